Context: an optimization exercise on an open-source flow, tuned for small area. The choices shown serve that exercise and are no tape-out recipe. RTL that was checked went through simulation tests only; none was proved equivalent to the original. The runs stand in the order in which they began. Some may have run side by side, so a run need not build on the results above it, and the first need not be the original design. Not every run is shown, and edits may drop behaviour that the tests do not exercise. Only the layout flow was run in runs 2 to 5; the RTL was not checked for function there.

### flow/run.sh
#!/bin/bash
# synth_recipe.tcl (not shown) runs the flow's synth.tcl, then flattens the netlist and writes it again
# the make line also repeats each setting of config.mk as NAME=value (left out here)
make -C /OpenROAD-flow-scripts/flow DESIGN_CONFIG=/design/flow/config.mk WORK_HOME=/design/flow/orfs CLKGATE_MAP_FILE= SYNTH_SCRIPT=/design/flow/synth_recipe.tcl finish
### flow/config.mk
export PLATFORM = sky130hd
export DESIGN_NAME = lk7_g1_fetch
export DESIGN_NICKNAME = lk7_g1_fetch
export VERILOG_FILES = /design/flow/design.v
export SDC_FILE = /design/flow/constraint.sdc
export NUM_CORES = 4
export LEC_CHECK = 0
export CAP_MARGIN = 20
export CORE_AREA = 10 10 690 690
export DIE_AREA = 0 0 700 700
export SLEW_MARGIN = 20
### flow/constraint.sdc
create_clock -name core_clock -period 8.0 [get_ports {clk}]
set_input_delay 1.6000 -clock core_clock [delete_from_list [all_inputs] [get_ports {clk}]]
set_output_delay 1.6000 -clock core_clock [all_outputs]
set_load 0.01 [all_outputs]
### flow/design.v
module lk7_ecc_enc (
    input  wire [95:0] data,
    output reg  [7:0]  check
);
    integer p, b, k;
    always @* begin
        check = 8'd0;
        k = 0;
        for (p = 1; p < 104; p = p + 1) begin
            if ((p & (p - 1)) != 0) begin
                for (b = 0; b < 7; b = b + 1)
                    if (((p >> b) & 1) != 0)
                        check[b] = check[b] ^ data[k];
                k = k + 1;
            end
        end
        check[7] = (^data) ^ (^check[6:0]);
    end
endmodule
module lk7_fetch_check (
    input  wire [103:0] code,         
    input  wire [11:0]  sched_len,    
    output reg  [95:0]  word,         
    output wire [7:0]   syndrome,
    output wire         corrected,
    output wire         uncorrectable,
    output wire         rm_fault,     
    output wire         rm_word,      
    output wire         rm_aux,       
    output wire         sb_fault,     
    output wire [1:0]   sb_field,     
    output wire         pb_fault,     
    output wire [2:0]   pb_class,     
    output wire         exec          
);
    wire [95:0] data  = code[95:0];
    wire [7:0]  chk_s = code[103:96];
    wire [7:0] chk_c;
    lk7_ecc_enc u_enc (.data(data), .check(chk_c));
    wire [6:0] s_low = chk_s[6:0] ^ chk_c[6:0];
    wire       s_par = (^data) ^ (^chk_s);
    assign syndrome = {s_par, s_low};
    wire any_err = (syndrome != 8'd0);
    assign corrected     = s_par && (s_low <= 7'd103);
    assign uncorrectable = any_err && !corrected;
    integer p, k;
    always @* begin
        word = data;
        k = 0;
        for (p = 1; p < 104; p = p + 1) begin
            if ((p & (p - 1)) != 0) begin
                if (corrected && {25'd0, s_low} == p)
                    word[k] = ~data[k];
                k = k + 1;
            end
        end
    end
    wire [3:0]  mode = word[75:72];
    wire [10:0] aux  = word[86:76];
    wire [2:0]  pwr  = word[89:87];
    wire [5:0]  rsvd = word[95:90];
    reg [10:0] aux_mask;
    always @* begin
        case (mode)
            4'h2:    aux_mask = 11'h007;   
            4'h3:    aux_mask = 11'h1FF;   
            4'h4:    aux_mask = 11'h7FF;   
            4'h5:    aux_mask = 11'h001;   
            4'h6:    aux_mask = 11'h1FF;   
            4'h7:    aux_mask = 11'h003;   
            4'h8:    aux_mask = 11'h03F;   
            4'h9:    aux_mask = 11'h1FF;   
            4'hA:    aux_mask = 11'h001;   
            4'hB:    aux_mask = 11'h3FF;   
            4'hC:    aux_mask = 11'h03F;   
            default: aux_mask = 11'h000;   
        endcase
    end
    wire mode_rsvd = (mode >= 4'hD);
    wire rw = (rsvd != 6'd0);
    wire ra = ((aux & ~aux_mask) != 11'd0);
    reg [3:0] op_bad;
    reg [13:0] op;
    integer i;
    always @* begin
        for (i = 0; i < 4; i = i + 1) begin
            op = word[16 + 14*i +: 14];
            case (op[13:12])
                2'b00: op_bad[i] = !(({1'b0, op[11:0]} < {1'b0, sched_len}) ||
                                     (op[11:0] >= 12'h800 && op[11:0] <= 12'h9FF));
                2'b01: op_bad[i] = (op[11:0] > 12'h00F);
                2'b10: op_bad[i] = (op[11:0] > 12'h3FF);
                default: op_bad[i] = !(op[11:0] == 12'h000 || op[11:0] == 12'h001 ||
                                       op[11:0] == 12'h002 || op[11:0] == 12'h004 ||
                                       op[11:0] == 12'h005 || op[11:0] == 12'h008 ||
                                       (op[11:0] >= 12'h010 && op[11:0] <= 12'h013) ||
                                       (op[11:0] >= 12'h018 && op[11:0] <= 12'h01B));
            endcase
        end
    end
    wire sb_any = (mode != 4'h0) && !mode_rsvd && (op_bad != 4'd0);
    reg [1:0] sb_low;
    always @* begin
        if (op_bad[0])      sb_low = 2'd0;
        else if (op_bad[1]) sb_low = 2'd1;
        else if (op_bad[2]) sb_low = 2'd2;
        else                sb_low = 2'd3;
    end
    reg [2:0] act;
    always @* begin
        case (mode)
            4'h0: act = 3'd0;
            4'h1: act = 3'd1;
            4'h2, 4'h3, 4'hC: act = 3'd2;
            4'h4, 4'hB: act = 3'd3;
            4'h5, 4'h6, 4'h8, 4'h9: act = 3'd4;
            4'h7: act = aux[1] ? 3'd6 : 3'd5;
            4'hA: act = 3'd7;
            default: act = 3'd0;
        endcase
    end
    wire pb_any = !mode_rsvd && (pwr < act);
    assign rm_word  = !uncorrectable && rw;
    assign rm_aux   = !uncorrectable && ra;
    assign rm_fault = !uncorrectable && (rw || ra || mode_rsvd);
    assign sb_fault = !uncorrectable && sb_any;
    assign sb_field = sb_fault ? sb_low : 2'd0;
    assign pb_fault = !uncorrectable && pb_any;
    assign pb_class = pb_fault ? act : 3'd0;
    assign exec     = !uncorrectable && !rm_fault && !sb_fault && !pb_fault;
endmodule
module lk7_g1_fetch #(
    parameter NBP = 8
) (
    input  wire               clk,
    input  wire               rst_n,           
    input  wire               fetch_valid,
    input  wire [11:0]        sched_len,
    input  wire [NBP*104-1:0] fetch_code,
    input  wire               wr_valid,
    input  wire [95:0]        wr_data,
    output reg                out_valid,
    output reg  [NBP*96-1:0]  out_word,
    output reg  [NBP*8-1:0]   out_syndrome,
    output reg  [NBP-1:0]     out_corrected,
    output reg  [NBP-1:0]     out_uncorrectable,
    output reg  [NBP-1:0]     out_rm_fault,
    output reg  [NBP-1:0]     out_rm_word,
    output reg  [NBP-1:0]     out_rm_aux,
    output reg  [NBP-1:0]     out_sb_fault,
    output reg  [NBP*2-1:0]   out_sb_field,
    output reg  [NBP-1:0]     out_pb_fault,
    output reg  [NBP*3-1:0]   out_pb_class,
    output reg  [NBP-1:0]     out_exec,
    output reg                wr_check_valid,
    output reg  [7:0]         wr_check
);
    wire [NBP*96-1:0] c_word;
    wire [NBP*8-1:0]  c_syn;
    wire [NBP-1:0]    c_corr, c_unc, c_rm, c_rmw, c_rma, c_sb, c_pb, c_exec;
    wire [NBP*2-1:0]  c_sbf;
    wire [NBP*3-1:0]  c_pbc;
    genvar g;
    generate
        for (g = 0; g < NBP; g = g + 1) begin : bp
            lk7_fetch_check u_chk (
                .code         (fetch_code[g*104 +: 104]),
                .sched_len    (sched_len),
                .word         (c_word[g*96 +: 96]),
                .syndrome     (c_syn[g*8 +: 8]),
                .corrected    (c_corr[g]),
                .uncorrectable(c_unc[g]),
                .rm_fault     (c_rm[g]),
                .rm_word      (c_rmw[g]),
                .rm_aux       (c_rma[g]),
                .sb_fault     (c_sb[g]),
                .sb_field     (c_sbf[g*2 +: 2]),
                .pb_fault     (c_pb[g]),
                .pb_class     (c_pbc[g*3 +: 3]),
                .exec         (c_exec[g])
            );
        end
    endgenerate
    wire [7:0] enc_check;
    lk7_ecc_enc u_wenc (.data(wr_data), .check(enc_check));
    always @(posedge clk) begin
        if (!rst_n) begin
            out_valid      <= 1'b0;
            wr_check_valid <= 1'b0;
        end else begin
            out_valid      <= fetch_valid;
            wr_check_valid <= wr_valid;
        end
        out_word          <= c_word;
        out_syndrome      <= c_syn;
        out_corrected     <= c_corr;
        out_uncorrectable <= c_unc;
        out_rm_fault      <= c_rm;
        out_rm_word       <= c_rmw;
        out_rm_aux        <= c_rma;
        out_sb_fault      <= c_sb;
        out_sb_field      <= c_sbf;
        out_pb_fault      <= c_pb;
        out_pb_class      <= c_pbc;
        out_exec          <= c_exec;
        wr_check          <= enc_check;
    end
endmodule
==> impl_metrics.tcl, run 1 <==
set metrics [dict create \
    status "complete, no violations" \
    cp-end-kind "flop" \
    slew_headroom 0.0298 \
    grt_start_max_net_pins 28 \
    area_delta_synth_final_pct 57.0 \
    coreArea_um2 460000 \
    antenna_found_initial 183 \
    postSynthAreaPerCell_um2 9.18 \
    drt_iter0_markers 7047 \
    cts_tree "done" \
    place_area_um2 107000 \
    cp.required_ps 8770 \
    nets 12152 \
    row_count 249 \
    clock.fmax_mhz 131 \
    multiInputGateArea_um2 50100 \
    die_h_um 700 \
    synth_area_leaders "dfxtp_1 27%, xnor2_1 24%, xnor3_1 7.5%" \
    worstPathMaxFanout 5 \
    whs_path_depth 2 \
    gp_congestion 1.00 \
    async_flop_share 0 \
    hold_buffers 0 \
    io_buffers 1889 \
    ys.flop_type "dfxtp_1" \
    remaining_drc_errors 0 \
    clock-sinks 946 \
    synth_comb_area_leader "XOR/XNOR gates" \
    synthTopCellsByCount "1915 x xnor2_1, 946 x dfxtp_1, 704 x nand2_1, 481 x xor2_1, 459 x nor2_1" \
    hpwl_um 526000 \
    max-cap-violations 0 \
    clk_pin_slew_ps 60 \
    post-synth-top-area-fraction 0.265 \
    synth_compound_area_frac 0.0995 \
    syn-cell-area_um2 71400 \
    cts_setup_buffers 0 \
    muxShareOfSynthArea 0.00396 \
    hold_ws_ps 1310 \
    drive_gt1_frac 0.164 \
    design.die.area_um2 490000 \
    yosysMostFrequentCell "xnor2_1" \
    final_cells 17157 \
    synth-simple-area-share 0.142 \
    drt-pass1-iter-count 6 \
    synth-edff-count 0 \
    die_w_um 700 \
    ys.warnings.count 3 \
    ys_types 117 \
    cts_buffers 142 \
    report.final.hold_viol_count 0 \
    crit_start "fetch_code[12]" \
    clockRootBuffer "clkbuf_16" \
    cts_resized 0 \
    routed_wl_um 594000 \
    critPathKind "input port to flop" \
    grt_usage 0.230 \
    worst_pin_slew_ps 1440 \
    wire_per_inst_um 34.6 \
    seq_area_um2 18900 \
    synthAdderAreaFrac 0.0675 \
    via_per_inst 4.29 \
    place_inst 16833 \
    antenna_left 0 \
    slew_viol_final 0 \
    min_period_ps 7630 \
    grt_overflow_total 0 \
    clock_path_buffers 4 \
    htreeDepth 4 \
    post-synth-top-area-cell "dfxtp_1" \
    io_pins 1890 \
    synth_xor_area_frac 0.389 \
    grt_pass1_vias 72711 \
    grt_setup_unrepaired "false" \
    setup_viol 0 \
    ys_ff_latch 946 \
    final_area_um2 112000 \
    hp-class "input port to flop" \
    min_from "fetch_valid" \
    start_util 0.155 \
    place_ws_ps -322 \
    synth_nets 9097 \
    fillers 50232 \
    ys_seq_area_frac 0.265 \
    grt_pass1_wl_um 750000 \
    final.period_utilization 0.954 \
    critPathArrivalTime_ps 8400 \
    dr_total_vias 73572 \
    synth_cells 7773 \
    hold_end "out_valid" \
    worst_slack_ps 369 \
    critPathLaunchType "input port" \
]
==> critical path: stages <==
cell	delay, ps
clkdlybuf4s50_1	820
xnor3_1	520
xnor2_1	420
xnor2_1	140
xnor2_1	140
buf_4	150
xnor2_1	170
or3_1	450
buf_4	180
a21oi_1	140
buf_4	180
nand2_1	150
xnor2_1	620
ha_1	360
nand2_1	70
nor4_1	50
o31a_1	110
a2bb2oi_1	160
o21ai_1	110
a32oi_1	120
o32ai_1	720
nand2_1	120
buf_4	170
o311ai_2	330
buf_4	210
and4_1	180
==> layout by cell type (no fill, tap or decap), types with 49 or more instances in the layout <==
| cell type | count |
|---|---|
| a21o_1 | 67 |
| a21oi_1 | 224 |
| and2_1 | 52 |
| buf_4 | 1343 |
| clkbuf_16 | 143 |
| clkdlybuf4s50_1 | 1888 |
| dfxtp_1 | 946 |
| diode_2 | 65 |
| ha_1 | 380 |
| inv_1 | 210 |
| nand2_1 | 704 |
| nand2b_1 | 92 |
| nand3_1 | 139 |
| nand4_1 | 84 |
| nor2_1 | 459 |
| nor2b_1 | 88 |
| nor3_1 | 142 |
| nor4_1 | 49 |
| o21ai_0 | 221 |
| xnor2_1 | 1914 |
| xnor3_1 | 239 |
| xor2_1 | 481 |
==> through the flow <==
step / setup TNS [ps] / util
floorplan: 0 / -
global placement: -1850 / 0.232
detailed placement: -1820 / 0.232
CTS: 0 / 0.243
global route: 0 / 0.243
finish: 0 / 0.243
==> per-layer routing <==
metal / wire length [um] / track usage
met5: 660 / 0
met4: 33500 / 0.109
met3: 60800 / 0.0801
met2: 266000 / 0.371
met1: 232000 / 0.272
==> worst max-delay path by stage <==
| stage | cells after the start | end |
|---|---|---|
| global route | 30 | out_exec[0] |
| CTS | 30 | out_exec[0] |
| finish | 26 | out_exec[0] |
| detailed placement | 30 | out_sb_field[0] |
| floorplan | 29 | out_sb_field[0] |
| global placement | 24 | out_exec[6] |
==> final cells by class <==
| class | instances | share of cell area |
|---|---|---|
| diodes | 65 | 0.00145 |
| clock buffers | 177 | 0.0347 |
| clock inverters | 82 | 0.00970 |
| inverters | 244 | 0.00844 |
| multi-input cells | 6249 | 0.447 |
| flip-flops and latches | 946 | 0.169 |
| well taps | 6149 | 0.0686 |
| repair buffers | 3245 | 0.261 |
==> cells by family (layout without fill, tap and decap cells) <==
group	Yosys count	in the layout
other	0	65
adders and majority gates	386	386
and+or+nand+nor	2084	2084
DFF	946	946
muxes	27	27
xor gates and xnor gates	2703	2703
buffers and inverters	578	3748
AOI/OAI and AO/OA	1049	1049
==> registers in the layout, indices dropped and copies added, names as in the netlist <==
signal	cells
out_rm_fault	8
out_rm_word	8
out_corrected	8
out_sb_fault	8
out_pb_class	24
wr_check	8
out_word	768
out_sb_field	16
out_rm_aux	8
out_uncorrectable	8
out_pb_fault	8
wr_check_valid	1
out_valid	1
out_exec	8
out_syndrome	64
Power of run 1 is not shown: the default activity estimate is doubtful for this run.
==> inputs of run 2 (changes only) <==
--- a/flow/design.v
+++ b/flow/design.v
@@ -18,10 +18,10 @@
     end
 endmodule
 module lk7_fetch_check (
-    input  wire [103:0] code,         
+    input  wire [95:0]  data,         
+    input  wire [7:0]   syndrome,     
     input  wire [11:0]  sched_len,    
     output reg  [95:0]  word,         
-    output wire [7:0]   syndrome,
     output wire         corrected,
     output wire         uncorrectable,
     output wire         rm_fault,     
@@ -33,23 +33,17 @@
     output wire [2:0]   pb_class,     
     output wire         exec          
 );
-    wire [95:0] data  = code[95:0];
-    wire [7:0]  chk_s = code[103:96];
-    wire [7:0] chk_c;
-    lk7_ecc_enc u_enc (.data(data), .check(chk_c));
-    wire [6:0] s_low = chk_s[6:0] ^ chk_c[6:0];
-    wire       s_par = (^data) ^ (^chk_s);
-    assign syndrome = {s_par, s_low};
-    wire any_err = (syndrome != 8'd0);
+    wire [6:0] s_low = syndrome[6:0];
+    wire       s_par = syndrome[7];
     assign corrected     = s_par && (s_low <= 7'd103);
-    assign uncorrectable = any_err && !corrected;
+    assign uncorrectable = (syndrome != 8'd0) && !corrected;
     integer p, k;
     always @* begin
         word = data;
         k = 0;
         for (p = 1; p < 104; p = p + 1) begin
             if ((p & (p - 1)) != 0) begin
-                if (corrected && {25'd0, s_low} == p)
+                if (s_par && {25'd0, s_low} == p)
                     word[k] = ~data[k];
                 k = k + 1;
             end
@@ -140,49 +134,36 @@
     input  wire               wr_valid,
     input  wire [95:0]        wr_data,
     output reg                out_valid,
-    output reg  [NBP*96-1:0]  out_word,
+    output wire [NBP*96-1:0]  out_word,
     output reg  [NBP*8-1:0]   out_syndrome,
-    output reg  [NBP-1:0]     out_corrected,
-    output reg  [NBP-1:0]     out_uncorrectable,
-    output reg  [NBP-1:0]     out_rm_fault,
-    output reg  [NBP-1:0]     out_rm_word,
-    output reg  [NBP-1:0]     out_rm_aux,
-    output reg  [NBP-1:0]     out_sb_fault,
-    output reg  [NBP*2-1:0]   out_sb_field,
-    output reg  [NBP-1:0]     out_pb_fault,
-    output reg  [NBP*3-1:0]   out_pb_class,
-    output reg  [NBP-1:0]     out_exec,
+    output wire [NBP-1:0]     out_corrected,
+    output wire [NBP-1:0]     out_uncorrectable,
+    output wire [NBP-1:0]     out_rm_fault,
+    output wire [NBP-1:0]     out_rm_word,
+    output wire [NBP-1:0]     out_rm_aux,
+    output wire [NBP-1:0]     out_sb_fault,
+    output wire [NBP*2-1:0]   out_sb_field,
+    output wire [NBP-1:0]     out_pb_fault,
+    output wire [NBP*3-1:0]   out_pb_class,
+    output wire [NBP-1:0]     out_exec,
     output reg                wr_check_valid,
     output reg  [7:0]         wr_check
 );
-    wire [NBP*96-1:0] c_word;
-    wire [NBP*8-1:0]  c_syn;
-    wire [NBP-1:0]    c_corr, c_unc, c_rm, c_rmw, c_rma, c_sb, c_pb, c_exec;
-    wire [NBP*2-1:0]  c_sbf;
-    wire [NBP*3-1:0]  c_pbc;
+    wire [NBP*8-1:0] c_syn;
     genvar g;
     generate
-        for (g = 0; g < NBP; g = g + 1) begin : bp
-            lk7_fetch_check u_chk (
-                .code         (fetch_code[g*104 +: 104]),
-                .sched_len    (sched_len),
-                .word         (c_word[g*96 +: 96]),
-                .syndrome     (c_syn[g*8 +: 8]),
-                .corrected    (c_corr[g]),
-                .uncorrectable(c_unc[g]),
-                .rm_fault     (c_rm[g]),
-                .rm_word      (c_rmw[g]),
-                .rm_aux       (c_rma[g]),
-                .sb_fault     (c_sb[g]),
-                .sb_field     (c_sbf[g*2 +: 2]),
-                .pb_fault     (c_pb[g]),
-                .pb_class     (c_pbc[g*3 +: 3]),
-                .exec         (c_exec[g])
-            );
+        for (g = 0; g < NBP; g = g + 1) begin : bps
+            wire [95:0] d = fetch_code[g*104 +: 96];
+            wire [7:0]  c = fetch_code[g*104+96 +: 8];
+            wire [7:0]  chk;
+            lk7_ecc_enc u_enc (.data(d), .check(chk));
+            assign c_syn[g*8 +: 8] = {(^d) ^ (^c), chk[6:0] ^ c[6:0]};
         end
     endgenerate
     wire [7:0] enc_check;
     lk7_ecc_enc u_wenc (.data(wr_data), .check(enc_check));
+    reg [NBP*96-1:0] r_data;
+    reg [11:0]       r_len;
     always @(posedge clk) begin
         if (!rst_n) begin
             out_valid      <= 1'b0;
@@ -191,18 +172,33 @@
             out_valid      <= fetch_valid;
             wr_check_valid <= wr_valid;
         end
-        out_word          <= c_word;
-        out_syndrome      <= c_syn;
-        out_corrected     <= c_corr;
-        out_uncorrectable <= c_unc;
-        out_rm_fault      <= c_rm;
-        out_rm_word       <= c_rmw;
-        out_rm_aux        <= c_rma;
-        out_sb_fault      <= c_sb;
-        out_sb_field      <= c_sbf;
-        out_pb_fault      <= c_pb;
-        out_pb_class      <= c_pbc;
-        out_exec          <= c_exec;
-        wr_check          <= enc_check;
-    end
+        r_len        <= sched_len;
+        out_syndrome <= c_syn;
+        wr_check     <= enc_check;
+    end
+    generate
+        for (g = 0; g < NBP; g = g + 1) begin : rd
+            always @(posedge clk) r_data[g*96 +: 96] <= fetch_code[g*104 +: 96];
+        end
+    endgenerate
+    generate
+        for (g = 0; g < NBP; g = g + 1) begin : bp
+            lk7_fetch_check u_chk (
+                .data         (r_data[g*96 +: 96]),
+                .syndrome     (out_syndrome[g*8 +: 8]),
+                .sched_len    (r_len),
+                .word         (out_word[g*96 +: 96]),
+                .corrected    (out_corrected[g]),
+                .uncorrectable(out_uncorrectable[g]),
+                .rm_fault     (out_rm_fault[g]),
+                .rm_word      (out_rm_word[g]),
+                .rm_aux       (out_rm_aux[g]),
+                .sb_fault     (out_sb_fault[g]),
+                .sb_field     (out_sb_field[g*2 +: 2]),
+                .pb_fault     (out_pb_fault[g]),
+                .pb_class     (out_pb_class[g*3 +: 3]),
+                .exec         (out_exec[g])
+            );
+        end
+    endgenerate
 endmodule
--- a/flow/config.mk
+++ b/flow/config.mk
@@ -6,6 +6,6 @@
 export NUM_CORES = 4
 export LEC_CHECK = 0
 export CAP_MARGIN = 20
-export CORE_AREA = 10 10 690 690
-export DIE_AREA = 0 0 700 700
+export CORE_MARGIN = 2
+export CORE_UTILIZATION = 50
 export SLEW_MARGIN = 20
==> run 2 against run 1 <==
Net effect:
- the run now fails in I/O pin placement (3_2_place_iop)
- synthesized area down 8.9%
- synthesized cell count is 4.5% lower
==> impl_metrics.tcl, run 2 <==
set metrics [dict create \
    ys_types 110 \
    postSynthAreaPerCell_um2 8.76 \
    synth_nets 8749 \
    synth_cells 7425 \
    synth-edff-count 0 \
    muxShareOfSynthArea 0.00194 \
    start_util 0.503 \
    synth_compound_area_frac 0.109 \
    die_h_um 365 \
    ys_ff_latch 854 \
    row_count 132 \
    synth-simple-area-share 0.164 \
    ys_seq_area_frac 0.263 \
    die_w_um 365 \
    synth_xor_area_frac 0.353 \
    synthTopCellsByCount "1930 x xnor2_1, 854 x dfxtp_1, 612 x xor2_1, 597 x nand2_1, 506 x nor2_1" \
    error "[ERROR PPL-0024] Number of IO pins (1890) exceeds maximum number of available positions (1316). Increase the die perimeter from 1458.46um to 2570.40um." \
    synth_comb_area_leader "XOR/XNOR gates" \
    syn-cell-area_um2 65000 \
    post-synth-top-area-fraction 0.263 \
    haltStage "I/O pin placement (3_2_place_iop)" \
    synthAdderAreaFrac 0.0733 \
    yosysMostFrequentCell "xnor2_1" \
    synth_area_leaders "dfxtp_1 26%, xnor2_1 26%, xor2_1 8.2%" \
    ys.flop_type "dfxtp_1" \
    post-synth-top-area-cell "dfxtp_1" \
    status "did not finish" \
    async_flop_share 0 \
    ys.warnings.count 3 \
]
[run 2: changes by cell type after synthesis, sizes merged, moves of 38 or more]
cell    previous run  this run
o21ai            239       199
clkbuf           204       133
xor2             486       612
xnor3            242        30
a21o              67       125
nand2            708       598
nor2             468       506
dfxtp            946       854
[run 2: kinds of logic after synthesis]
group | count (synthesis)
AOI/OAI and AO/OA | 1047
buffers and inverters | 516
DFF | 854
muxes | 12
xor gates and xnor gates | 2573
adders and majority gates | 381
and+or+nand+nor | 2042
==> inputs of run 3 (changes only) <==
--- a/flow/design.v
+++ b/flow/design.v
@@ -35,16 +35,27 @@
 );
     wire [6:0] s_low = syndrome[6:0];
     wire       s_par = syndrome[7];
-    assign corrected     = s_par && (s_low <= 7'd103);
-    assign uncorrectable = (syndrome != 8'd0) && !corrected;
+    wire s_big = s_low[6] & s_low[5] & (s_low[4] | s_low[3]);
+    assign corrected     = s_par & ~s_big;
+    assign uncorrectable = s_par ? s_big : (s_low != 7'd0);
+    wire [6:0]  hsel;
+    wire [15:0] lsel;
+    genvar gh, gl;
+    generate
+        for (gh = 0; gh < 7; gh = gh + 1) begin : hd
+            assign hsel[gh] = s_par & (s_low[6:4] == gh);
+        end
+        for (gl = 0; gl < 16; gl = gl + 1) begin : ld
+            assign lsel[gl] = (s_low[3:0] == gl);
+        end
+    endgenerate
     integer p, k;
     always @* begin
         word = data;
         k = 0;
         for (p = 1; p < 104; p = p + 1) begin
             if ((p & (p - 1)) != 0) begin
-                if (s_par && {25'd0, s_low} == p)
-                    word[k] = ~data[k];
+                word[k] = data[k] ^ (hsel[p >> 4] & lsel[p & 15]);
                 k = k + 1;
             end
         end
@@ -70,36 +81,42 @@
             default: aux_mask = 11'h000;   
         endcase
     end
-    wire mode_rsvd = (mode >= 4'hD);
-    wire rw = (rsvd != 6'd0);
-    wire ra = ((aux & ~aux_mask) != 11'd0);
-    reg [3:0] op_bad;
-    reg [13:0] op;
-    integer i;
-    always @* begin
-        for (i = 0; i < 4; i = i + 1) begin
-            op = word[16 + 14*i +: 14];
+    wire mode_rsvd = mode[3] & mode[2] & (mode[1] | mode[0]);
+    wire rw = |rsvd;
+    wire ra = |(aux & ~aux_mask);
+    function lt12(input [11:0] a, input [11:0] b);
+        integer j;
+        reg c;
+        begin
+            c = 1'b0;
+            for (j = 0; j < 12; j = j + 1)
+                c = (~a[j] & b[j]) | ((~a[j] | b[j]) & c);
+            lt12 = c;
+        end
+    endfunction
+    function op_ok(input [13:0] op, input [11:0] L);
+        reg [11:0] x;
+        begin
+            x = op[11:0];
             case (op[13:12])
-                2'b00: op_bad[i] = !(({1'b0, op[11:0]} < {1'b0, sched_len}) ||
-                                     (op[11:0] >= 12'h800 && op[11:0] <= 12'h9FF));
-                2'b01: op_bad[i] = (op[11:0] > 12'h00F);
-                2'b10: op_bad[i] = (op[11:0] > 12'h3FF);
-                default: op_bad[i] = !(op[11:0] == 12'h000 || op[11:0] == 12'h001 ||
-                                       op[11:0] == 12'h002 || op[11:0] == 12'h004 ||
-                                       op[11:0] == 12'h005 || op[11:0] == 12'h008 ||
-                                       (op[11:0] >= 12'h010 && op[11:0] <= 12'h013) ||
-                                       (op[11:0] >= 12'h018 && op[11:0] <= 12'h01B));
+                2'b00: op_ok = lt12(x, L) | (x[11:9] == 3'b100);
+                2'b01: op_ok = (x[11:4] == 8'd0);
+                2'b10: op_ok = (x[11:10] == 2'd0);
+                default: op_ok = (x[11:5] == 7'd0) &
+                                 (x[4] ? ~x[2] :
+                                  (x[3] ? (x[2:0] == 3'd0) : (x[2:0] != 3'd3 && x[2:0] != 3'd6 && x[2:0] != 3'd7)));
             endcase
         end
-    end
-    wire sb_any = (mode != 4'h0) && !mode_rsvd && (op_bad != 4'd0);
-    reg [1:0] sb_low;
-    always @* begin
-        if (op_bad[0])      sb_low = 2'd0;
-        else if (op_bad[1]) sb_low = 2'd1;
-        else if (op_bad[2]) sb_low = 2'd2;
-        else                sb_low = 2'd3;
-    end
+    endfunction
+    wire [3:0] op_bad;
+    genvar gi;
+    generate
+        for (gi = 0; gi < 4; gi = gi + 1) begin : opc
+            assign op_bad[gi] = ~op_ok(word[16 + 14*gi +: 14], sched_len);
+        end
+    endgenerate
+    wire sb_any = (mode != 4'h0) & ~mode_rsvd & (|op_bad);
+    wire [1:0] sb_low = op_bad[0] ? 2'd0 : op_bad[1] ? 2'd1 : op_bad[2] ? 2'd2 : 2'd3;
     reg [2:0] act;
     always @* begin
         case (mode)
@@ -113,15 +130,15 @@
             default: act = 3'd0;
         endcase
     end
-    wire pb_any = !mode_rsvd && (pwr < act);
-    assign rm_word  = !uncorrectable && rw;
-    assign rm_aux   = !uncorrectable && ra;
-    assign rm_fault = !uncorrectable && (rw || ra || mode_rsvd);
-    assign sb_fault = !uncorrectable && sb_any;
+    wire pb_any = (pwr < act);
+    assign rm_word  = ~uncorrectable & rw;
+    assign rm_aux   = ~uncorrectable & ra;
+    assign rm_fault = ~uncorrectable & (rw | ra | mode_rsvd);
+    assign sb_fault = ~uncorrectable & sb_any;
     assign sb_field = sb_fault ? sb_low : 2'd0;
-    assign pb_fault = !uncorrectable && pb_any;
+    assign pb_fault = ~uncorrectable & pb_any;
     assign pb_class = pb_fault ? act : 3'd0;
-    assign exec     = !uncorrectable && !rm_fault && !sb_fault && !pb_fault;
+    assign exec     = ~uncorrectable & ~(rw | ra | mode_rsvd) & ~sb_any & ~pb_any;
 endmodule
 module lk7_g1_fetch #(
     parameter NBP = 8
--- a/flow/config.mk
+++ b/flow/config.mk
@@ -6,6 +6,6 @@
 export NUM_CORES = 4
 export LEC_CHECK = 0
 export CAP_MARGIN = 20
-export CORE_MARGIN = 2
-export CORE_UTILIZATION = 50
+export CORE_AREA = 2 2 898 148
+export DIE_AREA = 0 0 900 150
 export SLEW_MARGIN = 20
==> run 3 against run 2 <==
Net effect:
- synthesized area down 2.5%
- the run now finishes clean
- synthesized cell count up 1.8%
==> impl_metrics.tcl, run 3 <==
set metrics [dict create \
    yosysMostFrequentCell "xnor2_1" \
    ys_types 110 \
    nets 10207 \
    slew_viol_final 0 \
    die_w_um 900 \
    worstPathMaxFanout 23 \
    cp-end-kind "output pin" \
    whs_path_depth 1 \
    ys_seq_area_frac 0.270 \
    critPathLaunchType "flop" \
    grt_start_max_net_pins 39 \
    ys_ff_latch 854 \
    path_buf_inv 2 \
    setup_viol 0 \
    synth_nets 8516 \
    slowest_delay_ps 950 \
    coreArea_um2 129000 \
    largest_reg_flops 768 \
    clock.fmax_mhz 129 \
    remaining_drc_errors 0 \
    clock-sinks 854 \
    async_flop_share 0 \
    area_delta_synth_final_pct 35.9 \
    grt_setup_unrepaired "false" \
    routed_wl_um 329000 \
    start_util 0.491 \
    critPathKind "flop to output pin" \
    synth_area_leaders "dfxtp_1 27%, xnor2_1 27%, xor2_1 7.7%" \
    cp_cell_sequence "and4bb_2, nand2_1, xor2_1, inv_1, a222oi_1, o221a_2, o211ai_1, and3_1, a221oi_1, o2111ai_1, a2111oi_2, clkdlybuf4s50_1" \
    place_area_um2 83800 \
    clk_pin_slew_ps 90 \
    mostFrequentLayoutCells "1927 x xnor2_1, 1889 x clkdlybuf4s50_1, 839 x dfxtp_1" \
    synthTopCellsByCount "1927 x xnor2_1, 854 x dfxtp_1, 588 x nand2_1, 571 x nor2_1, 554 x xor2_1" \
    clockRootBuffer "clkbuf_16" \
    final.period_utilization 0.968 \
    drt-pass1-iter-count 27 \
    cts_buffers 67 \
    place_ws_ps 793 \
    grt_usage 0.458 \
    final_area_um2 86200 \
    crit_family "compound AO/OA/AOI/OAI gates" \
    grt_pass1_vias 61706 \
    drt_iter0_markers 11052 \
    via_per_inst 6.13 \
    min_period_ps 7750 \
    post-synth-top-area-fraction 0.270 \
    die_h_um 150 \
    postSynthAreaPerCell_um2 8.39 \
    htreeDepth 3 \
    reg.largest.list "r_data (768), out_syndrome (64), r_len (12)" \
    fin_setup_tns_ps 0 \
    slew_headroom 0.168 \
    critPathArrivalTime_ps 6150 \
    hold_end "r_len[4]" \
    cts_tree "done" \
    design.die.area_um2 135000 \
    grt_pass1_wl_um 449000 \
    ys.warnings.count 3 \
    dr_total_vias 67941 \
    worst_slack_ps 255 \
    io_buffers 1889 \
    grt_overflow_total 0 \
    final_common_cell "xnor2_1" \
    antenna_found_initial 19 \
    report.final.hold_viol_count 0 \
    synth_cells 7556 \
    top_register "r_data" \
    hpwl_um 270000 \
    antenna_left 0 \
    drive_gt1_frac 0.0450 \
    ys.flop_type "dfxtp_1" \
    syn-cell-area_um2 63400 \
    status "complete, no violations" \
    clock_path_buffers 3 \
    post-synth-top-area-cell "dfxtp_1" \
    row_count 53 \
    io_pins 1890 \
    hold_ws_ps 1330 \
    wire_per_inst_um 29.7 \
    gp_congestion 1.08 \
    hp-class "input port to flop" \
    min_from "sched_len[4]" \
    worst_pin_slew_ps 1230 \
    max-cap-violations 0 \
    crit_slowest_cell "dfxtp_1" \
    cts_setup_buffers 0 \
    synth-edff-count 0 \
    cp.required_ps 6400 \
]
run 3: changes by cell type after synthesis, moves of 48 or more:
cell | before | now
ha_1 | 380 | 16
inv_1 | 214 | 352
o21ai_0 | 192 | 243
nand4_1 | 86 | 38
nor2_1 | 506 | 571
a22oi_1 | 19 | 76
maj3_1 | 1 | 51
clkbuf_1 | 133 | 245
a21o_1 | 125 | 24
xor2_1 | 612 | 554
or3_1 | 31 | 90
run 3: final cells by class:
class / count / area (um2)
clock inverter: 29 / 328
multi-input combinational: 5929 / 43200
sequential: 854 / 17100
tap: 1760 / 2200
clock buffer: 92 / 1940
timing repair buffer: 2034 / 20000
inverter: 361 / 1360
fill: 10735 / 42900
antenna: 19 / 47.5
run 3: worst max-delay path by stage:
stage / start / end / slack (ps) / cells after the start
2_1_floorplan: out_syndrome[51] / out_exec[6] / 2850 / 14
3_3_place_gp: out_syndrome[25] / out_exec[3] / 880 / 11
3_5_place_dp: out_syndrome[24] / out_exec[3] / 790 / 11
4_1_cts: out_syndrome[24] / out_exec[3] / 50 / 11
5_1_grt: out_syndrome[3] / out_exec[0] / 120 / 11
6_report: out_syndrome[43] / out_exec[5] / 250 / 12
run 3: kinds of logic (layout without fill, tap and decap cells):
logic type | Yosys count | count (layout) | share of synthesized area
DFF | 854 | 854 | 0.270
AOI/OAI and AO/OA | 1281 | 1281 | 0.138
xor gates and xnor gates | 2512 | 2512 | 0.354
adders and majority gates | 72 | 72 | 0.0121
buffers and inverters | 773 | 2516 | 0.0520
and+or+nand+nor | 2058 | 2058 | 0.174
muxes | 6 | 6 | 0.000967
other | 0 | 19 | 0
run 3: repair_timing:
item,CTS,global route
resized for setup,0,2
hold buffers,0,0
endpoints found under the setup margin,0,1
endpoints found under the hold margin,0,0
run 3: routing by layer:
layer / GRT usage / share of wire / up-vias
met2: 0.648 / 0.40 / 5231
met3: 0.198 / 0.16 / 883
li1: - / - / 29087
met5: 0.0282 / 0.0018 / -
met4: 0.122 / 0.034 / 12
met1: 0.629 / 0.40 / 32728
run 3: through the flow:
step,instances,utilization
after global placement,10937,0.649
after CTS,11059,0.667
after floorplan,7556,-
after global routing,11070,0.667
final,11078,0.668
after detailed placement,10938,0.649
Power of run 3 is not shown: the default activity estimate is doubtful for this run.
==> inputs of run 4 (changes only) <==
--- a/flow/config.mk
+++ b/flow/config.mk
@@ -6,6 +6,6 @@
 export NUM_CORES = 4
 export LEC_CHECK = 0
 export CAP_MARGIN = 20
-export CORE_AREA = 2 2 898 148
-export DIE_AREA = 0 0 900 150
+export CORE_AREA = 10 10 690 690
+export DIE_AREA = 0 0 700 700
 export SLEW_MARGIN = 20
==> run 4 against run 3 <==
Net effect:
- flip-flop and latch count stayed put
- utilization down 46 points
- non-clock buffer count rose by 82
- global-route usage fell by 23 points
- die area rose to 3.6 times the previous value
- synthesized area unchanged
- first-iteration DRC count down 18%
- routed wire length increased by 79%
- final cell count is 42% higher
==> impl_metrics.tcl, run 4 <==
set metrics [dict create \
    synthTopCellsByCount "1927 x xnor2_1, 854 x dfxtp_1, 588 x nand2_1, 571 x nor2_1, 554 x xor2_1" \
    met1_usage 0.282 \
    cp.required_ps 6400 \
    drive_gt1_frac 0.0655 \
    grt_overflow_total 0 \
    die_w_um 700 \
    clockRootBuffer "clkbuf_16" \
    die_h_um 700 \
    grt_start_max_net_pins 52 \
    nets 10339 \
    setup_viol 0 \
    fillers 51426 \
    worstPathMaxFanout 21 \
    top_register "r_data" \
    drt_iter0_markers 9075 \
    worst_pin_slew_ps 1310 \
    ys_types 110 \
    grt_pass1_wl_um 732000 \
    wire_per_inst_um 37.4 \
    syn-cell-area_um2 63400 \
    synth-edff-count 0 \
    clk_pin_slew_ps 60 \
    final_cells 15697 \
    grt-busiest-layer "met2" \
    final_area_um2 94200 \
    post-synth-top-area-cell "dfxtp_1" \
    place_inst 15404 \
    ys.flop_type "dfxtp_1" \
    row_count 249 \
    min_period_ps 7830 \
    clock-sinks 854 \
    hp-class "input port to flop" \
    hpwl_um 512000 \
    gp_congestion 1.03 \
    max-cap-violations 0 \
    report.final.hold_viol_count 0 \
    clock_path_buffers 4 \
    path_buf_inv 3 \
    start_util 0.138 \
    grt_use_met2 0.347 \
    dr_total_vias 69624 \
    synth_area_leaders "dfxtp_1 27%, xnor2_1 27%, xor2_1 7.7%" \
    cts_tree "done" \
    coreArea_um2 460000 \
    slew_viol_final 0 \
    grt_pass1_vias 65786 \
    ys_ff_latch 854 \
    cp-end-kind "output pin" \
    via_per_inst 4.44 \
    critPathKind "flop to output pin" \
    place_area_um2 90000 \
    antenna_found_initial 144 \
    min_from "sched_len[10]" \
    reg.largest.list "r_data (768), out_syndrome (64), r_len (12)" \
    mostFrequentLayoutCells "1927 x xnor2_1, 1870 x clkdlybuf4s50_1, 838 x dfxtp_1" \
    slowest_delay_ps 760 \
    critPathArrivalTime_ps 6230 \
    drt-pass1-iter-count 10 \
    synth_nets 8516 \
    final_common_cell "xnor2_1" \
    final_util 0.205 \
    htreeDepth 3 \
    crit_family "simple AND/OR/NAND/NOR gates" \
    synth_cells 7556 \
    status "complete, no violations" \
    yosysMostFrequentCell "xnor2_1" \
    grt_util_met3 0.0946 \
    clock.fmax_mhz 128 \
    crit_slowest_cell "dfxtp_1" \
    hold_end "r_len[10]" \
    cp_cell_sequence "buf_4, nor4bb_1, buf_4, nand2_1, xor2_1, a21oi_1, maj3_1, a311oi_1, o2111ai_1, nor3_1, nand3_1, a2111oi_2, clkdlybuf4s50_1" \
    critPathLaunchType "flop" \
    area_delta_synth_final_pct 48.6 \
    post-synth-top-area-fraction 0.270 \
    cts_buffers 117 \
    whs_path_depth 1 \
    slew_headroom 0.121 \
    async_flop_share 0 \
    antenna_left 0 \
    ys.warnings.count 3 \
    remaining_drc_errors 0 \
    routed_wl_um 587000 \
    largest_reg_flops 768 \
    grt_usage 0.225 \
    final.period_utilization 0.979 \
    hold_ws_ps 1130 \
    design.die.area_um2 490000 \
    ys_seq_area_frac 0.270 \
    postSynthAreaPerCell_um2 8.39 \
    io_pins 1890 \
    crit_top_cell "buf_4" \
    io_buffers 1889 \
    hold_buffers 0 \
]
-- run 4: cell families (layout without fill, tap and decap cells) --
kind of cell             count (synthesis)  after routing  synth area share
AO/OA/AOI/OAI                         1281           1281             0.138
adder cells (fa/ha/maj)                 72             72            0.0121
buffers and inverters                  773           2686            0.0520
other                                    0             79                 0
flip-flops                             854            854             0.270
XOR/XNOR                              2512           2512             0.354
AND/OR/NAND/NOR                       2058           2058             0.174
multiplexers                             6              6          0.000967
-- run 4: through the flow --
| stage | setup slack [ps] | setup TNS [ps] |
|---|---|---|
| detailed placement | 816 | 0 |
| CTS | 35.3 | 0 |
| finish | 171 | 0 |
| global placement | 729 | 0 |
| floorplan | 2850 | 0 |
| global route | -6.97 | -6.97 |
-- run 4: per-layer routing --
| layer | share of wire | routed length (um) | vias to the layer above |
|---|---|---|---|
| met5 | 0.00039 | 230 | - |
| met3 | 0.12 | 73200 | 838 |
| met4 | 0.041 | 24100 | 34 |
| met2 | 0.43 | 252000 | 4688 |
| li1 | - | - | 29446 |
| met1 | 0.40 | 237000 | 34618 |
-- run 4: cell type report --
class | count | area [um2] | share of cell area
Clock inverter | 62 | 656 | 0.00696
Clock buffer | 147 | 3280 | 0.0349
Timing Repair Buffer | 2116 | 20600 | 0.219
Inverter | 361 | 1380 | 0.0146
Tap cell | 6149 | 7690 | 0.0817
Sequential cell | 854 | 17100 | 0.182
Antenna cell | 79 | 198 | 0.00210
Multi-Input combinational cell | 5929 | 43300 | 0.459
-- run 4: how the worst max path moves through the flow --
stage                     start              end  slack, ps  depth (start not counted)
2_1_floorplan  out_syndrome[51]      out_exec[6]       2850                         14
3_3_place_gp   out_syndrome[57]  out_sb_fault[7]        730                         11
3_5_place_dp   out_syndrome[57]  out_sb_fault[7]        820                         11
4_1_cts         out_syndrome[3]  out_sb_field[0]         40                         13
5_1_grt         out_syndrome[0]  out_sb_field[0]         -7                         13
6_report       out_syndrome[27]      out_exec[3]        170                         13
-- run 4: repair_timing --
action / CTS / global route
gates resized for setup: 3 / 10
setup buffers: 0 / 5
endpoints found under the setup margin: 3 / 10
pin swaps: 0 / 2
Power of run 4 is not shown: the default activity estimate is doubtful for this run.
==> inputs of run 5 (changes only) <==
==> flow/flow/run.sh (new file) <==
#!/bin/bash
# Own layout flow: the standard layout (standard.sh), with two changes:
#  - synthesis maps with an area-oriented ABC script (flow/area.abc) and does not
#    extract half/full adders; registers and their names are those of the standard
#    synthesis (same script otherwise: synth_recipe.tcl with ORFS synth.tcl);
#  - the port buffers that global placement inserts are sky130_fd_sc_hd__buf_1.
set -euo pipefail
W=$(pwd)
mkdir -p "$W/custom"
# ORFS synth.tcl with the final ABC call using flow/area.abc
sed 's|log_cmd abc {\*}\$abc_args|log_cmd abc -script $::env(MY_ABC_SCRIPT) {*}[lrange $abc_args 2 end]|' \
    "$FLOW_HOME/scripts/synth.tcl" > "$W/custom/synth.tcl"
grep -q 'MY_ABC_SCRIPT' "$W/custom/synth.tcl"
sed "s|source \$::env(SCRIPTS_DIR)/synth.tcl|source $W/custom/synth.tcl|" \
    "$W/synth_recipe.tcl" > "$W/custom/synth_recipe.tcl"
grep -q "$W/custom/synth.tcl" "$W/custom/synth_recipe.tcl"
export MY_ABC_SCRIPT="$W/flow/area.abc"
bash "$W/standard.sh" \
    "SYNTH_SCRIPT=$W/custom/synth_recipe.tcl" \
    "ADDER_MAP_FILE=" \
    "BUFFER_PORTS_ARGS=-buffer_cell sky130_fd_sc_hd__buf_1" \
    finish > "$W/flow_make.log" 2>&1
==> flow/flow/area.abc (new file) <==
&get -n
&st
&dch
&nf -a
&st
&syn2
&synch2
&nf -a
&put
==> flow/standard.sh (new file) <==
#!/bin/bash
# synth_recipe.tcl (not shown) runs the flow's synth.tcl, then flattens the netlist and writes it again
# the make line also repeats each setting of config.mk as NAME=value (left out here)
make -C /OpenROAD-flow-scripts/flow DESIGN_CONFIG=/design/flow/config.mk WORK_HOME=/design/flow/orfs CLKGATE_MAP_FILE= SYNTH_SCRIPT=/design/flow/synth_recipe.tcl "${@:-finish}"
--- a/flow/config.mk
+++ b/flow/config.mk
@@ -6,6 +6,6 @@
 export NUM_CORES = 4
 export LEC_CHECK = 0
 export CAP_MARGIN = 20
-export CORE_AREA = 10 10 690 690
-export DIE_AREA = 0 0 700 700
+export CORE_AREA = 2 2 898 148
+export DIE_AREA = 0 0 900 150
 export SLEW_MARGIN = 20
removed: flow/run.sh
==> run 5 against run 4 <==
Net effect:
- still clean
- synthesized cell count down 14%
- non-clock buffer count down 66
- utilization up 33 points
- via count down 9.8%
- routed wire length down 39%
- die area down 72%
- worst hold slack worse by 150 ps
- first-iteration DRC count up 33%
- critical path depth up 4
- cell area down 26%
- count of clock-buffer cells in the layout down 57
- fmax up 0.99%
- critical path type unchanged
- largest cell class unchanged
- highest routed layer unchanged
==> impl_metrics.tcl, run 5 <==
set metrics [dict create \
    status "complete, no violations" \
    ys.warnings.count 3 \
    antenna_found_initial 47 \
    post-synth-top-area-cell "dfxtp_1" \
    synth_area_leaders "dfxtp_1 30%, xnor2_1 29%, xor2_1 10%" \
    ys_seq_area_frac 0.302 \
    slew_viol_final 0 \
    grt_pass1_vias 54262 \
    grt_setup_unrepaired "false" \
    drt-pass1-iter-count 28 \
    grt_overflow_total 0 \
    htreeDepth 3 \
    final_util 0.538 \
    design.die.area_um2 135000 \
    hpwl_um 303000 \
    clock.fmax_mhz 129 \
    final_area_um2 69400 \
    clock-sinks 854 \
    die_h_um 150 \
    row_count 53 \
    clk_pin_slew_ps 90 \
    hp-class "input port to flop" \
    cts_tree "done" \
    yosysMostFrequentCell "xnor2_1" \
    antenna_left 0 \
    max-cap-violations 0 \
    min_period_ps 7750 \
    top_register "r_data" \
    routed_wl_um 357000 \
    area_delta_synth_final_pct 22.7 \
    largest_reg_flops 768 \
    gp_congestion 1.30 \
    grt_usage 0.499 \
    wire_per_inst_um 34.5 \
    async_flop_share 0 \
    slew_headroom 0.0783 \
    postSynthAreaPerCell_um2 8.76 \
    start_util 0.438 \
    cp-end-kind "output pin" \
    remaining_drc_errors 0 \
    clock_path_buffers 3 \
    ys_types 71 \
    ys_ff_latch 854 \
    grt_pass1_wl_um 462000 \
    fillers 12595 \
    setup_viol 0 \
    place_area_um2 66700 \
    synth_cells 6464 \
    io_pins 1890 \
    die_w_um 900 \
    via_per_inst 6.06 \
    worst_pin_slew_ps 1370 \
    post-synth-top-area-fraction 0.302 \
    critPathArrivalTime_ps 6150 \
    cts_buffers 67 \
    nets 9455 \
    grt_start_max_net_pins 34 \
    ys.flop_type "dfxtp_1" \
    drive_gt1_frac 0.0410 \
    seq_area_um2 17100 \
    critPathKind "flop to output pin" \
    final_common_cell "xnor2_1" \
    clockRootBuffer "clkbuf_16" \
    syn-cell-area_um2 56600 \
    fin_setup_tns_ps 0 \
    drt_iter0_markers 12039 \
    io_buffers 1889 \
    worstPathMaxFanout 18 \
    synth_nets 7408 \
    dr_total_vias 62818 \
    mostFrequentLayoutCells "1893 x xnor2_1, 1884 x buf_1, 839 x dfxtp_1" \
    synthTopCellsByCount "1898 x xnor2_1, 854 x dfxtp_1, 675 x xor2_1, 641 x nand2_1, 449 x nor2_1" \
    multiInputGateArea_um2 37800 \
    hold_buffers 0 \
    critPathLaunchType "flop" \
    cp.required_ps 6400 \
    synth-edff-count 0 \
    hold_ws_ps 980 \
    report.final.hold_viol_count 0 \
    reg.largest.list "r_data (768), out_syndrome (64), r_len (12)" \
    final.period_utilization 0.969 \
    coreArea_um2 129000 \
]
run 5: cell count changes in the layout (fill, tap and decap cells not counted), sizes merged, moves of 52 or more:
| cell | previous run | this run |
|---|---|---|
| a21oi | 271 | 151 |
| buf | 246 | 2045 |
| clkbuf | 147 | 95 |
| clkdlybuf4s50 | 1870 | 0 |
| clkinv | 34 | 401 |
| inv | 371 | 14 |
| nand2 | 588 | 641 |
| nor2 | 571 | 449 |
| o21ai | 255 | 136 |
| or3 | 90 | 20 |
| xor2 | 554 | 675 |
run 5: logic make-up (layout without fill, tap and decap cells):
group	after synthesis	in the layout	synth area share
and+or+nand+nor	1682	1682	0.147
xor gates and xnor gates	2601	2601	0.409
AOI/OAI and AO/OA	777	777	0.0922
DFF	854	854	0.302
buffers and inverters	474	2571	0.0362
muxes	1	1	0.000177
other	0	50	0
adders and majority gates	75	75	0.0133
run 5: routing by layer:
layer	track usage	routed length (um)
met5	0.150	2450
met4	0.146	14600
met3	0.342	72200
met2	0.634	129000
met1	0.647	139000
run 5: final timing paths:
kind	depth (start not counted)	endpoint	from
worst min-delay path	1	r_len[4]	sched_len[4]
worst max-delay path	17	out_exec[2]	out_syndrome[18]
run 5: timing repair:
item | CTS | global route
endpoints found under the setup margin | 0 | 7
gates resized for setup | 0 | 9
setup buffers | 0 | 3
run 5: critical path, cell delays in order (launching register included):
cell	delay (ps)
dfxtp_1	710
nor4bb_2	880
buf_4	270
nand2_1	70
xor2_1	360
clkinv_1	210
a22oi_1	230
a222oi_1	130
a21oi_1	180
maj3_1	190
maj3_1	160
a21oi_1	40
o21ai_0	230
a221oi_1	100
o31ai_1	810
a31oi_1	400
nor4_1	310
buf_1	180
run 5: area by class of cell:
cell class | instances | area share
multi-input combinational | 5136 | 0.544
sequential | 854 | 0.247
timing repair buffer | 2050 | 0.120
tap | 1760 | 0.0317
clock buffer | 90 | 0.0277
inverter | 402 | 0.0217
clock inverter | 29 | 0.00656
antenna | 50 | 0.00180
run 5: stage by stage:
step / instances / worst slack [ps]
3_3_place_gp: 10198 / 1230
5_1_grt: 10356 / 87.6
6_report: 10371 / 247
4_1_cts: 10317 / 235
2_1_floorplan: 6464 / 1550
3_5_place_dp: 10198 / 1040
Power of run 5 is not shown: the default activity estimate is doubtful for this run.
==> inputs of run 6 (changes only) <==
==> flow/design.v (replaced) <==
module lk7_ecc_enc (
    input  wire [95:0] data,
    output reg  [7:0]  check
);
    integer p, b, k;
    always @* begin
        check = 8'd0;
        k = 0;
        for (p = 1; p < 104; p = p + 1) begin
            if ((p & (p - 1)) != 0) begin
                for (b = 0; b < 7; b = b + 1)
                    if (((p >> b) & 1) != 0)
                        check[b] = check[b] ^ data[k];
                k = k + 1;
            end
        end
        check[7] = (^data) ^ (^check[6:0]);
    end
endmodule
module lk7_fetch_correct (
    input  wire [103:0] code,         
    output reg  [95:0]  word,         
    output wire [7:0]   syndrome      
);
    wire [95:0] data  = code[95:0];
    wire [7:0]  chk_s = code[103:96];
    wire [7:0] chk_c;
    lk7_ecc_enc u_enc (.data(data), .check(chk_c));
    wire [6:0] s_low = chk_s[6:0] ^ chk_c[6:0];
    wire       s_par = (^data) ^ (^chk_s);
    assign syndrome = {s_par, s_low};
    wire [6:0]  hsel;
    wire [15:0] lsel;
    genvar gh, gl;
    generate
        for (gh = 0; gh < 7; gh = gh + 1) begin : hd
            assign hsel[gh] = s_par & (s_low[6:4] == gh);
        end
        for (gl = 0; gl < 16; gl = gl + 1) begin : ld
            assign lsel[gl] = (s_low[3:0] == gl);
        end
    endgenerate
    integer p, k;
    always @* begin
        word = data;
        k = 0;
        for (p = 1; p < 104; p = p + 1) begin
            if ((p & (p - 1)) != 0) begin
                word[k] = data[k] ^ (hsel[p >> 4] & lsel[p & 15]);
                k = k + 1;
            end
        end
    end
endmodule
module lk7_fetch_check (
    input  wire [95:0]  word,         
    input  wire [7:0]   syndrome,     
    input  wire [11:0]  sched_len,    
    output wire         corrected,
    output wire         uncorrectable,
    output wire         rm_fault,     
    output wire         rm_word,      
    output wire         rm_aux,       
    output wire         sb_fault,     
    output wire [1:0]   sb_field,     
    output wire         pb_fault,     
    output wire [2:0]   pb_class,     
    output wire         exec          
);
    wire [6:0] s_low = syndrome[6:0];
    wire       s_par = syndrome[7];
    wire s_big = s_low[6] & s_low[5] & (s_low[4] | s_low[3]);
    assign corrected     = s_par & ~s_big;
    assign uncorrectable = s_par ? s_big : (s_low != 7'd0);
    wire [3:0]  mode = word[75:72];
    wire [10:0] aux  = word[86:76];
    wire [2:0]  pwr  = word[89:87];
    wire [5:0]  rsvd = word[95:90];
    wire [15:0] m;
    genvar gm;
    generate
        for (gm = 0; gm < 16; gm = gm + 1) begin : md
            assign m[gm] = (mode == gm);
        end
    endgenerate
    wire al10 = m[4];
    wire al9  = al10 | m[11];
    wire al8  = al9 | m[3] | m[6] | m[9];
    wire al5  = al8 | m[8] | m[12];
    wire al2  = al5 | m[2];
    wire al1  = al2 | m[7];
    wire al0  = al1 | m[5] | m[10];
    wire [10:0] aux_mask = {al10, al9, al8, al8, al8, al5, al5, al5, al2, al1, al0};
    wire mode_rsvd = mode[3] & mode[2] & (mode[1] | mode[0]);
    wire rw = |rsvd;
    wire ra = |(aux & ~aux_mask);
    function lt11(input [10:0] a, input [10:0] b);
        integer j;
        reg c;
        begin
            c = 1'b0;
            for (j = 0; j < 11; j = j + 1)
                c = (~a[j] & b[j]) | (~a[j] & c) | (b[j] & c);
            lt11 = c;
        end
    endfunction
    function op_ok(input [13:0] op, input [11:0] L);
        reg [11:0] x;
        reg z5;
        begin
            x = op[11:0];
            z5 = ~|x[11:5];
            case (op[13:12])
                2'b00: op_ok = x[11] ? ~(x[10] | x[9]) : (L[11] | lt11(x[10:0], L[10:0]));
                2'b01: op_ok = z5 & ~x[4];
                2'b10: op_ok = ~(x[11] | x[10]);
                default: op_ok = z5 &
                                 (x[4] ? ~x[2] :
                                  (x[3] ? (x[2:0] == 3'd0) : (x[2:0] != 3'd3 && x[2:0] != 3'd6 && x[2:0] != 3'd7)));
            endcase
        end
    endfunction
    wire [3:0] op_bad;
    genvar gi;
    generate
        for (gi = 0; gi < 4; gi = gi + 1) begin : opc
            assign op_bad[gi] = ~op_ok(word[16 + 14*gi +: 14], sched_len);
        end
    endgenerate
    wire sb_any = (mode != 4'h0) & ~mode_rsvd & (|op_bad);
    wire [1:0] sb_low = op_bad[0] ? 2'd0 : op_bad[1] ? 2'd1 : op_bad[2] ? 2'd2 : 2'd3;
    wire c1 = m[1];
    wire c2 = m[2] | m[3] | m[12];
    wire c3 = m[4] | m[11];
    wire c4 = m[5] | m[6] | m[8] | m[9];
    wire c5 = m[7] & ~aux[1];
    wire c6 = m[7] & aux[1];
    wire c7 = m[10];
    wire [2:0] act = {c4 | c5 | c6 | c7, c2 | c3 | c6 | c7, c1 | c3 | c5 | c7};
    wire pb_any = (pwr < act);
    assign rm_word  = ~uncorrectable & rw;
    assign rm_aux   = ~uncorrectable & ra;
    assign rm_fault = ~uncorrectable & (rw | ra | mode_rsvd);
    assign sb_fault = ~uncorrectable & sb_any;
    assign sb_field = sb_fault ? sb_low : 2'd0;
    assign pb_fault = ~uncorrectable & pb_any;
    assign pb_class = pb_fault ? act : 3'd0;
    assign exec     = ~uncorrectable & ~(rw | ra | mode_rsvd) & ~sb_any & ~pb_any;
endmodule
module lk7_g1_fetch #(
    parameter NBP = 8
) (
    input  wire               clk,
    input  wire               rst_n,           
    input  wire               fetch_valid,
    input  wire [11:0]        sched_len,
    input  wire [NBP*104-1:0] fetch_code,
    input  wire               wr_valid,
    input  wire [95:0]        wr_data,
    output reg                out_valid,
    output reg  [NBP*96-1:0]  out_word,
    output reg  [NBP*8-1:0]   out_syndrome,
    output wire [NBP-1:0]     out_corrected,
    output wire [NBP-1:0]     out_uncorrectable,
    output wire [NBP-1:0]     out_rm_fault,
    output wire [NBP-1:0]     out_rm_word,
    output wire [NBP-1:0]     out_rm_aux,
    output wire [NBP-1:0]     out_sb_fault,
    output wire [NBP*2-1:0]   out_sb_field,
    output wire [NBP-1:0]     out_pb_fault,
    output wire [NBP*3-1:0]   out_pb_class,
    output wire [NBP-1:0]     out_exec,
    output reg                wr_check_valid,
    output reg  [7:0]         wr_check
);
    wire [NBP*96-1:0] c_word;
    wire [NBP*8-1:0]  c_syn;
    genvar g;
    generate
        for (g = 0; g < NBP; g = g + 1) begin : bpc
            lk7_fetch_correct u_cor (
                .code    (fetch_code[g*104 +: 104]),
                .word    (c_word[g*96 +: 96]),
                .syndrome(c_syn[g*8 +: 8])
            );
        end
    endgenerate
    wire [7:0] enc_check;
    lk7_ecc_enc u_wenc (.data(wr_data), .check(enc_check));
    reg [11:0] r_len;
    always @(posedge clk) begin
        if (!rst_n) begin
            out_valid      <= 1'b0;
            wr_check_valid <= 1'b0;
        end else begin
            out_valid      <= fetch_valid;
            wr_check_valid <= wr_valid;
        end
        r_len        <= sched_len;
        out_word     <= c_word;
        out_syndrome <= c_syn;
        wr_check     <= enc_check;
    end
    generate
        for (g = 0; g < NBP; g = g + 1) begin : bp
            lk7_fetch_check u_chk (
                .word         (out_word[g*96 +: 96]),
                .syndrome     (out_syndrome[g*8 +: 8]),
                .sched_len    (r_len),
                .corrected    (out_corrected[g]),
                .uncorrectable(out_uncorrectable[g]),
                .rm_fault     (out_rm_fault[g]),
                .rm_word      (out_rm_word[g]),
                .rm_aux       (out_rm_aux[g]),
                .sb_fault     (out_sb_fault[g]),
                .sb_field     (out_sb_field[g*2 +: 2]),
                .pb_fault     (out_pb_fault[g]),
                .pb_class     (out_pb_class[g*3 +: 3]),
                .exec         (out_exec[g])
            );
        end
    endgenerate
endmodule
==> run 6 against run 5 <==
Net effect:
- utilization decreased by 2.1 points
- worst setup slack better by 1000 ps
- first-iteration DRC count fell by 15%
- critical path depth shrank 4
- final cell count decreased by 2.5%
- highest routed layer unchanged
- global-route usage shrank 1.7 points
- non-clock buffer count shrank 118
==> impl_metrics.tcl, run 6 <==
set metrics [dict create \
    fin_setup_tns_ps 0 \
    dr_total_vias 59529 \
    slew_headroom 0.0469 \
    drive_gt1_frac 0.0220 \
    routed_wl_um 344000 \
    status "complete, no violations" \
    hpwl_um 293000 \
    place_ws_ps 2280 \
    clock.fmax_mhz 148 \
    io_pins 1890 \
    design.die.area_um2 135000 \
    async_flop_share 0 \
    clockRootBuffer "clkbuf_16" \
    final.period_utilization 0.844 \
    reg.largest.list "out_word (768), out_syndrome (64), r_len (12)" \
    max-cap-violations 0 \
    worstPathMaxFanout 26 \
    drt_iter0_markers 10203 \
    clk_pin_slew_ps 110 \
    ys.flop_type "dfxtp_1" \
    ys_ff_latch 854 \
    cts_tree "done" \
    hold_buffers 0 \
    grt_pass1_vias 52510 \
    ys_seq_area_frac 0.310 \
    worst_pin_slew_ps 1410 \
    nets 9203 \
    report.final.hold_viol_count 0 \
    setup_viol 0 \
    grt_start_max_net_pins 65 \
    post-synth-top-area-fraction 0.327 \
    cts_setup_buffers 0 \
    post-synth-top-area-cell "xnor2_1" \
    postSynthAreaPerCell_um2 8.73 \
    coreArea_um2 129000 \
    critPathKind "flop to output pin" \
    synth-edff-count 0 \
    slowest_delay_ps 710 \
    grt_overflow_total 0 \
    cts_buffers 67 \
    grt_setup_unrepaired "false" \
    mostFrequentLayoutCells "2056 x xnor2_1, 1889 x buf_1, 851 x dfxtp_1" \
    htreeDepth 3 \
    via_per_inst 5.89 \
    cp_cell_sequence "clkinv_2, a21oi_1, a2bb2oi_1, o21a_1, o21a_1, o21a_1, o21a_1, o41ai_1, a21oi_1, o22ai_1, nor3_1, o2111a_1, buf_1" \
    hp-class "input port to flop" \
    final_common_cell "xnor2_1" \
    worst_slack_ps 1250 \
    drt-pass1-iter-count 9 \
    largest_reg_flops 768 \
    row_count 53 \
    min_period_ps 6750 \
    area_delta_synth_final_pct 20.9 \
    start_util 0.428 \
    grt_pass1_wl_um 449000 \
    synthTopCellsByCount "2060 x xnor2_1, 854 x dfxtp_1, 746 x nor2_1, 586 x nand2_1, 575 x xor2_1" \
    syn-cell-area_um2 55200 \
    yosysMostFrequentCell "xnor2_1" \
    top_register "out_word" \
    crit_top_cell "o21a_1" \
    final_area_um2 66800 \
    wire_per_inst_um 34.0 \
    ys_types 53 \
    path_buf_inv 2 \
    crit_slowest_cell "clkinv_2" \
    remaining_drc_errors 0 \
    synth_area_leaders "xnor2_1 33%, dfxtp_1 31%, xor2_1 9.1%" \
    grt_usage 0.482 \
    die_h_um 150 \
    ys.warnings.count 4 \
    critPathLaunchType "flop" \
    antenna_left 0 \
    clock-sinks 854 \
    synth_cells 6330 \
    crit_family "compound AO/OA/AOI/OAI gates" \
    antenna_found_initial 42 \
    final_util 0.517 \
    critPathArrivalTime_ps 5150 \
    cts_resized 0 \
    place_area_um2 64400 \
    cp.required_ps 6400 \
    synth_nets 7274 \
    die_w_um 900 \
    cp-end-kind "output pin" \
    slew_viol_final 0 \
    fillers 12657 \
    gp_congestion 1.28 \
    clock_path_buffers 3 \
    io_buffers 1889 \
]
[run 6: kinds of logic (layout without fill, tap and decap cells)]
| family | Yosys count | after routing | share of synthesized area |
|---|---|---|---|
| buffers and inverters | 168 | 2150 | 0.0163 |
| adder cells (fa/ha/maj) | 11 | 11 | 0.00199 |
| other | 0 | 37 | 0 |
| multiplexers | 1 | 1 | 0.000181 |
| AND/OR/NAND/NOR | 1825 | 1825 | 0.146 |
| XOR/XNOR | 2651 | 2651 | 0.424 |
| flip-flops | 854 | 854 | 0.310 |
| AO/OA/AOI/OAI | 820 | 820 | 0.102 |
[run 6: metal layers]
| layer | track usage | vias to the layer above | share of wire |
|---|---|---|---|
| li1 | - | 24751 | - |
| met5 | 0.0405 | - | 0.0019 |
| met1 | 0.682 | 29093 | 0.43 |
| met3 | 0.278 | 816 | 0.18 |
| met2 | 0.599 | 4841 | 0.36 |
| met4 | 0.120 | 28 | 0.033 |
[run 6: worst paths after layout]
check | from | to | slack (ps) | depth (start not counted)
max | r_len[1] | out_exec[4] | 1250 | 13
min | sched_len[1] | r_len[1] | 960 | 1
[run 6: area by class of cell]
| class | instances | area, um2 | share of cell area |
|---|---|---|---|
| timing repair buffer | 1932 | 7430 | 0.111 |
| multi-input combinational | 5308 | 37300 | 0.559 |
| tap | 1760 | 2200 | 0.0330 |
| clock buffer | 82 | 1800 | 0.0270 |
| sequential | 854 | 17100 | 0.256 |
| clock inverter | 40 | 422 | 0.00632 |
| antenna | 37 | 92.6 | 0.00139 |
| inverter | 96 | 383 | 0.00573 |
[run 6: metrics by stage]
step           hold WS, ps  std cells
2_1_floorplan         1630       6330
3_3_place_gp          1690       9950
3_5_place_dp          1700       9950
4_1_cts                945      10072
5_1_grt                960      10093
6_report               956      10109
Power of run 6 is not shown: the default activity estimate is doubtful for this run.
==> inputs of run 7 (changes only) <==
--- a/flow/design.v
+++ b/flow/design.v
@@ -1,34 +1,420 @@
 module lk7_ecc_enc (
     input  wire [95:0] data,
-    output reg  [7:0]  check
+    output wire [7:0]  check
 );
-    integer p, b, k;
-    always @* begin
-        check = 8'd0;
-        k = 0;
-        for (p = 1; p < 104; p = p + 1) begin
-            if ((p & (p - 1)) != 0) begin
-                for (b = 0; b < 7; b = b + 1)
-                    if (((p >> b) & 1) != 0)
-                        check[b] = check[b] ^ data[k];
-                k = k + 1;
-            end
-        end
-        check[7] = (^data) ^ (^check[6:0]);
-    end
+    wire e0 = data[0] ^ data[1];
+    wire e1 = data[3] ^ data[4];
+    wire e2 = data[6] ^ data[8];
+    wire e3 = data[10] ^ data[11];
+    wire e4 = data[13] ^ data[15];
+    wire e5 = data[17] ^ data[19];
+    wire e6 = data[21] ^ data[23];
+    wire e7 = data[25] ^ data[26];
+    wire e8 = data[28] ^ data[30];
+    wire e9 = data[32] ^ data[34];
+    wire e10 = data[36] ^ data[38];
+    wire e11 = data[40] ^ data[42];
+    wire e12 = data[44] ^ data[46];
+    wire e13 = data[48] ^ data[50];
+    wire e14 = data[52] ^ data[54];
+    wire e15 = data[56] ^ data[57];
+    wire e16 = data[59] ^ data[61];
+    wire e17 = data[63] ^ data[65];
+    wire e18 = data[67] ^ data[69];
+    wire e19 = data[71] ^ data[73];
+    wire e20 = data[75] ^ data[77];
+    wire e21 = data[79] ^ data[81];
+    wire e22 = data[83] ^ data[85];
+    wire e23 = data[87] ^ data[89];
+    wire e24 = data[91] ^ data[93];
+    wire e25 = data[95] ^ e0;
+    wire e26 = e1 ^ e2;
+    wire e27 = e3 ^ e4;
+    wire e28 = e5 ^ e6;
+    wire e29 = e7 ^ e8;
+    wire e30 = e9 ^ e10;
+    wire e31 = e11 ^ e12;
+    wire e32 = e13 ^ e14;
+    wire e33 = e15 ^ e16;
+    wire e34 = e17 ^ e18;
+    wire e35 = e19 ^ e20;
+    wire e36 = e21 ^ e22;
+    wire e37 = e23 ^ e24;
+    wire e38 = e25 ^ e26;
+    wire e39 = e27 ^ e28;
+    wire e40 = e29 ^ e30;
+    wire e41 = e31 ^ e32;
+    wire e42 = e33 ^ e34;
+    wire e43 = e35 ^ e36;
+    wire e44 = e37 ^ e38;
+    wire e45 = e39 ^ e40;
+    wire e46 = e41 ^ e42;
+    wire e47 = e43 ^ e44;
+    wire e48 = e45 ^ e46;
+    wire e49 = e47 ^ e48;
+    wire e50 = data[2] ^ data[3];
+    wire e51 = data[5] ^ data[6];
+    wire e52 = data[7] ^ data[8];
+    wire e53 = data[9] ^ data[10];
+    wire e54 = data[12] ^ data[13];
+    wire e55 = data[14] ^ data[15];
+    wire e56 = data[16] ^ data[17];
+    wire e57 = data[18] ^ data[19];
+    wire e58 = data[20] ^ data[21];
+    wire e59 = data[22] ^ data[23];
+    wire e60 = data[24] ^ data[25];
+    wire e61 = data[27] ^ data[28];
+    wire e62 = data[29] ^ data[30];
+    wire e63 = data[31] ^ data[32];
+    wire e64 = data[33] ^ data[34];
+    wire e65 = data[35] ^ data[36];
+    wire e66 = data[37] ^ data[38];
+    wire e67 = data[39] ^ data[40];
+    wire e68 = data[41] ^ data[42];
+    wire e69 = data[43] ^ data[44];
+    wire e70 = data[45] ^ data[46];
+    wire e71 = data[47] ^ data[48];
+    wire e72 = data[49] ^ data[50];
+    wire e73 = data[51] ^ data[52];
+    wire e74 = data[53] ^ data[54];
+    wire e75 = data[55] ^ data[56];
+    wire e76 = data[58] ^ data[59];
+    wire e77 = data[60] ^ data[61];
+    wire e78 = data[62] ^ data[63];
+    wire e79 = data[64] ^ data[65];
+    wire e80 = data[66] ^ data[67];
+    wire e81 = data[68] ^ data[69];
+    wire e82 = data[70] ^ data[71];
+    wire e83 = data[72] ^ data[73];
+    wire e84 = data[74] ^ data[75];
+    wire e85 = data[76] ^ data[77];
+    wire e86 = data[78] ^ data[79];
+    wire e87 = data[80] ^ data[81];
+    wire e88 = data[82] ^ data[83];
+    wire e89 = data[84] ^ data[85];
+    wire e90 = data[86] ^ data[87];
+    wire e91 = data[88] ^ data[89];
+    wire e92 = data[90] ^ data[91];
+    wire e93 = data[92] ^ data[93];
+    wire e94 = data[94] ^ data[95];
+    wire e95 = data[0] ^ e50;
+    wire e96 = e51 ^ e53;
+    wire e97 = e54 ^ e56;
+    wire e98 = e58 ^ e60;
+    wire e99 = e61 ^ e63;
+    wire e100 = e65 ^ e67;
+    wire e101 = e69 ^ e71;
+    wire e102 = e73 ^ e75;
+    wire e103 = e76 ^ e78;
+    wire e104 = e80 ^ e82;
+    wire e105 = e84 ^ e86;
+    wire e106 = e88 ^ e90;
+    wire e107 = e92 ^ e94;
+    wire e108 = e95 ^ e96;
+    wire e109 = e97 ^ e98;
+    wire e110 = e99 ^ e100;
+    wire e111 = e101 ^ e102;
+    wire e112 = e103 ^ e104;
+    wire e113 = e105 ^ e106;
+    wire e114 = e107 ^ e108;
+    wire e115 = e109 ^ e110;
+    wire e116 = e111 ^ e112;
+    wire e117 = e113 ^ e114;
+    wire e118 = e115 ^ e116;
+    wire e119 = e117 ^ e118;
+    wire e120 = data[1] ^ e50;
+    wire e121 = data[4] ^ e51;
+    wire e122 = e52 ^ e53;
+    wire e123 = data[11] ^ e54;
+    wire e124 = e55 ^ e56;
+    wire e125 = e57 ^ e58;
+    wire e126 = e59 ^ e60;
+    wire e127 = data[26] ^ e61;
+    wire e128 = e62 ^ e63;
+    wire e129 = e64 ^ e65;
+    wire e130 = e66 ^ e67;
+    wire e131 = e68 ^ e69;
+    wire e132 = e70 ^ e71;
+    wire e133 = e72 ^ e73;
+    wire e134 = e74 ^ e75;
+    wire e135 = data[57] ^ e76;
+    wire e136 = e77 ^ e78;
+    wire e137 = e79 ^ e80;
+    wire e138 = e81 ^ e82;
+    wire e139 = e83 ^ e84;
+    wire e140 = e85 ^ e86;
+    wire e141 = e87 ^ e88;
+    wire e142 = e89 ^ e90;
+    wire e143 = e91 ^ e92;
+    wire e144 = e93 ^ e94;
+    wire e145 = e120 ^ e122;
+    wire e146 = e124 ^ e126;
+    wire e147 = e128 ^ e130;
+    wire e148 = e132 ^ e134;
+    wire e149 = e136 ^ e138;
+    wire e150 = e140 ^ e142;
+    wire e151 = e144 ^ e145;
+    wire e152 = e146 ^ e147;
+    wire e153 = e148 ^ e149;
+    wire e154 = e150 ^ e151;
+    wire e155 = e152 ^ e153;
+    wire e156 = e154 ^ e155;
+    wire e157 = data[0] ^ e120;
+    wire e158 = e121 ^ e122;
+    wire e159 = e123 ^ e124;
+    wire e160 = e125 ^ e126;
+    wire e161 = e127 ^ e128;
+    wire e162 = e129 ^ e130;
+    wire e163 = e131 ^ e132;
+    wire e164 = e133 ^ e134;
+    wire e165 = e135 ^ e136;
+    wire e166 = e137 ^ e138;
+    wire e167 = e139 ^ e140;
+    wire e168 = e141 ^ e142;
+    wire e169 = e143 ^ e144;
+    wire e170 = e158 ^ e160;
+    wire e171 = e162 ^ e164;
+    wire e172 = e166 ^ e168;
+    wire e173 = e170 ^ e171;
+    wire e174 = e172 ^ e173;
+    wire e175 = e157 ^ e158;
+    wire e176 = e159 ^ e160;
+    wire e177 = e161 ^ e162;
+    wire e178 = e163 ^ e164;
+    wire e179 = e165 ^ e166;
+    wire e180 = e167 ^ e168;
+    wire e181 = e176 ^ e178;
+    wire e182 = e180 ^ e181;
+    wire e183 = e175 ^ e176;
+    wire e184 = e177 ^ e178;
+    wire e185 = e179 ^ e180;
+    wire e186 = e184 ^ e169;
+    wire e187 = e183 ^ e184;
+    wire e188 = e185 ^ e169;
+    wire e189 = e187 ^ e188;
+    wire e190 = e189 ^ e49;
+    wire e191 = e119 ^ e156;
+    wire e192 = e174 ^ e182;
+    wire e193 = e186 ^ e188;
+    wire e194 = e190 ^ e191;
+    wire e195 = e192 ^ e193;
+    wire e196 = e194 ^ e195;
+    assign check = {e196, e188, e186, e182, e174, e156, e119, e49};
+endmodule
+module lk7_ecc_syn (
+    input  wire [103:0] code,         
+    output wire [7:0]   syndrome
+);
+    wire s0 = code[96] ^ code[0];
+    wire s1 = code[1] ^ code[3];
+    wire s2 = code[4] ^ code[6];
+    wire s3 = code[8] ^ code[10];
+    wire s4 = code[11] ^ code[13];
+    wire s5 = code[15] ^ code[17];
+    wire s6 = code[19] ^ code[21];
+    wire s7 = code[23] ^ code[25];
+    wire s8 = code[26] ^ code[28];
+    wire s9 = code[30] ^ code[32];
+    wire s10 = code[34] ^ code[36];
+    wire s11 = code[38] ^ code[40];
+    wire s12 = code[42] ^ code[44];
+    wire s13 = code[46] ^ code[48];
+    wire s14 = code[50] ^ code[52];
+    wire s15 = code[54] ^ code[56];
+    wire s16 = code[57] ^ code[59];
+    wire s17 = code[61] ^ code[63];
+    wire s18 = code[65] ^ code[67];
+    wire s19 = code[69] ^ code[71];
+    wire s20 = code[73] ^ code[75];
+    wire s21 = code[77] ^ code[79];
+    wire s22 = code[81] ^ code[83];
+    wire s23 = code[85] ^ code[87];
+    wire s24 = code[89] ^ code[91];
+    wire s25 = code[93] ^ code[95];
+    wire s26 = s0 ^ s1;
+    wire s27 = s2 ^ s3;
+    wire s28 = s4 ^ s5;
+    wire s29 = s6 ^ s7;
+    wire s30 = s8 ^ s9;
+    wire s31 = s10 ^ s11;
+    wire s32 = s12 ^ s13;
+    wire s33 = s14 ^ s15;
+    wire s34 = s16 ^ s17;
+    wire s35 = s18 ^ s19;
+    wire s36 = s20 ^ s21;
+    wire s37 = s22 ^ s23;
+    wire s38 = s24 ^ s25;
+    wire s39 = s26 ^ s27;
+    wire s40 = s28 ^ s29;
+    wire s41 = s30 ^ s31;
+    wire s42 = s32 ^ s33;
+    wire s43 = s34 ^ s35;
+    wire s44 = s36 ^ s37;
+    wire s45 = s38 ^ s39;
+    wire s46 = s40 ^ s41;
+    wire s47 = s42 ^ s43;
+    wire s48 = s44 ^ s45;
+    wire s49 = s46 ^ s47;
+    wire s50 = s48 ^ s49;
+    wire s51 = code[103] ^ code[96];
+    wire s52 = code[97] ^ code[0];
+    wire s53 = code[98] ^ code[1];
+    wire s54 = code[2] ^ code[3];
+    wire s55 = code[99] ^ code[4];
+    wire s56 = code[5] ^ code[6];
+    wire s57 = code[7] ^ code[8];
+    wire s58 = code[9] ^ code[10];
+    wire s59 = code[100] ^ code[11];
+    wire s60 = code[12] ^ code[13];
+    wire s61 = code[14] ^ code[15];
+    wire s62 = code[16] ^ code[17];
+    wire s63 = code[18] ^ code[19];
+    wire s64 = code[20] ^ code[21];
+    wire s65 = code[22] ^ code[23];
+    wire s66 = code[24] ^ code[25];
+    wire s67 = code[101] ^ code[26];
+    wire s68 = code[27] ^ code[28];
+    wire s69 = code[29] ^ code[30];
+    wire s70 = code[31] ^ code[32];
+    wire s71 = code[33] ^ code[34];
+    wire s72 = code[35] ^ code[36];
+    wire s73 = code[37] ^ code[38];
+    wire s74 = code[39] ^ code[40];
+    wire s75 = code[41] ^ code[42];
+    wire s76 = code[43] ^ code[44];
+    wire s77 = code[45] ^ code[46];
+    wire s78 = code[47] ^ code[48];
+    wire s79 = code[49] ^ code[50];
+    wire s80 = code[51] ^ code[52];
+    wire s81 = code[53] ^ code[54];
+    wire s82 = code[55] ^ code[56];
+    wire s83 = code[102] ^ code[57];
+    wire s84 = code[58] ^ code[59];
+    wire s85 = code[60] ^ code[61];
+    wire s86 = code[62] ^ code[63];
+    wire s87 = code[64] ^ code[65];
+    wire s88 = code[66] ^ code[67];
+    wire s89 = code[68] ^ code[69];
+    wire s90 = code[70] ^ code[71];
+    wire s91 = code[72] ^ code[73];
+    wire s92 = code[74] ^ code[75];
+    wire s93 = code[76] ^ code[77];
+    wire s94 = code[78] ^ code[79];
+    wire s95 = code[80] ^ code[81];
+    wire s96 = code[82] ^ code[83];
+    wire s97 = code[84] ^ code[85];
+    wire s98 = code[86] ^ code[87];
+    wire s99 = code[88] ^ code[89];
+    wire s100 = code[90] ^ code[91];
+    wire s101 = code[92] ^ code[93];
+    wire s102 = code[94] ^ code[95];
+    wire s103 = s52 ^ s54;
+    wire s104 = s56 ^ s58;
+    wire s105 = s60 ^ s62;
+    wire s106 = s64 ^ s66;
+    wire s107 = s68 ^ s70;
+    wire s108 = s72 ^ s74;
+    wire s109 = s76 ^ s78;
+    wire s110 = s80 ^ s82;
+    wire s111 = s84 ^ s86;
+    wire s112 = s88 ^ s90;
+    wire s113 = s92 ^ s94;
+    wire s114 = s96 ^ s98;
+    wire s115 = s100 ^ s102;
+    wire s116 = s103 ^ s104;
+    wire s117 = s105 ^ s106;
+    wire s118 = s107 ^ s108;
+    wire s119 = s109 ^ s110;
+    wire s120 = s111 ^ s112;
+    wire s121 = s113 ^ s114;
+    wire s122 = s115 ^ s116;
+    wire s123 = s117 ^ s118;
+    wire s124 = s119 ^ s120;
+    wire s125 = s121 ^ s122;
+    wire s126 = s123 ^ s124;
+    wire s127 = s125 ^ s126;
+    wire s128 = s51 ^ s52;
+    wire s129 = s53 ^ s54;
+    wire s130 = s55 ^ s56;
+    wire s131 = s57 ^ s58;
+    wire s132 = s59 ^ s60;
+    wire s133 = s61 ^ s62;
+    wire s134 = s63 ^ s64;
+    wire s135 = s65 ^ s66;
+    wire s136 = s67 ^ s68;
+    wire s137 = s69 ^ s70;
+    wire s138 = s71 ^ s72;
+    wire s139 = s73 ^ s74;
+    wire s140 = s75 ^ s76;
+    wire s141 = s77 ^ s78;
+    wire s142 = s79 ^ s80;
+    wire s143 = s81 ^ s82;
+    wire s144 = s83 ^ s84;
+    wire s145 = s85 ^ s86;
+    wire s146 = s87 ^ s88;
+    wire s147 = s89 ^ s90;
+    wire s148 = s91 ^ s92;
+    wire s149 = s93 ^ s94;
+    wire s150 = s95 ^ s96;
+    wire s151 = s97 ^ s98;
+    wire s152 = s99 ^ s100;
+    wire s153 = s101 ^ s102;
+    wire s154 = s129 ^ s131;
+    wire s155 = s133 ^ s135;
+    wire s156 = s137 ^ s139;
+    wire s157 = s141 ^ s143;
+    wire s158 = s145 ^ s147;
+    wire s159 = s149 ^ s151;
+    wire s160 = s153 ^ s154;
+    wire s161 = s155 ^ s156;
+    wire s162 = s157 ^ s158;
+    wire s163 = s159 ^ s160;
+    wire s164 = s161 ^ s162;
+    wire s165 = s163 ^ s164;
+    wire s166 = s128 ^ s129;
+    wire s167 = s130 ^ s131;
+    wire s168 = s132 ^ s133;
+    wire s169 = s134 ^ s135;
+    wire s170 = s136 ^ s137;
+    wire s171 = s138 ^ s139;
+    wire s172 = s140 ^ s141;
+    wire s173 = s142 ^ s143;
+    wire s174 = s144 ^ s145;
+    wire s175 = s146 ^ s147;
+    wire s176 = s148 ^ s149;
+    wire s177 = s150 ^ s151;
+    wire s178 = s152 ^ s153;
+    wire s179 = s167 ^ s169;
+    wire s180 = s171 ^ s173;
+    wire s181 = s175 ^ s177;
+    wire s182 = s179 ^ s180;
+    wire s183 = s181 ^ s182;
+    wire s184 = s166 ^ s167;
+    wire s185 = s168 ^ s169;
+    wire s186 = s170 ^ s171;
+    wire s187 = s172 ^ s173;
+    wire s188 = s174 ^ s175;
+    wire s189 = s176 ^ s177;
+    wire s190 = s185 ^ s187;
+    wire s191 = s189 ^ s190;
+    wire s192 = s184 ^ s185;
+    wire s193 = s186 ^ s187;
+    wire s194 = s188 ^ s189;
+    wire s195 = s193 ^ s178;
+    wire s196 = s192 ^ s193;
+    wire s197 = s194 ^ s178;
+    wire s198 = s196 ^ s197;
+    assign syndrome = {s198, s197, s195, s191, s183, s165, s127, s50};
 endmodule
 module lk7_fetch_correct (
     input  wire [103:0] code,         
     output reg  [95:0]  word,         
     output wire [7:0]   syndrome      
 );
-    wire [95:0] data  = code[95:0];
-    wire [7:0]  chk_s = code[103:96];
-    wire [7:0] chk_c;
-    lk7_ecc_enc u_enc (.data(data), .check(chk_c));
-    wire [6:0] s_low = chk_s[6:0] ^ chk_c[6:0];
-    wire       s_par = (^data) ^ (^chk_s);
-    assign syndrome = {s_par, s_low};
+    wire [95:0] data = code[95:0];
+    lk7_ecc_syn u_syn (.code(code), .syndrome(syndrome));
+    wire [6:0] s_low = syndrome[6:0];
+    wire       s_par = syndrome[7];
     wire [6:0]  hsel;
     wire [15:0] lsel;
     genvar gh, gl;
@@ -98,10 +484,10 @@
         integer j;
         reg c;
         begin
-            c = 1'b0;
+            c = 1'b1;    
             for (j = 0; j < 11; j = j + 1)
-                c = (~a[j] & b[j]) | (~a[j] & c) | (b[j] & c);
-            lt11 = c;
+                c = (a[j] & ~b[j]) | (a[j] & c) | (~b[j] & c);
+            lt11 = ~c;
         end
     endfunction
     function op_ok(input [13:0] op, input [11:0] L);
==> flow/flow/run.sh (replaced) <==
#!/bin/bash
# Own layout flow: the standard layout (standard.sh), with two changes:
#  - synthesis maps with an area-oriented ABC script (flow/area.abc) and does not
#    extract half/full adders; registers and their names are those of the standard
#    synthesis (same script otherwise: synth_recipe.tcl with ORFS synth.tcl);
#    three-input XOR cells are left out of that mapping;
#  - the port buffers that global placement inserts are sky130_fd_sc_hd__buf_1;
#  - clock tree synthesis adds no dummy loads.
set -euo pipefail
W=$(pwd)
mkdir -p "$W/custom"
# ORFS synth.tcl with the final ABC call using flow/area.abc
sed 's|log_cmd abc {\*}\$abc_args|log_cmd abc -script $::env(MY_ABC_SCRIPT) {*}[lrange $abc_args 2 end] -dont_use sky130_fd_sc_hd__xor3_1 -dont_use sky130_fd_sc_hd__xor3_2 -dont_use sky130_fd_sc_hd__xor3_4 -dont_use sky130_fd_sc_hd__xnor3_1 -dont_use sky130_fd_sc_hd__xnor3_2 -dont_use sky130_fd_sc_hd__xnor3_4|' \
    "$FLOW_HOME/scripts/synth.tcl" > "$W/custom/synth.tcl"
grep -q 'MY_ABC_SCRIPT' "$W/custom/synth.tcl"
sed "s|source \$::env(SCRIPTS_DIR)/synth.tcl|source $W/custom/synth.tcl|" \
    "$W/synth_recipe.tcl" > "$W/custom/synth_recipe.tcl"
grep -q "$W/custom/synth.tcl" "$W/custom/synth_recipe.tcl"
export MY_ABC_SCRIPT="$W/flow/area.abc"
bash "$W/standard.sh" \
    "SYNTH_SCRIPT=$W/custom/synth_recipe.tcl" \
    "ADDER_MAP_FILE=" \
    "BUFFER_PORTS_ARGS=-buffer_cell sky130_fd_sc_hd__buf_1" \
    "CTS_ARGS=-sink_clustering_enable -repair_clock_nets -dont_use_dummy_load" \
    finish > "$W/flow_make.log" 2>&1
==> run 7 against run 6 <==
Net effect:
- still clean
- routed wire length grew 5.7%
- critical path depth grew 2
- utilization shrank 1.7 points
- global-route usage grew 2.6 points
- synthesized cell count shrank 3.4%
- sequential share of layout area grew 0.87 points
- count of clock-buffer cells in the layout shrank 15
- fmax shrank 7.2%
- final cell count shrank 2.6%
==> impl_metrics.tcl, run 7 <==
set metrics [dict create \
    status "complete, no violations" \
    ys.warnings.count 3 \
    via_per_inst 5.99 \
    row_count 53 \
    coreArea_um2 129000 \
    area_delta_synth_final_pct 20.5 \
    final_area_um2 64600 \
    postSynthAreaPerCell_um2 8.76 \
    slew_viol_final 0 \
    synth-edff-count 0 \
    critPathLaunchType "flop" \
    grt_pass1_vias 51678 \
    cts_setup_buffers 0 \
    mostFrequentLayoutCells "2299 x xnor2_1, 1882 x buf_1, 855 x nand2_1" \
    dr_total_vias 59031 \
    clk_pin_slew_ps 80 \
    synth_comb_area_leader "XOR/XNOR gates" \
    fillers 12709 \
    antenna_left 0 \
    grt_usage 0.508 \
    fin_setup_tns_ps 0 \
    largest_reg_flops 768 \
    async_flop_share 0 \
    syn-cell-area_um2 53600 \
    wire_per_inst_um 36.9 \
    whs_path_depth 1 \
    nets 8997 \
    drt-pass1-iter-count 10 \
    place_area_um2 62700 \
    hold_ws_ps 1030 \
    synth_cells 6117 \
    hpwl_um 312000 \
    ys.flop_type "dfxtp_1" \
    multiInputGateArea_um2 35700 \
    grt_setup_unrepaired "false" \
    hp-class "input port to flop" \
    grt_start_max_net_pins 65 \
    synth_nets 7061 \
    final_common_cell "xnor2_1" \
    clock.fmax_mhz 137 \
    remaining_drc_errors 0 \
    ys_seq_area_frac 0.319 \
    cts_tree "done" \
    critPathArrivalTime_ps 5680 \
    die_h_um 150 \
    cp-end-kind "output pin" \
    die_w_um 900 \
    drive_gt1_frac 0.0197 \
    min_period_ps 7280 \
    final.period_utilization 0.910 \
    synth_compound_area_frac 0.0988 \
    synthAdderAreaFrac 0.00561 \
    synth_xor_area_frac 0.420 \
    yosysMostFrequentCell "xnor2_1" \
    clock-sinks 854 \
    clockRootBuffer "clkbuf_16" \
    wl_met1_um 147000 \
    post-synth-top-area-fraction 0.376 \
    synth_area_leaders "xnor2_1 38%, dfxtp_1 32%, nand2_1 6.0%" \
    setup_viol 0 \
    clock_path_buffers 3 \
    routed_wl_um 363000 \
    muxShareOfSynthArea 0.000561 \
    cts_resized 0 \
    slew_headroom 0.107 \
    drt_iter0_markers 9951 \
    start_util 0.415 \
    grt_pass1_wl_um 463000 \
    final_util 0.500 \
    routed-wl-met3_um 78700 \
    antenna_found_initial 57 \
    route.met2.wl_um 123000 \
    grt_overflow_total 0 \
    routed.top_layer "met5" \
    worst_pin_slew_ps 1330 \
    htreeDepth 3 \
    report.final.hold_viol_count 0 \
    cts_buffers 67 \
    critPathKind "flop to output pin" \
    ys_types 56 \
    cp.required_ps 6400 \
    io_buffers 1889 \
    seq_area_um2 17100 \
    gp_congestion 1.21 \
    hold_buffers 0 \
    post-synth-top-area-cell "xnor2_1" \
    io_pins 1890 \
    ys_ff_latch 854 \
    worstPathMaxFanout 30 \
    synthTopCellsByCount "2301 x xnor2_1, 856 x nand2_1, 854 x dfxtp_1, 504 x nor2_1, 268 x xor2_1" \
    synth-simple-area-share 0.140 \
    reg.largest.list "out_word (768), out_syndrome (64), r_len (12)" \
    max-cap-violations 0 \
    top_register "out_word" \
    design.die.area_um2 135000 \
]
[run 7: cell count changes in the layout (fill, tap and decap cells not counted), moves of 24 or more]
cell,before,now
xor2_1,574,268
nand2_1,585,855
nor2_1,743,487
xnor2_1,2056,2299
o21a_1,153,54
a21o_1,1,44
o21ai_0,72,114
a211oi_1,36,8
and2_0,34,6
nor3_1,75,47
o21bai_1,0,26
nand2b_1,80,56
[run 7: cell type report]
class | count | area share
diodes | 37 | 0.00143
clock buffers | 67 | 0.0260
inverters | 85 | 0.00527
multi-input cells | 5106 | 0.553
flip-flops and latches | 854 | 0.265
well taps | 1760 | 0.0341
repair buffers | 1939 | 0.116
[run 7: critical path: stages, from the launching register on]
cell and delay (ps):
dfxtp_2 320, buf_4 490, clkinv_2 810, buf_4 480
o22ai_1 180, o21bai_1 160, a21o_1 140, a21o_1 100
a21o_1 110, a2111o_1 130, a21oi_1 70, o31ai_1 310
o21ai_0 190, o311ai_0 930, nor4bb_1 230, buf_1 290
[run 7: through the flow]
step | std cells | setup slack (ps)
6_report | 9848 | 723
5_1_grt | 9823 | 763
2_1_floorplan | 6117 | 2750
3_3_place_gp | 9742 | 1980
3_5_place_dp | 9743 | 1850
4_1_cts | 9810 | 1110
[run 7: worst paths after layout]
check | startpoint | end | slack [ps]
max | r_len[2] | out_sb_field[12] | 720
min | sched_len[9] | r_len[9] | 1030
[run 7: metal layers]
metal	vias to the layer above	global-route usage
li1	23955	-
met1	28860	0.675
met2	5229	0.598
met3	921	0.406
met4	66	0.111
met5	-	0.128
[run 7: kinds of logic (layout without fill, tap and decap cells)]
group / after synthesis / in the layout
flops: 854 / 854
other cells: 0 / 37
mux: 3 / 3
simple gates: 1727 / 1727
buf+inv: 157 / 2091
compound gates: 777 / 777
fa+ha+maj: 30 / 30
xor+xnor: 2569 / 2569
Power of run 7 is not shown: the default activity estimate is doubtful for this run.
==> inputs of run 8 (changes only) <==
==> flow/run.sh (new file) <==
#!/bin/bash
# synth_recipe.tcl (not shown) runs the flow's synth.tcl, then flattens the netlist and writes it again
# the make line also repeats each setting of config.mk as NAME=value (left out here)
make -C /OpenROAD-flow-scripts/flow DESIGN_CONFIG=/design/flow/config.mk WORK_HOME=/design/flow/orfs CLKGATE_MAP_FILE= SYNTH_SCRIPT=/design/flow/synth_recipe.tcl finish
removed: flow/flow/run.sh
removed: flow/flow/area.abc
removed: flow/standard.sh
==> run 8 against run 7 <==
Net effect:
- via count down 0.18%
- routed wire length down 5.8%
- first-iteration DRC count up 5.2%
- critical path depth down 5
- count of clock-buffer cells in the layout up 28
- flip-flop and latch count unchanged
- fmax up 0.93%
==> impl_metrics.tcl, run 8 <==
set metrics [dict create \
    htreeDepth 3 \
    ys.warnings.count 3 \
    critPathLaunchType "flop" \
    antenna_left 0 \
    synth-edff-count 0 \
    crit_family "buffers and inverters" \
    top_register "out_word" \
    clockRootBuffer "clkbuf_16" \
    cp.required_ps 6400 \
    cts_buffers 67 \
    multiInputGateArea_um2 37200 \
    final_common_cell "xnor2_1" \
    async_flop_share 0 \
    status "complete, no violations" \
    nets 9178 \
    dr_total_vias 58926 \
    start_util 0.432 \
    synthAdderAreaFrac 0.0202 \
    coreArea_um2 129000 \
    wire_per_inst_um 34.0 \
    critPathKind "flop to output pin" \
    hp-class "input port to flop" \
    synth-simple-area-share 0.146 \
    grt_start_max_net_pins 36 \
    grt_setup_unrepaired "false" \
    synth_cells 6429 \
    report.final.hold_viol_count 0 \
    gp_congestion 1.09 \
    clock-sinks 854 \
    reg.largest.list "out_word (768), out_syndrome (64), r_len (12)" \
    clock.fmax_mhz 139 \
    clock_path_buffers 3 \
    critPathArrivalTime_ps 5610 \
    die_h_um 150 \
    antenna_found_initial 39 \
    via_per_inst 5.85 \
    area_delta_synth_final_pct 41.0 \
    synth_comb_area_leader "XOR/XNOR gates" \
    post-synth-top-area-cell "xnor2_1" \
    clk_pin_slew_ps 80 \
    slowest_delay_ps 890 \
    mostFrequentLayoutCells "2232 x xnor2_1, 1889 x clkdlybuf4s50_1, 853 x nand2_1" \
    ys_types 91 \
    seq_area_um2 17100 \
    cp_cell_sequence "clkinv_2, buf_4, a22oi_1, o21a_1, o211a_1, o211ai_1, a221oi_1, a31oi_1, nor4b_1, clkdlybuf4s50_1" \
    yosysMostFrequentCell "xnor2_1" \
    syn-cell-area_um2 55800 \
    grt_pass1_wl_um 447000 \
    remaining_drc_errors 0 \
    grt_usage 0.480 \
    fin_setup_tns_ps 0 \
    setup_viol 0 \
    largest_reg_flops 768 \
    cts_tree "done" \
    ys_ff_latch 854 \
    grt_pass1_vias 52357 \
    worstPathMaxFanout 35 \
    drt-pass1-iter-count 27 \
    ys.flop_type "dfxtp_1" \
    synth_compound_area_frac 0.0911 \
    worst_pin_slew_ps 1320 \
    min_period_ps 7210 \
    cts_resized 0 \
    synth_area_leaders "xnor2_1 35%, dfxtp_1 31%, nand2_1 5.7%" \
    cts_setup_buffers 0 \
    synthTopCellsByCount "2232 x xnor2_1, 854 x dfxtp_1, 854 x nand2_1, 498 x nor2_1, 261 x xor2_1" \
    crit_slowest_cell "clkinv_2" \
    drt_iter0_markers 10471 \
    io_buffers 1889 \
    cp-end-kind "output pin" \
    muxShareOfSynthArea 0.000740 \
    die_w_um 900 \
    max-cap-violations 0 \
    hpwl_um 291000 \
    hold_buffers 0 \
    ys_seq_area_frac 0.306 \
    design.die.area_um2 135000 \
    synth_nets 7389 \
    slew_headroom 0.112 \
    fillers 11213 \
    drive_gt1_frac 0.0315 \
    grt_overflow_total 0 \
    row_count 53 \
    post-synth-top-area-fraction 0.350 \
    path_buf_inv 3 \
    synth_xor_area_frac 0.408 \
    postSynthAreaPerCell_um2 8.68 \
    final.period_utilization 0.901 \
    slew_viol_final 0 \
    io_pins 1890 \
    routed_wl_um 342000 \
]
run 8: changes by cell type in the layout (fill, tap and decap cells not counted), sizes merged, moves of 58 or more:
cell,delta
buf,-1884
clkdlybuf4s50,+1889
inv,+102
maj3,+62
nand2b,+71
o22ai,-58
xnor2,-61
run 8: worst paths after layout:
path              cells past startpoint          from           to  slack (ps)
setup / recovery                     10      r_len[5]  out_exec[3]         790
hold / removal                        1  sched_len[9]     r_len[9]        1340
run 8: kinds of logic after synthesis:
family / Yosys count
AO/OA/AOI/OAI: 749
buffers and inverters: 335
AND/OR/NAND/NOR: 1843
flip-flops: 854
multiplexers: 4
adder cells (fa/ha/maj): 108
XOR/XNOR: 2536
run 8: layout make-up:
type                       instances  area share
antenna                           43     0.00137
clock buffer                      95      0.0251
clock inverter                    23     0.00458
inverter                         117     0.00568
multi-input combinational       5240       0.473
sequential                       854       0.217
tap                             1760      0.0280
timing repair buffer            1938       0.245
run 8: per-stage QoR:
stage / utilization / cell area, um2 / setup slack (ps) / cells / hold slack [ps]
2_1_floorplan: - / 55800 / 3280 / 6429 / 1630
5_1_grt: 0.609 / 78600 / 801 / 10038 / 1330
3_5_place_dp: 0.590 / 76200 / 1860 / 9907 / 2050
4_1_cts: 0.608 / 78600 / 1150 / 10025 / 1330
6_report: 0.610 / 78700 / 790 / 10070 / 1340
3_3_place_gp: 0.590 / 76200 / 1960 / 9907 / 2050
run 8: per-layer routing:
metal | part of all wire | vias up | track usage
li1 | - | 24580 | -
met2 | 0.37 | 4684 | 0.609
met1 | 0.43 | 28882 | 0.671
met5 | 0.0022 | - | 0.0363
met3 | 0.18 | 732 | 0.295
met4 | 0.026 | 48 | 0.0941
Power of run 8 is not shown: the default activity estimate is doubtful for this run.
==> inputs of run 9 (changes only) <==
==> flow/flow/run.sh (new file) <==
#!/bin/bash
# Own layout flow: the standard layout (standard.sh), with two changes:
#  - synthesis maps with an area-oriented ABC script (flow/area.abc) and does not
#    extract half/full adders; registers and their names are those of the standard
#    synthesis (same script otherwise: synth_recipe.tcl with ORFS synth.tcl);
#    three-input XOR cells are left out of that mapping;
#  - the port buffers that global placement inserts are sky130_fd_sc_hd__buf_1;
#  - clock tree synthesis adds no dummy loads and clusters at most 16 sinks within 50 um.
set -euo pipefail
W=$(pwd)
mkdir -p "$W/custom"
# ORFS synth.tcl with the final ABC call using flow/area.abc
sed 's|log_cmd abc {\*}\$abc_args|log_cmd abc -script $::env(MY_ABC_SCRIPT) {*}[lrange $abc_args 2 end] -dont_use sky130_fd_sc_hd__xor3_1 -dont_use sky130_fd_sc_hd__xor3_2 -dont_use sky130_fd_sc_hd__xor3_4 -dont_use sky130_fd_sc_hd__xnor3_1 -dont_use sky130_fd_sc_hd__xnor3_2 -dont_use sky130_fd_sc_hd__xnor3_4|' \
    "$FLOW_HOME/scripts/synth.tcl" > "$W/custom/synth.tcl"
grep -q 'MY_ABC_SCRIPT' "$W/custom/synth.tcl"
sed "s|source \$::env(SCRIPTS_DIR)/synth.tcl|source $W/custom/synth.tcl|" \
    "$W/synth_recipe.tcl" > "$W/custom/synth_recipe.tcl"
grep -q "$W/custom/synth.tcl" "$W/custom/synth_recipe.tcl"
export MY_ABC_SCRIPT="$W/flow/area.abc"
bash "$W/standard.sh" \
    "SYNTH_SCRIPT=$W/custom/synth_recipe.tcl" \
    "ADDER_MAP_FILE=" \
    "BUFFER_PORTS_ARGS=-buffer_cell sky130_fd_sc_hd__buf_1" \
    "CTS_ARGS=-sink_clustering_enable -repair_clock_nets -dont_use_dummy_load -sink_clustering_size 16 -sink_clustering_max_diameter 50" \
    finish > "$W/flow_make.log" 2>&1
==> flow/flow/area.abc (new file) <==
&get -n
&st
&dch
&nf -a -R 200
&st
&syn2
&synch2
&nf -a -R 200
&put
==> flow/standard.sh (new file) <==
#!/bin/bash
# synth_recipe.tcl (not shown) runs the flow's synth.tcl, then flattens the netlist and writes it again
# the make line also repeats each setting of config.mk as NAME=value (left out here)
make -C /OpenROAD-flow-scripts/flow DESIGN_CONFIG=/design/flow/config.mk WORK_HOME=/design/flow/orfs CLKGATE_MAP_FILE= SYNTH_SCRIPT=/design/flow/synth_recipe.tcl "${@:-finish}"
removed: flow/run.sh
==> run 9 against run 8 <==
Net effect:
- fmax is 1.7% lower
- worst hold slack lost 370 ps
- via count fell by 5.5%
- synthesized area decreased by 4.6%
- critical path depth grew 5
- sequential share of layout area rose by 5.0 points
- largest cell class unchanged
- global-route usage shrank 3.2 points
- non-clock buffer count rose by 6
- final cell count is 2.4% lower
- cell area decreased by 19%
==> impl_metrics.tcl, run 9 <==
set metrics [dict create \
    gp_congestion 1.11 \
    report.final.hold_viol_count 0 \
    clk_pin_slew_ps 90 \
    coreArea_um2 129000 \
    cp.required_ps 6400 \
    routed-wl-met3_um 51300 \
    antenna_left 0 \
    final.period_utilization 0.917 \
    slew_viol_final 0 \
    io_pins 1890 \
    row_count 53 \
    fin_setup_tns_ps 0 \
    wire_per_inst_um 32.6 \
    htreeDepth 2 \
    setup_viol 0 \
    ys_ff_latch 854 \
    mostFrequentLayoutCells "2301 x xnor2_1, 1889 x buf_1, 858 x nand2_1" \
    grt_usage 0.448 \
    drt-pass1-iter-count 25 \
    grt_pass1_vias 49986 \
    antenna_found_initial 27 \
    post-synth-top-area-fraction 0.378 \
    path_buf_inv 1 \
    drive_gt1_frac 0.0180 \
    crit_slowest_cell "o21ai_1" \
    die_w_um 900 \
    async_flop_share 0 \
    hp-class "input port to flop" \
    routed_wl_um 320000 \
    wl_met1_um 137000 \
    critPathArrivalTime_ps 5730 \
    critPathLaunchType "flop" \
    nets 8981 \
    critPathKind "flop to output pin" \
    worstPathMaxFanout 21 \
    grt_start_max_net_pins 49 \
    synth_nets 7048 \
    via_per_inst 5.67 \
    largest_reg_flops 768 \
    route.met2.wl_um 122000 \
    die_h_um 150 \
    clock-sinks 854 \
    grt_pass1_wl_um 418000 \
    top_register "out_word" \
    drt_iter0_markers 8061 \
    post-synth-top-area-cell "xnor2_1" \
    reg.largest.list "out_word (768), out_syndrome (64), r_len (12)" \
    grt_setup_unrepaired "false" \
    cts_setup_buffers 0 \
    min_period_ps 7330 \
    clock_path_buffers 3 \
    synth_area_leaders "xnor2_1 38%, dfxtp_1 32%, nand2_1 6.1%" \
    cp-end-kind "output pin" \
    worst_pin_slew_ps 1260 \
    hold_buffers 0 \
    synth_cells 6104 \
    remaining_drc_errors 0 \
    clockRootBuffer "clkbuf_16" \
    ys.warnings.count 3 \
    cts_resized 0 \
    synth-edff-count 0 \
    grt_overflow_total 0 \
    crit_family "compound AO/OA/AOI/OAI gates" \
    clock.fmax_mhz 136 \
    synthTopCellsByCount "2301 x xnor2_1, 859 x nand2_1, 854 x dfxtp_1, 499 x nor2_1, 268 x xor2_1" \
    syn-cell-area_um2 53300 \
    yosysMostFrequentCell "xnor2_1" \
    cts_buffers 59 \
    cts_tree "done" \
    ys_seq_area_frac 0.321 \
    slew_headroom 0.163 \
    area_delta_synth_final_pct 20.3 \
    ys_types 49 \
    routed.top_layer "met5" \
    hpwl_um 270000 \
    postSynthAreaPerCell_um2 8.72 \
    start_util 0.412 \
    io_buffers 1889 \
    max-cap-violations 0 \
    slowest_delay_ps 800 \
    dr_total_vias 55710 \
    design.die.area_um2 135000 \
    ys.flop_type "dfxtp_1" \
    status "complete, no violations" \
    cp_cell_sequence "nand2_2, o22ai_1, a21oi_1, a221oi_1, o21ai_0, a222oi_1, o21ai_0, a211oi_1, a21oi_1, o21ai_1, nand2_1, nor3_1, nor2_1, nor4bb_1, buf_1" \
    final_common_cell "xnor2_1" \
]
-- run 9: changes by cell type after synthesis, moves of 34 or more --
cell	previous run	this run
a211oi_1	8	55
clkbuf_1	103	0
nor2b_1	74	20
o22ai_1	61	111
xnor2_1	2232	2301
nand2b_1	127	49
inv_1	112	0
maj3_1	89	30
clkinv_1	3	105
nor3_1	81	47
-- run 9: layout make-up --
cell class,count,area [um2]
antenna,30,75.1
clock buffer,59,1480
fill,12945,65000
inverter,105,415
multi-input combinational,5073,35300
sequential,854,17100
tap,1760,2200
timing repair buffer,1944,7520
-- run 9: logic make-up (layout without fill, tap and decap cells) --
family	after synthesis	after routing	synth area share
other cells	0	30	0
flops	854	854	0.321
mux	3	3	0.000564
simple gates	1675	1675	0.134
xor+xnor	2569	2569	0.423
compound gates	796	796	0.0983
fa+ha+maj	30	30	0.00564
buf+inv	177	2108	0.0176
-- run 9: final timing paths --
path     startpoint           to  slack (ps)  cells past startpoint
max        r_len[0]  out_exec[7]         670                     15
min   sched_len[10]    r_len[10]         970                      1
-- run 9: per-layer routing --
metal / vias to the layer above / GRT usage
met5: - / 0.0821
met4: 22 / 0.0846
met3: 534 / 0.233
met2: 3766 / 0.596
met1: 27507 / 0.628
li1: 23881 / -
-- run 9: through the flow --
step	utilization	cells	setup WS, ps	hold WS (ps)	area, um2
5_1_grt	0.496	9816	633	953	64000
3_5_place_dp	0.484	9735	1780	1700	62500
4_1_cts	0.495	9794	1000	952	64000
6_report	0.496	9825	667	971	64100
3_3_place_gp	0.484	9734	1490	1700	62500
2_1_floorplan	-	6104	2810	1630	53300
Power of run 9 is not shown: the default activity estimate is doubtful for this run.
==> inputs of run 10 (changes only) <==
--- a/flow/config.mk
+++ b/flow/config.mk
@@ -6,6 +6,6 @@
 export NUM_CORES = 4
 export LEC_CHECK = 0
 export CAP_MARGIN = 20
-export CORE_AREA = 2 2 898 148
-export DIE_AREA = 0 0 900 150
+export CORE_AREA = 2 2 858 128
+export DIE_AREA = 0 0 860 130
 export SLEW_MARGIN = 20
==> run 10 against run 9 <==
Net effect:
- critical endpoint is now out_sb_field[11]
- largest cell class unchanged
- highest routed layer unchanged
- via count about the same
- first-iteration DRC count up 3.7%
- synthesized cell count did not move
- non-clock buffer count down 17
- fmax increased by 3.5%
- flip-flop and latch count is the same
- cell area fell by 0.60%
==> impl_metrics.tcl, run 10 <==
set metrics [dict create \
    cp-end-kind "output pin" \
    clock_path_buffers 3 \
    clk_pin_slew_ps 90 \
    ys_seq_area_frac 0.321 \
    yosysMostFrequentCell "xnor2_1" \
    critPathLaunchType "flop" \
    synth_cells 6104 \
    grt_overflow_total 0 \
    clock-sinks 854 \
    critPathKind "flop to output pin" \
    grt_pass1_wl_um 372000 \
    grt_use_met2 0.643 \
    crit_slowest_cell "o21ai_0" \
    multiInputGateArea_um2 35300 \
    fin_setup_tns_ps 0 \
    clock.fmax_mhz 141 \
    htreeDepth 2 \
    coreArea_um2 107000 \
    largest_reg_flops 768 \
    cp.required_ps 6400 \
    row_count 46 \
    postSynthAreaPerCell_um2 8.72 \
    grt_start_max_net_pins 53 \
    grt_pass1_vias 48313 \
    final_common_cell "xnor2_1" \
    top_register "out_word" \
    status "complete, no violations" \
    post-synth-top-area-fraction 0.378 \
    async_flop_share 0 \
    io_pins 1890 \
    worstPathMaxFanout 15 \
    mostFrequentLayoutCells "2301 x xnor2_1, 1888 x buf_1, 858 x nand2_1" \
    cts_setup_buffers 0 \
    fillers 10210 \
    hp-class "input port to flop" \
    grt_setup_unrepaired "false" \
    slowest_delay_ps 860 \
    gp_congestion 1.08 \
    crit_top_cell "o21ai_0" \
    worst_pin_slew_ps 1320 \
    ys_ff_latch 854 \
    design.die.area_um2 112000 \
    die_h_um 130 \
    reg.largest.list "out_word (768), out_syndrome (64), r_len (12)" \
    slew_viol_final 0 \
    grt-busiest-layer "met2" \
    seq_area_um2 17100 \
    wire_per_inst_um 29.4 \
    met1_usage 0.639 \
    crit_family "compound AO/OA/AOI/OAI gates" \
    cts_resized 0 \
    critPathArrivalTime_ps 5490 \
    start_util 0.497 \
    clockRootBuffer "clkbuf_16" \
    cp_cell_sequence "nand2_2, o22ai_1, a21oi_1, a221oi_1, o21ai_0, a222oi_1, o21ai_0, a211oi_1, a21oi_1, o21ai_0, nand2_1, o311ai_0, or2_0, nor3_1, buf_1" \
    ys.flop_type "dfxtp_1" \
    path_buf_inv 1 \
    post-synth-top-area-cell "xnor2_1" \
    synthTopCellsByCount "2301 x xnor2_1, 859 x nand2_1, 854 x dfxtp_1, 499 x nor2_1, 268 x xor2_1" \
    dr_total_vias 55674 \
    cts_tree "done" \
    report.final.hold_viol_count 0 \
    drt-pass1-iter-count 11 \
    grt_util_met3 0.214 \
    setup_viol 0 \
    routed_wl_um 281000 \
    via_per_inst 5.83 \
    drive_gt1_frac 0.0155 \
    area_delta_synth_final_pct 19.6 \
    hold_buffers 0 \
    final.period_utilization 0.886 \
    io_buffers 1889 \
    drt_iter0_markers 8363 \
    max-cap-violations 0 \
    slew_headroom 0.119 \
    syn-cell-area_um2 53300 \
    cts_buffers 59 \
    ys_types 49 \
    synth_nets 7048 \
    ys.warnings.count 3 \
    antenna_left 0 \
    synth_area_leaders "xnor2_1 38%, dfxtp_1 32%, nand2_1 6.1%" \
    synth-edff-count 0 \
    hpwl_um 229000 \
    antenna_found_initial 56 \
    nets 8964 \
    grt_usage 0.470 \
    remaining_drc_errors 0 \
    die_w_um 860 \
    min_period_ps 7090 \
]
run 10: cell types whose count changed in the layout (fill, tap and decap cells not counted), sizes merged:
cell    before   now
diode       30    74
buf       1944  1926
clkbuf      59    60
clkinv      96    97
inv          9     8
run 10: per-stage QoR:
stage	hold WS, ps	util	instance area (um2)	worst slack [ps]	std cells
3_5_place_dp	1700	0.579	62000	1930	9423
4_1_cts	954	0.593	63500	1160	9482
2_1_floorplan	1630	-	53300	2810	6104
6_report	971	0.595	63700	912	9556
5_1_grt	941	0.594	63600	709	9525
3_3_place_gp	1700	0.579	62000	2030	9423
run 10: worst paths after layout:
| path | from | to | slack (ps) | cells past startpoint |
|---|---|---|---|---|
| worst min-delay path | sched_len[11] | r_len[11] | 970 | 1 |
| worst max-delay path | r_len[1] | out_sb_field[11] | 910 | 15 |
run 10: cell type report:
type | instances | area share
diodes | 74 | 0.00291
clock buffers | 59 | 0.0232
inverters | 105 | 0.00650
multi-input cells | 5073 | 0.554
flip-flops and latches | 854 | 0.269
well taps | 1464 | 0.0288
repair buffers | 1927 | 0.116
run 10: kinds of logic after synthesis:
kind of cell | Yosys count | synth area share
AO/OA/AOI/OAI | 796 | 0.0983
XOR/XNOR | 2569 | 0.423
adder cells (fa/ha/maj) | 30 | 0.00564
buffers and inverters | 177 | 0.0176
flip-flops | 854 | 0.321
multiplexers | 3 | 0.000564
AND/OR/NAND/NOR | 1675 | 0.134
run 10: per-layer routing:
| layer | up-vias | routed length, um |
|---|---|---|
| met3 | 779 | 42400 |
| met5 | - | 1700 |
| li1 | 23879 | - |
| met1 | 26812 | 115000 |
| met2 | 4182 | 110000 |
| met4 | 22 | 11700 |
Power of run 10 is not shown: the default activity estimate is doubtful for this run.

## afterwards: timing with drivers on the ports
In the flow no input, the clock included, has a driving cell. The finished layouts below were timed again as built, in two steps. Step 1, drivers: a clkbuf_16 drives clk and a buf_2 each remaining input, both assumed. Step 2 also shifts input and output timing later by t, the mid clock arrival at the registers, as if the neighbouring blocks saw the same clock. Three values: no drivers, after step 1, after step 2; two values: the first two.
run	t (ns)	slack for setup (ns)	worst setup path at the end	clock arrival spread, ns
run 1	0.946	0.369 / 0.333 / -0.613	input to register	0.110 / 0.110
run 3	0.780	0.255 / 0.156 / 0.936	register to output	0.045 / 0.044
run 4	0.950	0.171 / 0.075 / 1.024	register to output	0.112 / 0.111
run 5	0.811	0.247 / 0.129 / 0.940	register to output	0.057 / 0.057
run 6	0.808	1.248 / 1.141 / 1.701	input to register	0.054 / 0.053
run 7	0.800	0.723 / 0.603 / 1.403	register to output	0.078 / 0.077
run 8	0.812	0.790 / 0.671 / 1.470	input to register	0.034 / 0.034
run 9	0.847	0.667 / 0.549 / 1.397	register to output	0.064 / 0.063
run 10	0.847	0.912 / 0.794 / 1.640	register to output	0.066 / 0.065
Met with ideal ports but missed after step 2: setup timing in run 1. The setup slack of run 1, which loses most, moves by -0.036 ns with the drivers and by -0.982 ns with both steps.
